Source: an optimization exercise on an open RTL-to-GDS flow (aim: small area, a short achievable clock period and few clock cycles per item). Production flows keep margins and buffers that such runs may drop. RTL that was checked went through simulation tests only; none was proved equivalent to the original. Order is by start time. A run may have started before the one above it ended, and the first run may already hold edits. The series may have gaps, and a smaller design here may also do less where the tests do not look. Only the layout flow was run in runs 1 to 4; the RTL was not checked for function there.

<file path="design/flow/config.mk">
export PLATFORM = sky130hd
export DESIGN_NAME = hlp_crc
export DESIGN_NICKNAME = hlp_crc
export VERILOG_FILES = /design/flow/design.v
export SDC_FILE = /design/flow/constraint.sdc
export NUM_CORES = 4
export LEC_CHECK = 0
export CAP_MARGIN = 20
export CORE_MARGIN = 2
export CORE_UTILIZATION = 40
export SLEW_MARGIN = 20
</file>
<file path="design/flow/constraint.sdc">
create_clock -name core_clock -period 80.0 [get_ports {clk}]
set_input_delay 16.0000 -clock core_clock [delete_from_list [all_inputs] [get_ports {clk}]]
set_output_delay 16.0000 -clock core_clock [all_outputs]
set_load 0.01 [all_outputs]
</file>
<file path="design/flow/design.v">
module hlp_crc (
    input  wire         clk,
    input  wire         rst,
    input  wire         req_valid,
    output wire         req_ready,
    input  wire [63:0]  req_b,
    input  wire [9:0]   req_tag,
    input  wire [255:0] req_data,
    output wire         rsp_valid,
    input  wire         rsp_ready,
    output wire [63:0]  rsp_data,
    output wire [9:0]   rsp_tag
);
    localparam [63:0] ERR_BAD_ARG = 64'h8000_0010_0000_0009;
    localparam [1:0] S_IDLE = 2'd0;    
    localparam [1:0] S_HALF = 2'd1;    
    localparam [1:0] S_NEXT = 2'd2;    
    localparam [1:0] S_RSP  = 2'd3;    
    reg  [1:0]  state;
    reg  [9:0]  tag_q;
    reg  [63:0] result_q;
    reg  [9:0]  left_q;      
    reg  [31:0] crc_q;       
    reg  [2:0]  prof_q;
    reg         bad_q;
    assign req_ready = (state == S_HALF);
    assign rsp_valid = (state == S_RSP);
    assign rsp_data  = result_q;
    assign rsp_tag   = tag_q;
    function [5:0] p_width(input [2:0] p);
        case (p)
            3'd2, 3'd3: p_width = 6'd16;
            3'd4:       p_width = 6'd24;
            3'd5:       p_width = 6'd8;
            default:    p_width = 6'd32;
        endcase
    endfunction
    function [31:0] p_poly(input [2:0] p);
        case (p)
            3'd1:       p_poly = 32'h1EDC_6F41;
            3'd2, 3'd3: p_poly = 32'h0000_1021;
            3'd4:       p_poly = 32'h0086_4CFB;
            3'd5:       p_poly = 32'h0000_0007;
            default:    p_poly = 32'h04C1_1DB7;
        endcase
    endfunction
    function [31:0] p_init(input [2:0] p);
        case (p)
            3'd2:       p_init = 32'h0000_FFFF;
            3'd3, 3'd5: p_init = 32'h0000_0000;
            3'd4:       p_init = 32'h00B7_04CE;
            default:    p_init = 32'hFFFF_FFFF;
        endcase
    endfunction
    function p_refl(input [2:0] p);
        p_refl = (p == 3'd0) || (p == 3'd1) || (p == 3'd3);
    endfunction
    function [31:0] p_xorout(input [2:0] p);
        case (p)
            3'd0, 3'd1, 3'd6: p_xorout = 32'hFFFF_FFFF;
            default:          p_xorout = 32'h0000_0000;
        endcase
    endfunction
    function [31:0] rev32(input [31:0] x);
        integer k;
        for (k = 0; k < 32; k = k + 1)
            rev32[k] = x[31 - k];
    endfunction
    function [31:0] wmask(input [5:0] w);
        wmask = (w == 6'd32) ? 32'hFFFF_FFFF : ((32'd1 << w) - 32'd1);
    endfunction
    wire [15:0] n_in    = req_b[15:0];
    wire [2:0]  prof_in = req_b[18:16];
    wire        n_bad   = (n_in == 16'd0) || (n_in > 16'd512);
    wire        first   = (state == S_IDLE);
    wire [2:0]  prof    = first ? prof_in : prof_q;
    wire [5:0]  w_in    = p_width(prof_in);
    wire [31:0] prev_in = (req_b[63:32] & wmask(w_in)) ^ (p_xorout(prof_in) & wmask(w_in));
    wire [31:0] start_x = req_b[19] ? prev_in : p_init(prof_in);
    wire [31:0] start_r = p_refl(prof_in) ? rev32(start_x) : (start_x << (6'd32 - w_in));
    wire [31:0] crc_in  = first ? start_r : crc_q;
    wire [9:0]  left    = first ? (n_bad ? 10'd0 : n_in[9:0]) : left_q;
    wire [9:0]  left_nx = (left > 10'd16) ? left - 10'd16 : 10'd0;
    wire [127:0] half   = (state == S_HALF) ? req_data[255:128] : req_data[127:0];
    wire [31:0] poly_al = p_poly(prof) << (6'd32 - p_width(prof));
    wire        refl    = p_refl(prof);
    reg  [31:0] crc_nx;
    reg  [7:0]  byte_v;
    reg         fb;
    integer     j, b;
    always @(*) begin
        crc_nx = crc_in;
        byte_v = 8'd0;
        fb     = 1'b0;
        for (j = 0; j < 16; j = j + 1) begin
            if (j < left) begin
                byte_v = half[8*j +: 8];
                for (b = 0; b < 8; b = b + 1) begin
                    fb = crc_nx[31] ^ (refl ? byte_v[b] : byte_v[7 - b]);
                    crc_nx = {crc_nx[30:0], 1'b0} ^ (fb ? poly_al : 32'd0);
                end
            end
        end
    end
    wire [5:0]  w_q     = p_width(prof_q);
    wire [31:0] out_raw = p_refl(prof_q) ? rev32(crc_nx) : (crc_nx >> (6'd32 - w_q));
    wire [31:0] out_crc = (out_raw ^ p_xorout(prof_q)) & wmask(w_q);
    always @(posedge clk) begin
        if (rst) begin
            state <= S_IDLE;
        end else begin
            case (state)
                S_IDLE, S_NEXT: if (req_valid) begin
                    if (first) begin
                        tag_q  <= req_tag;
                        prof_q <= prof_in;
                        bad_q  <= n_bad || (prof_in == 3'd7);
                    end
                    crc_q  <= crc_nx;
                    left_q <= left_nx;
                    state  <= S_HALF;
                end
                S_HALF: if (req_valid) begin
                    if (left <= 10'd16) begin
                        result_q <= bad_q ? ERR_BAD_ARG : {32'd0, out_crc};
                        state    <= S_RSP;
                    end else begin
                        crc_q  <= crc_nx;
                        left_q <= left_nx;
                        state  <= S_NEXT;
                    end
                end
                S_RSP: if (rsp_ready)
                    state <= S_IDLE;
                default: state <= S_IDLE;
            endcase
        end
    end
endmodule
</file>
<file path="design/flow/run.sh">
#!/bin/bash
# synth_recipe.tcl (not shown) runs the flow's synth.tcl, then flattens the netlist and writes it again
# the make line also repeats each setting of config.mk as NAME=value (left out here)
make -C /OpenROAD-flow-scripts/flow DESIGN_CONFIG=/design/flow/config.mk WORK_HOME=/design/flow/orfs CLKGATE_MAP_FILE= SYNTH_SCRIPT=/design/flow/synth_recipe.tcl finish
</file>
==> results.yml, run 1 <==
outcome:
  outcome: "finished clean"
clock_tree:
  cts_tree: "built"
  path_clk_slew_ns: 0.07
  clock_sinks: 91
  clk-insertion-delay-late_ns: 0.35
  root_buffer: "clkbuf_16"
  clock_path_buffers: 2
  cts.htree.levels: 3
  numCtsBuffers: 9
  cts_hold_buf: 0
synthesis:
  synth_comb_area_leader: "XOR/XNOR gates"
  synth-seq-area-share_pct: 3.15
  synth_top_cell_by_area: "xnor2_1"
  synthAdderAreaFrac_pct: 0.145
  synth_xor_area_share_pct: 37.8
  ys.flop_type: "edfxtp_1"
  yosys.cell_types.count: 196
  synth_compound_area_share_pct: 20.3
  yosys.area_share.simple_pct: 23.6
  netlist_instances: 12000
  synth_mux_area_share_pct: 6.21
  syn_avg_cell_area_um2: 7.19
  synth_edf_count: 89
  synth_area_leaders: "xnor2_1, nor2_1, nand2_1"
  async_reset_ff_share_pct: 0
  ys_seq_elements: 91
  synth_top_area_share_pct: 25.5
  syn_area_mm2: 0.0860
  ys.warnings.count: 1
timing:
  hold_viol: 0
  drv_slew: 0
  setup_viol: 0
  skew_ns: 0.00983
  fin_setup_tns_ns: 0
  fmax_ghz: 0.0128
  timing.final.crit_share_pct: 97.5
  max_slew_margin_pct: 18.2
  finalCriticalPeriod_ns: 77.98
  tightest_slew_ns: 1.21
die:
  die-width_um: 468
  core_area_mm2: 0.214
  dieArea_mm2: 0.219
  dieHeight_um: 468
  rows: 170
  io_pins: 410
  initial_core_util_pct: 40.2
grt:
  grt_max_degree: 109
  grt_pass1_wl_um: 579000
  grt_pass1_vias: 84200
  grt_usage_pct: 34.7
  grt_overflow: 0
  antenna_found_initial: 22
route:
  drt_iter0_drc: 12700
  drc: 0
  post_drt_wl_per_cell_um: 27.5
  vias: 90700
  via_per_inst: 6.24
  wl_um: 400000
  antenna_left: 0
  drtPass1Iterations: 8
worst_setup_path:
  path_max_fanout: 27
  required_ns: 80.10
  cp_slowest_cell: "xnor3_4"
  cp.arrival_ns: 78.08
  critPathCaptureType: "register"
  cp-start-kind: "input port"
  max_stage_delay_ns: 0.81
  path_class: "in -> reg"
  crit_top_cell: "xnor2_1"
min_path:
  hold_class: "reg -> reg"
placed_design:
  hpwlAfterDp_um: 288000
  port_buffers: 367
  gp_congestion: 1.00
cells_and_area:
  multi_input_area_mm2: 0.0768
  area_growth_syn_to_layout_pct: 5.18
  layout-drive-gt1-share_pct: 12.1
  regArea_mm2: 0.00271
  final_nets: 12000
  fill_cells: 21800
run:
  cap_viol_max_count: 0
## cells in the mapped netlist (32+ instances only)
cell type,count
a211oi_1,68
a21o_1,32
a21oi_1,734
a21oi_2,46
a22oi_1,93
a31oi_1,107
and2_1,68
and3_1,69
buf_1,164
buf_2,43
buf_4,48
buf_6,80
clkbuf_1,522
clkbuf_8,202
edfxtp_1,89
inv_1,52
mux2i_1,171
mux4_2,87
nand2_1,1075
nand2b_1,48
nand3_1,189
nand4_1,56
nor2_1,2279
nor2_2,42
nor3_1,219
nor4_1,35
o211ai_1,92
o21a_1,51
o21ai_0,526
o21ai_1,110
o22ai_1,160
o31ai_1,47
or3_1,74
xnor2_1,2508
xnor2_2,98
xnor3_1,133
xnor3_2,39
xor2_1,368
## metrics by stage
step	worst slack, ns	utilization (%)	hold WS [ns]	instance area, µm²	std cells
after CTS	0.213	42.1	0.757	90100	14500
after detailed placement	-0.266	41.9	0.738	89800	14500
after global routing	-0.0331	42.2	0.839	90500	14500
final	2.02	42.2	0.757	90500	14500
after global placement	0.928	41.9	0.671	89800	14500
after floorplan	13.85	-	0.516	86100	12000
## cell families after synthesis
logic type | count (synthesis)
flip-flops | 91
XOR/XNOR | 3224
AND/OR/NAND/NOR | 4514
other | 1
adder cells (fa/ha/maj) | 10
buffers and inverters | 1151
multiplexers | 347
AO/OA/AOI/OAI | 2626
## cells in the final DEF, fill, tap and decap left out, types with 46 or more instances in the layout
cell,count
a211oi_1,67
a21oi_1,726
a21oi_2,48
a22oi_1,93
a31oi_1,104
and2_1,65
and3_1,68
buf_4,398
clkdlybuf4s50_1,364
edfxtp_1,89
inv_1,52
mux2i_1,166
mux4_2,87
nand2_1,1059
nand3_1,187
nand4_1,56
nor2_1,2254
nor2_2,48
nor3_1,214
o211ai_1,92
o21a_1,48
o21ai_0,519
o21ai_1,108
o22ai_1,160
o31ai_1,46
or3_1,73
xnor2_1,2491
xnor2_2,111
xnor3_1,133
xor2_1,365
## sequential cells by signal, summed over array words and instances, names as in the netlist
| register | flops |
|---|---|
| result_q | 33 |
| left_q | 10 |
| state | 2 |
| crc_q | 32 |
| prof_q | 3 |
| bad_q | 1 |
| tag_q | 10 |
## routing by layer
| metal | global-route usage, % | part of all wire (%) |
|---|---|---|
| met5 | 0 | 0.036 |
| met4 | 20.5 | 7.2 |
| met3 | 6.05 | 11 |
| met2 | 52.3 | 42 |
| met1 | 46.3 | 39 |
## timing repair
item,CTS,global route
gates resized for setup,1,36
gates cloned,0,0
pin swaps,0,5
setup endpoints to repair,1,64
setup buffers,0,20
## layout make-up
type	count	area share, %
sequential	91	3.00
multi-input combinational	10800	84.9
timing repair buffer	775	7.57
inverter	59	0.248
tap	2838	3.92
antenna	3	0.00830
clock buffer	9	0.249
clock inverter	7	0.0982
## worst paths after layout
| kind | start | to | slack [ns] | depth (start not counted) |
|---|---|---|---|---|
| worst max-delay path | req_b[16] | result_q[10]$_SDFFCE_PP0P_ | 2.02 | 194 |
| worst min register to register | left_q[9]$_SDFFCE_PN0P_ | left_q[9]$_SDFFCE_PN0P_ | 0.76 | 2 |
| worst max register to register | state[0]$_SDFFE_PP0P_ | result_q[10]$_SDFFCE_PP0P_ | 16.91 | 198 |
| worst min-delay path | left_q[9]$_SDFFCE_PN0P_ | left_q[9]$_SDFFCE_PN0P_ | 0.76 | 2 |
## worst max-delay path, delay by kind of cell
| kind | cells | cell delay, ns |
|---|---|---|
| AOI/OAI and AO/OA | 51 | 13.81 |
| xor gates and xnor gates | 68 | 25.16 |
| adders and majority gates | 1 | 0.52 |
| buffers and inverters | 11 | 3.83 |
| muxes | 10 | 3.55 |
| and+or+nand+nor | 53 | 14.94 |
Power of run 1 is not shown: default switching activity piles up to over one toggle a cycle in this logic, so the estimate is an artifact.
--- run 2: outline of the changes from run 1 ---
design/flow/design.v: 139 -> 595 lines; modules unchanged: 0
  hlp_crc: edited, 139 -> 595 lines, shown in part
==> module hlp_crc, changes in run 2, first 54 of 630 lines <==
@@ -13,19 +13,16 @@
 );
     localparam [63:0] ERR_BAD_ARG = 64'h8000_0010_0000_0009;
-    localparam [1:0] S_IDLE = 2'd0;    
-    localparam [1:0] S_HALF = 2'd1;    
-    localparam [1:0] S_NEXT = 2'd2;    
-    localparam [1:0] S_RSP  = 2'd3;    
-    reg  [1:0]  state;
-    reg  [9:0]  tag_q;
-    reg  [63:0] result_q;
-    reg  [9:0]  left_q;      
-    reg  [31:0] crc_q;       
+    reg         act_q;       
+    reg         pend_q;      
+    reg  [31:0] s_q;         
     reg  [2:0]  prof_q;
     reg         bad_q;
-    assign req_ready = (state == S_HALF);
-    assign rsp_valid = (state == S_RSP);
-    assign rsp_data  = result_q;
-    assign rsp_tag   = tag_q;
+    reg  [9:0]  tag_q;
+    reg  [9:0]  rem_q;       
+    reg         rv_q;        
+    reg  [31:0] r_q;         
+    reg  [2:0]  rprof_q;
+    reg         rbad_q;
+    reg  [9:0]  rtag_q;
     function [5:0] p_width(input [2:0] p);
         case (p)
@@ -36,13 +33,4 @@
         endcase
     endfunction
-    function [31:0] p_poly(input [2:0] p);
-        case (p)
-            3'd1:       p_poly = 32'h1EDC_6F41;
-            3'd2, 3'd3: p_poly = 32'h0000_1021;
-            3'd4:       p_poly = 32'h0086_4CFB;
-            3'd5:       p_poly = 32'h0000_0007;
-            default:    p_poly = 32'h04C1_1DB7;
-        endcase
-    endfunction
     function [31:0] p_init(input [2:0] p);
         case (p)
@@ -70,69 +58,537 @@
         wmask = (w == 6'd32) ? 32'hFFFF_FFFF : ((32'd1 << w) - 32'd1);
     endfunction
+    function [4:0] p_cls(input [2:0] p);
+        case (p)
+            3'd0, 3'd6: p_cls = 5'b00001;
+            3'd1:       p_cls = 5'b00010;
+            3'd2, 3'd3: p_cls = 5'b00100;
+            3'd4:       p_cls = 5'b01000;
+            3'd5:       p_cls = 5'b10000;
==> run 2 against run 1 <==
Effect of this change:
- the flow now stops in global routing
- synthesized cell count rose by 0.95%
- synthesized area rose by 11%
==> results.yml, run 2 <==
placed_design:
  gp_congestion: 1.52
  place_area_mm2: 0.108
  hpwlAfterDp_um: 834000
  port_buffers: 367
synthesis:
  async_reset_ff_share_pct: 0
  ys.flop_type: "edfxtp_1"
  ys_seq_elements: 105
  synth_edf_count: 102
  syn_area_mm2: 0.0952
  synth-seq-area-share_pct: 3.28
  netlist_instances: 12100
  synth_top_area_share_pct: 33.1
  synth_area_leaders: "xnor2_1, xor2_1, xnor3_1"
  synth_top_cell_by_area: "xnor2_1"
  ys.warnings.count: 1
  synth_most_common_cell: "xnor2_1"
  syn_avg_cell_area_um2: 7.88
  yosys.cell_types.count: 145
  synthTopCellsByCount: "xnor2_1, nand2_1, nor2_1, xor2_1, mux2i_1"
die:
  initial_core_util_pct: 40.1
  die-width_um: 492
  dieHeight_um: 492
  rows: 179
  io_pins: 410
clock_tree:
  cts_hold_buf: 0
  post_cts_resized: 0
  root_buffer: "clkbuf_16"
  clock_sinks: 105
  clock_path_buffers: 2
  cts.htree.levels: 3
  numCtsBuffers: 9
  postCtsSetupRepairBufs: 0
outcome:
  outcome: "did not finish"
  stop_error: "[ERROR GRT-0116] Global routing finished with congestion. Check the congestion regions in the DRC Viewer."
  flow.stopped_at: "global routing"
grt:
  grt_overflow: 21600
  grt_pass1_wl_um: 1650000
  grt_usage_pct: 99.6
  grt_max_degree: 159
  grt_pass1_vias: 137000
run 2: cell count changes after synthesis, sizes merged, moves of 298 or more:
cell    delta
xor2     +488
a21oi    -298
xnor2    +992
clkbuf   -527
buf      +421
nor2    -1471
mux2i    +536
run 2: routing by layer:
metal,global-route usage [%],overflow
met1,101,4785
met2,106,9934
met3,98.1,3378
met4,86.0,3113
met5,93.3,407
run 2: how the worst max path moves through the flow:
| stage | end | slack (ns) | depth (start not counted) |
|---|---|---|---|
| after global placement | r_q[16]$_DFFE_PP_ | 52.19 | 27 |
| after floorplan | r_q[8]$_DFFE_PP_ | 57.21 | 30 |
| after detailed placement | r_q[16]$_DFFE_PP_ | 52.26 | 27 |
| after CTS | r_q[16]$_DFFE_PP_ | 52.61 | 27 |
run 2: cell families after synthesis:
| family | Yosys count | synth area share, % |
|---|---|---|
| buf+inv | 1026 | 5.76 |
| other cells | 1 | 0.00394 |
| flops | 105 | 3.28 |
| fa+ha+maj | 14 | 0.184 |
| xor+xnor | 4839 | 49.9 |
| mux | 902 | 10.2 |
| simple gates | 2909 | 13.8 |
| compound gates | 2282 | 16.8 |
run 2: per-stage QoR:
step           hold WS [ns]  std cells  worst slack (ns)
2_1_floorplan         0.519      12100             57.21
3_3_place_gp          0.541      15600             52.19
3_5_place_dp          0.559      15600             52.26
4_1_cts               0.587      15700             52.61
--- run 3: outline of the changes from run 2 ---
design/flow/design.v: 595 -> 10125 lines; modules unchanged: 0
  hlp_crc: edited, 595 -> 10118 lines, shown in part
  hlp_crc_x2: new, 7 lines
==> module hlp_crc, changes in run 3, first 50 of 10572 lines <==
@@ -13,14 +13,24 @@
 );
     localparam [63:0] ERR_BAD_ARG = 64'h8000_0010_0000_0009;
-    reg         act_q;       
-    reg         pend_q;      
+    reg         tk_q;
+    reg  [255:0] d_q;
+    reg  [2:0]  bp_q;        
+    reg         bc_q;
+    reg  [31:0] bv_q;
+    reg  [9:0]  bt_q;
+    reg         fst_q;       
+    reg         lst_q;       
+    reg  [4:0]  sh_q;        
+    reg         bad0_q;      
+    reg         rx_q;        
+    reg  [9:0]  rxr_q;       
+    reg         rdy_q;
     reg  [31:0] s_q;         
     reg  [2:0]  prof_q;
     reg         bad_q;
     reg  [9:0]  tag_q;
-    reg  [9:0]  rem_q;       
+    reg         pend_q;      
     reg         rv_q;        
     reg  [31:0] r_q;         
-    reg  [2:0]  rprof_q;
     reg         rbad_q;
     reg  [9:0]  rtag_q;
@@ -68,23 +78,18 @@
         endcase
     endfunction
-    assign req_ready = !pend_q;
-    assign rsp_valid = rv_q;
-    assign rsp_tag   = rtag_q;
-    wire        take     = req_valid && !pend_q;
-    wire        rsp_take = rv_q && rsp_ready;
-    wire        first   = !act_q;
+    assign req_ready = rdy_q;
+    wire        take    = req_valid && rdy_q;
     wire [15:0] n_in    = req_b[15:0];
-    wire [2:0]  prof_in = req_b[18:16];
     wire        n_bad   = (n_in == 16'd0) || (n_in > 16'd512);
-    wire [2:0]  prof    = first ? prof_in : prof_q;
-    wire        bad     = first ? (n_bad || (prof_in == 3'd7)) : bad_q;
-    wire [9:0]  tag     = first ? req_tag : tag_q;
-    wire [9:0]  rem     = first ? n_in[9:0] : rem_q;
-    wire        last    = first ? (n_bad || (n_in <= 16'd32)) : (rem_q <= 10'd32);
-    wire [5:0]  w_in    = p_width(prof_in);
-    wire [31:0] prev_in = (req_b[63:32] & wmask(w_in)) ^ (p_xorout(prof_in) & wmask(w_in));
==> module hlp_crc_x2 as of run 3 <==
module hlp_crc_x2 (
    input  wire a,
    input  wire b,
    output wire y
);
    assign y = a ^ b;
endmodule
--- a/design/flow/config.mk
+++ b/design/flow/config.mk
@@ -8,4 +8,7 @@
 export CAP_MARGIN = 20
 export CORE_MARGIN = 2
-export CORE_UTILIZATION = 40
+export CORE_UTILIZATION = 25
+export PLACE_DENSITY = 0.4
 export SLEW_MARGIN = 20
+export SYNTH_HIERARCHICAL = 1
+export SYNTH_MINIMUM_KEEP_SIZE = 0
==> run 3 against run 2 <==
Effect of this change:
- now fails the layout checks on capacitance limit, slew limit
- synthesized cell count shrank 29%
- synthesized area fell by 21%
==> results.yml, run 3 <==
timing:
  tightest_slew_ns: 1.57
  rsz0062_at_grt: "false"
  drv_slew: 3
  max_slew_margin_pct: -5.06
  fmax_ghz: 0.0557
  hold_viol: 0
  fin_setup_tns_ns: 0
  timing.final.crit_share_pct: 22.4
  setup_ws_ns: 62.04
  setup_viol: 0
  skew_ns: 0.0356
  finalCriticalPeriod_ns: 17.96
grt:
  antenna_found_initial: 79
  grt_pass1_vias: 76300
  grt_max_degree: 121
  grt_overflow: 0
  grt_usage_pct: 58.0
  grt_pass1_wl_um: 1080000
worst_setup_path:
  cp-start-kind: "input port"
  rrSetupSlack_ns: 63.72
  path_max_fanout: 7
  path_class: "in -> reg"
  critPathCaptureType: "register"
  cp.arrival_ns: 18.50
  required_ns: 80.54
clock_tree:
  clk-insertion-delay-late_ns: 0.65
  postCtsSetupRepairBufs: 0
  numCtsBuffers: 38
  post_cts_resized: 0
  root_buffer: "clkbuf_16"
  clock_path_buffers: 3
  cts_hold_buf: 0
  cts_tree: "built"
  cts.htree.levels: 2
  clock_sinks: 414
  path_clk_slew_ns: 0.07
cells_and_area:
  fin_cells: 13700
  final_cell_mix: "xor2_1, buf_4, mux2i_1"
  fill_cells: 31200
  stdcell_area_mm2: 0.0975
  mostFrequentLayoutCell: "xor2_1"
  multi_input_area_mm2: 0.0706
  area_growth_syn_to_layout_pct: 29.7
  regMostFlops: "d_q"
  layout-drive-gt1-share_pct: 18.4
  regArea_mm2: 0.00931
  final_nets: 9997
  largest_register_ffs: 256
route:
  wl_um: 924000
  drt_iter0_drc: 18100
  drc: 0
  vias: 89200
  post_drt_wl_per_cell_um: 67.2
  drtPass1Iterations: 8
  via_per_inst: 6.49
  antenna_left: 0
synthesis:
  netlist_instances: 8634
  synth_top_cell_by_area: "xor2_1"
  synth_edf_count: 99
  ys.warnings.count: 7
  yosys.cell_types.count: 107
  ys.flop_type: "dfxtp_1"
  syn_area_mm2: 0.0752
  async_reset_ff_share_pct: 0
  synthTopCellsByCount: "xor2_1, mux2i_1, dfxtp_1, nand2_1, nor2_1"
  ys_seq_elements: 414
  synth_most_common_cell: "xor2_1"
  synth-seq-area-share_pct: 12.3
  synth_area_leaders: "xor2_1, mux2i_1, dfxtp_1"
  synth_top_area_share_pct: 57.5
  syn_avg_cell_area_um2: 8.71
placed_design:
  hpwlAfterDp_um: 760000
  gp_congestion: 1.38
  dp_slack_ns: 61.44
  placedCellCount: 13500
  place_area_mm2: 0.0947
  port_buffers: 367
die:
  core_area_mm2: 0.300
  dieArea_mm2: 0.305
  rows: 201
  die-width_um: 552
  initial_core_util_pct: 25.1
  io_pins: 410
  dieHeight_um: 552
min_path:
  hold_class: "reg -> reg"
run:
  cap_viol_max_count: 3
outcome:
  so_faults: "capacitance limit, slew limit"
  outcome: "failed layout checks"
## run 3: cell count changes after synthesis, sizes merged, moves of 280 or more
cell,before,now
xor2,888,4936
dfxtp,3,315
nor2,873,280
nand2,1042,288
xnor3,326,0
a21oi,492,212
buf,775,147
o21ai,514,173
xnor2,3620,36
## run 3: worst max-delay path, stage by stage
cell and delay, ns:
clkdlybuf4s50_1 0.45, nor3_1 0.20, nand2_1 0.10, nor4b_1 0.49, a21oi_1 0.14, o31ai_1 0.76, inv_1 0.15, and2_1 0.20
## run 3: cells by family after synthesis
group,synth area share (%)
xor+xnor,57.9
simple gates,6.83
compound gates,8.98
mux,11.6
flops,12.3
buf+inv,2.19
fa+ha+maj,0.183
other cells,0.00499
## run 3: layout make-up
cell class | count | share of cell area, %
clock buffer | 51 | 1.11
multi-input combinational | 7872 | 72.4
tap | 3958 | 5.08
antenna | 109 | 0.280
sequential | 414 | 9.54
inverter | 36 | 0.162
clock inverter | 15 | 0.219
timing repair buffer | 1290 | 11.2
## run 3: layer usage
| metal | up-vias | wire length, µm | global-route usage, % |
|---|---|---|---|
| li1 | 30500 | - | - |
| met1 | 44600 | 334000 | 62.7 |
| met2 | 10600 | 317000 | 69.4 |
| met3 | 3319 | 160000 | 44.3 |
| met4 | 107 | 103000 | 51.1 |
| met5 | - | 10100 | 22.9 |
## run 3: path summary, 6_finish.rpt
path / startpoint / to / cells past startpoint
setup reg to reg: bp_q[1]$_DFF_P_ / r_q[3]$_SDFFCE_PP1P_ / 36
setup / recovery: req_b[4] / sh_q[1]$_SDFF_PP0_ / 8
hold reg to reg: rdy_q$_SDFF_PP1_ / rx_q$_SDFFE_PP0P_ / 2
hold / removal: rdy_q$_SDFF_PP1_ / rx_q$_SDFFE_PP0P_ / 2
## run 3: stage by stage
step           hold slack, ns  utilization (%)
2_1_floorplan           0.494                -
3_3_place_gp            0.496             31.4
3_5_place_dp            0.488             31.6
4_1_cts                 0.506             32.0
5_1_grt                 0.528             32.5
6_report                0.507             32.5
## run 3: per-module statistics from Yosys (local to each module, per instance)
module,times used,cells,flip-flops and latches
hlp_crc,1,3729,414
hlp_crc_x2,4905,1,0
Power of run 3 is left out for the same reason.
==> run 4, diff against run 3 <==
--- a/design/flow/design.v
+++ b/design/flow/design.v
@@ -15,24 +15,26 @@
     reg         tk_q;
     reg  [255:0] d_q;
+    reg  [9:0]  n_q;         
+    reg         nhi_q;       
     reg  [2:0]  bp_q;        
     reg         bc_q;
     reg  [31:0] bv_q;
     reg  [9:0]  bt_q;
-    reg         fst_q;       
-    reg         lst_q;       
-    reg  [4:0]  sh_q;        
-    reg         bad0_q;      
-    reg         rx_q;        
-    reg  [9:0]  rxr_q;       
     reg         rdy_q;
+    reg         act_q;       
+    reg  [9:0]  rem_q;       
     reg  [31:0] s_q;         
     reg  [2:0]  prof_q;
     reg         bad_q;
     reg  [9:0]  tag_q;
-    reg         pend_q;      
-    reg         rv_q;        
+    reg         spend_q;     
+    reg         rv_q;
     reg  [31:0] r_q;         
     reg         rbad_q;
     reg  [9:0]  rtag_q;
+    reg         pv_q;
+    reg  [31:0] p_q;
+    reg         pbad_q;
+    reg  [9:0]  ptag_q;
     function [5:0] p_width(input [2:0] p);
         case (p)
@@ -80,16 +82,17 @@
     assign req_ready = rdy_q;
     wire        take    = req_valid && rdy_q;
-    wire [15:0] n_in    = req_b[15:0];
-    wire        n_bad   = (n_in == 16'd0) || (n_in > 16'd512);
-    wire [9:0]  rem0    = rx_q ? rxr_q : n_in[9:0];
-    wire        last0   = rx_q ? (rxr_q <= 10'd32) : (n_bad || (n_in <= 16'd32));
-    wire [2:0]  prof    = fst_q ? bp_q : prof_q;
-    wire        bad     = fst_q ? bad0_q : bad_q;
-    wire [9:0]  tag     = fst_q ? bt_q : tag_q;
+    wire        first   = !act_q;
+    wire        n_bad   = nhi_q || (n_q == 10'd0) || (n_q[9] && (n_q[8:0] != 9'd0));
+    wire [2:0]  prof    = first ? bp_q : prof_q;
+    wire        bad     = first ? (n_bad || (bp_q == 3'd7)) : bad_q;
+    wire [9:0]  tag     = first ? bt_q : tag_q;
+    wire [9:0]  rem     = first ? n_q : rem_q;
+    wire        last    = first ? (n_bad || (n_q <= 10'd32)) : (rem_q <= 10'd32);
+    wire [4:0]  sh      = last ? (5'd0 - rem[4:0]) : 5'd0;    
     wire [5:0]  w_b     = p_width(bp_q);
     wire [31:0] prev_b  = (bv_q & wmask(w_b)) ^ (p_xorout(bp_q) & wmask(w_b));
     wire [31:0] start_x = bc_q ? prev_b : p_init(bp_q);
     wire [31:0] start_r = p_refl(bp_q) ? rev32(start_x) : (start_x << (6'd32 - w_b));
-    wire [31:0] s_in    = fst_q ? start_r : s_q;
+    wire [31:0] s_in    = first ? start_r : s_q;
     wire        refl    = p_refl(prof);
     reg  [255:0] t;
@@ -101,8 +104,8 @@
         t[255:224] = t[255:224] ^ s_in;
     end
-    wire [255:0] u      = t >> {sh_q, 3'b000};
-    wire [31:0] u_lo    = (sh_q == 5'd31) ? {s_in[23:0], 8'd0} :
-                          (sh_q == 5'd30) ? {s_in[15:0], 16'd0} :
-                          (sh_q == 5'd29) ? {s_in[7:0], 24'd0} : 32'd0;
+    wire [255:0] u      = t >> {sh, 3'b000};
+    wire [31:0] u_lo    = (sh == 5'd31) ? {s_in[23:0], 8'd0} :
+                          (sh == 5'd30) ? {s_in[15:0], 16'd0} :
+                          (sh == 5'd29) ? {s_in[7:0], 24'd0} : 32'd0;
     wire [4:0]  cls     = p_cls(prof);
     wire [31:0] y;
@@ -10062,30 +10065,31 @@
     hlp_crc_x2 g_xt3114 (.a(xt3113), .b(ya31_4), .y(xt3114));
     assign y[31] = xt3114;
-    wire        rsp_take = rv_q && rsp_ready;
-    wire        r_free   = !rv_q || rsp_ready;
-    wire        done     = tk_q && lst_q;
-    wire        to_r     = (done || pend_q) && r_free;
-    wire [31:0] f_s     = pend_q ? s_q : s_nx;
-    wire [2:0]  f_p     = pend_q ? prof_q : prof;
-    wire        f_bad   = pend_q ? bad_q : bad;
-    wire [9:0]  f_tag   = pend_q ? tag_q : tag;
+    wire        done    = tk_q && last;           
+    wire        nres    = done || spend_q;        
+    wire        r_free  = !rv_q || rsp_ready;
+    wire [31:0] f_s     = spend_q ? s_q : s_nx;
+    wire [2:0]  f_p     = spend_q ? prof_q : prof;
+    wire        f_bad   = spend_q ? bad_q : bad;
+    wire [9:0]  f_tag   = spend_q ? tag_q : tag;
     wire [5:0]  w_f     = p_width(f_p);
     wire [31:0] out_raw = p_refl(f_p) ? rev32(f_s) : (f_s >> (6'd32 - w_f));
     wire [31:0] out_crc = (out_raw ^ p_xorout(f_p)) & wmask(w_f);
+    wire [31:0] f_dat   = f_bad ? 32'h0000_0009 : out_crc;
     assign rsp_valid = rv_q;
     assign rsp_tag   = rtag_q;
     assign rsp_data  = {rbad_q, 26'd0, rbad_q, 4'd0, r_q};
-    wire        rv_nx   = to_r || (rv_q && !rsp_ready);
-    wire        pend_nx = (done && !r_free) || (pend_q && !r_free);
+    wire        r_ld    = r_free && (pv_q || nres);
+    wire        p_ld    = nres && (r_free ? pv_q : !pv_q);
+    wire        rv_nx   = r_ld || !r_free;
+    wire        pv_nx   = r_free ? (pv_q && nres) : (pv_q || nres);
+    wire        spend_nx = nres && !r_free && pv_q;
     always @(posedge clk) begin
         d_q    <= req_data;
+        n_q    <= req_b[9:0];
+        nhi_q  <= (req_b[15:10] != 6'd0);
         bp_q   <= req_b[18:16];
         bc_q   <= req_b[19];
         bv_q   <= req_b[63:32];
         bt_q   <= req_tag;
-        fst_q  <= !rx_q;
-        lst_q  <= last0;
-        sh_q   <= last0 ? (5'd0 - rem0[4:0]) : 5'd0;
-        bad0_q <= n_bad || (req_b[18:16] == 3'd7);
         if (tk_q) begin
             s_q    <= s_nx;
@@ -10093,25 +10097,31 @@
             bad_q  <= bad;
             tag_q  <= tag;
+            rem_q  <= rem - 10'd32;
         end
-        if (to_r) begin
-            r_q    <= f_bad ? 32'h0000_0009 : out_crc;
-            rbad_q <= f_bad;
-            rtag_q <= f_tag;
+        if (r_ld) begin
+            r_q    <= pv_q ? p_q : f_dat;
+            rbad_q <= pv_q ? pbad_q : f_bad;
+            rtag_q <= pv_q ? ptag_q : f_tag;
+        end
+        if (p_ld) begin
+            p_q    <= f_dat;
+            pbad_q <= f_bad;
+            ptag_q <= f_tag;
         end
         if (rst) begin
-            tk_q   <= 1'b0;
-            rx_q   <= 1'b0;
-            rdy_q  <= 1'b1;
-            pend_q <= 1'b0;
-            rv_q   <= 1'b0;
+            tk_q    <= 1'b0;
+            rdy_q   <= 1'b1;
+            act_q   <= 1'b0;
+            spend_q <= 1'b0;
+            rv_q    <= 1'b0;
+            pv_q    <= 1'b0;
         end else begin
-            tk_q   <= take;
-            if (take) begin
-                rx_q  <= !last0;
-                rxr_q <= rem0 - 10'd32;
-            end
-            pend_q <= pend_nx;
-            rv_q   <= rv_nx;
-            rdy_q  <= !pend_nx && !(take && last0 && rv_nx);
+            tk_q    <= take;
+            if (tk_q)
+                act_q <= !last;
+            spend_q <= spend_nx;
+            rv_q    <= rv_nx;
+            pv_q    <= pv_nx;
+            rdy_q   <= !pv_nx && !spend_nx;
         end
     end
==> design/flow/config.mk (replaced) <==
export PLATFORM = sky130hd
export DESIGN_NAME = hlp_crc
export DESIGN_NICKNAME = hlp_crc
export VERILOG_FILES = /design/flow/design.v
export SDC_FILE = /design/flow/constraint.sdc
export NUM_CORES = 4
export LEC_CHECK = 0
export CAP_MARGIN = 10
export CORE_MARGIN = 2
export CORE_UTILIZATION = 45
export PLACE_DENSITY = 0.6
export SLEW_MARGIN = 10
export SYNTH_HIERARCHICAL = 1
export SYNTH_MINIMUM_KEEP_SIZE = 0
==> run 4 against run 3 <==
Effect of this change:
- synthesized area increased by 3.7%
- the flow now stops in global routing
- synthesized cell count increased by 5.9%
==> results.yml, run 4 <==
synthesis:
  synth-seq-area-share_pct: 13.7
  syn_avg_cell_area_um2: 8.53
  yosys.cell_types.count: 113
  ys.flop_type: "dfxtp_1"
  synth_area_leaders: "xor2_1, mux2i_1, dfxtp_1"
  ys.warnings.count: 7
  synth_top_area_share_pct: 55.4
  synthTopCellsByCount: "xor2_1, mux2i_1, nand2_1, dfxtp_1, nor2_1"
  synth_most_common_cell: "xor2_1"
  synth_edf_count: 142
  syn_area_mm2: 0.0780
  async_reset_ff_share_pct: 0
  ys_seq_elements: 461
  synth_top_cell_by_area: "xor2_1"
  netlist_instances: 9146
die:
  dieHeight_um: 420
  rows: 152
  io_pins: 410
  die-width_um: 420
  initial_core_util_pct: 45.4
grt:
  grt_max_degree: 165
clock_tree:
  cts_hold_buf: 0
  clock_path_buffers: 3
  numCtsBuffers: 42
  root_buffer: "clkbuf_16"
  postCtsSetupRepairBufs: 0
  clock_sinks: 461
  cts.htree.levels: 2
  post_cts_resized: 0
outcome:
  flow.stopped_at: "global routing"
  stop_error: "[ERROR GRT-0116] Global routing finished with congestion. Check the congestion regions in the DRC Viewer."
  outcome: "did not finish"
placed_design:
  port_buffers: 367
  hpwlAfterDp_um: 550000
  gp_congestion: 1.75
  dp_slack_ns: 61.67
## run 4: metrics by stage
step           instance area, µm²  cells  utilization, %  hold WS (ns)
2_1_floorplan               78100   9175               -         0.454
3_5_place_dp                91200  12200            53.0         0.428
3_3_place_gp                91100  12200            53.0         0.416
4_1_cts                     92600  12300            53.8         0.438
## run 4: logic make-up after synthesis
| family | count (synthesis) | synth area share [%] |
|---|---|---|
| AND/OR/NAND/NOR | 1487 | 8.75 |
| multiplexers | 736 | 9.61 |
| XOR/XNOR | 5000 | 56.2 |
| adder cells (fa/ha/maj) | 11 | 0.176 |
| flip-flops | 461 | 13.7 |
| AO/OA/AOI/OAI | 1024 | 9.14 |
| other | 1 | 0.00481 |
| buffers and inverters | 426 | 2.50 |
## run 4: how the worst min path moves through the flow
stage / to / slack (ns) / cells after the start
after floorplan: tk_q$_SDFF_PP0_ / 0.45 / 2
after global placement: tk_q$_SDFF_PP0_ / 0.42 / 2
after detailed placement: tk_q$_SDFF_PP0_ / 0.43 / 2
after CTS: tk_q$_SDFF_PP0_ / 0.44 / 2
## run 4: per-module statistics from Yosys, one instance, submodules excluded
module	copies in the design	cell area, µm²
hlp_crc	1	35000
hlp_crc_x2	4905	8.76
==> run 5, diff against run 4 <==
--- a/design/flow/design.v
+++ b/design/flow/design.v
@@ -17,15 +17,13 @@
     reg  [9:0]  n_q;         
     reg         nhi_q;       
-    reg  [2:0]  bp_q;        
-    reg         bc_q;
+    reg         bc_q;        
     reg  [31:0] bv_q;
-    reg  [9:0]  bt_q;
     reg         rdy_q;
     reg         act_q;       
     reg  [9:0]  rem_q;       
     reg  [31:0] s_q;         
-    reg  [2:0]  prof_q;
-    reg         bad_q;
+    reg  [2:0]  prof_q;      
     reg  [9:0]  tag_q;
+    reg         bad_q;
     reg         spend_q;     
     reg         rv_q;
@@ -84,14 +82,13 @@
     wire        first   = !act_q;
     wire        n_bad   = nhi_q || (n_q == 10'd0) || (n_q[9] && (n_q[8:0] != 9'd0));
-    wire [2:0]  prof    = first ? bp_q : prof_q;
-    wire        bad     = first ? (n_bad || (bp_q == 3'd7)) : bad_q;
-    wire [9:0]  tag     = first ? bt_q : tag_q;
+    wire [2:0]  prof    = prof_q;
+    wire        bad     = first ? (n_bad || (prof_q == 3'd7)) : bad_q;
     wire [9:0]  rem     = first ? n_q : rem_q;
     wire        last    = first ? (n_bad || (n_q <= 10'd32)) : (rem_q <= 10'd32);
     wire [4:0]  sh      = last ? (5'd0 - rem[4:0]) : 5'd0;    
-    wire [5:0]  w_b     = p_width(bp_q);
-    wire [31:0] prev_b  = (bv_q & wmask(w_b)) ^ (p_xorout(bp_q) & wmask(w_b));
-    wire [31:0] start_x = bc_q ? prev_b : p_init(bp_q);
-    wire [31:0] start_r = p_refl(bp_q) ? rev32(start_x) : (start_x << (6'd32 - w_b));
+    wire [5:0]  w_b     = p_width(prof_q);
+    wire [31:0] prev_b  = (bv_q & wmask(w_b)) ^ (p_xorout(prof_q) & wmask(w_b));
+    wire [31:0] start_x = bc_q ? prev_b : p_init(prof_q);
+    wire [31:0] start_r = p_refl(prof_q) ? rev32(start_x) : (start_x << (6'd32 - w_b));
     wire [31:0] s_in    = first ? start_r : s_q;
     wire        refl    = p_refl(prof);
@@ -10069,7 +10066,7 @@
     wire        r_free  = !rv_q || rsp_ready;
     wire [31:0] f_s     = spend_q ? s_q : s_nx;
-    wire [2:0]  f_p     = spend_q ? prof_q : prof;
+    wire [2:0]  f_p     = prof_q;
     wire        f_bad   = spend_q ? bad_q : bad;
-    wire [9:0]  f_tag   = spend_q ? tag_q : tag;
+    wire [9:0]  f_tag   = tag_q;
     wire [5:0]  w_f     = p_width(f_p);
     wire [31:0] out_raw = p_refl(f_p) ? rev32(f_s) : (f_s >> (6'd32 - w_f));
@@ -10079,7 +10076,8 @@
     assign rsp_tag   = rtag_q;
     assign rsp_data  = {rbad_q, 26'd0, rbad_q, 4'd0, r_q};
-    wire        r_ld    = r_free && (pv_q || nres);
-    wire        p_ld    = nres && (r_free ? pv_q : !pv_q);
-    wire        rv_nx   = r_ld || !r_free;
+    wire        cmd0    = tk_q ? last : !act_q;
+    wire        r_ld    = r_free;
+    wire        p_ld    = !pv_q || r_free;
+    wire        rv_nx   = r_free ? (pv_q || nres) : 1'b1;
     wire        pv_nx   = r_free ? (pv_q && nres) : (pv_q || nres);
     wire        spend_nx = nres && !r_free && pv_q;
@@ -10088,13 +10086,13 @@
         n_q    <= req_b[9:0];
         nhi_q  <= (req_b[15:10] != 6'd0);
-        bp_q   <= req_b[18:16];
         bc_q   <= req_b[19];
         bv_q   <= req_b[63:32];
-        bt_q   <= req_tag;
+        if (rdy_q && cmd0) begin
+            prof_q <= req_b[18:16];
+            tag_q  <= req_tag;
+        end
         if (tk_q) begin
             s_q    <= s_nx;
-            prof_q <= prof;
             bad_q  <= bad;
-            tag_q  <= tag;
             rem_q  <= rem - 10'd32;
         end
==> design/flow/config.mk (replaced) <==
export PLATFORM = sky130hd
export DESIGN_NAME = hlp_crc
export DESIGN_NICKNAME = hlp_crc
export VERILOG_FILES = /design/flow/design.v
export SDC_FILE = /design/flow/constraint.sdc
export NUM_CORES = 4
export LEC_CHECK = 0
export CAP_MARGIN = 30
export CORE_MARGIN = 2
export CORE_UTILIZATION = 25
export PLACE_DENSITY = 0.4
export SLEW_MARGIN = 30
export SYNTH_HIERARCHICAL = 1
export SYNTH_MINIMUM_KEEP_SIZE = 0
==> run 5 against run 4 <==
Effect of this change:
- now clean on timing, DRC and antenna
- synthesized area down 2.5%
- synthesized cell count down 3.7%
==> results.yml, run 5 <==
grt:
  grt_pass1_vias: 77200
  grt_max_degree: 166
  antenna_found_initial: 93
  grt_usage_pct: 58.3
  grt_pass1_wl_um: 1100000
  grt_overflow: 0
synthesis:
  synth-seq-area-share_pct: 13.7
  synth_most_common_cell: "xor2_1"
  syn_area_mm2: 0.0760
  ys.warnings.count: 7
  netlist_instances: 8811
  synth_top_cell_by_area: "xor2_1"
  ys_seq_elements: 448
  synth_area_leaders: "xor2_1, dfxtp_1, mux2i_1"
  syn_avg_cell_area_um2: 8.63
  synth_top_area_share_pct: 56.8
  synthTopCellsByCount: "xor2_1, mux2i_1, nand2_1, nor2_1, dfxtp_1"
  ys.flop_type: "dfxtp_1"
  async_reset_ff_share_pct: 0
  yosys.cell_types.count: 97
  synth_edf_count: 142
cells_and_area:
  regMostFlops: "d_q"
  largest_register_ffs: 256
  fill_cells: 31300
  final_cell_mix: "xor2_1, buf_4, mux2i_1"
  mostFrequentLayoutCell: "xor2_1"
  layout-drive-gt1-share_pct: 19.8
  fin_cells: 14000
  final_nets: 10200
  area_growth_syn_to_layout_pct: 32.2
worst_setup_path:
  cp_cell_sequence: "clkdlybuf4s50_1"
  reg2reg_depth: 36
  path_max_fanout: 1
  critPathCaptureType: "output port"
  worst-path-buf-inv: 1
  crit_cells: 1
  max_stage_delay_ns: 0.59
  cp-start-kind: "register"
  cp.arrival_ns: 1.56
  required_ns: 64.00
  cp_slowest_cell: "clkdlybuf4s50_1"
  crit_family: "buffers and inverters"
  path_class: "reg -> out"
timing:
  setup_viol: 0
  skew_ns: 0.0145
  hold_viol: 0
  max_slew_margin_pct: 5.77
  finalHoldWorstSlack_ns: 0.444
  timing.final.crit_share_pct: 22.0
  drv_slew: 0
  fin_setup_tns_ns: 0
  setup_ws_ns: 62.44
  finalCriticalPeriod_ns: 17.56
  tightest_slew_ns: 1.41
  fmax_ghz: 0.0569
  rsz0062_at_grt: "false"
clock_tree:
  clock_sinks: 448
  cts_hold_buf: 0
  root_buffer: "clkbuf_16"
  cts_tree: "built"
  postCtsSetupRepairBufs: 0
  numCtsBuffers: 42
  clk-insertion-delay-late_ns: 0.64
  path_clk_slew_ns: 0.07
  post_cts_resized: 0
  clock_path_buffers: 3
  cts.htree.levels: 2
die:
  initial_core_util_pct: 25.1
  dieArea_mm2: 0.309
  dieHeight_um: 555
  die-width_um: 555
  rows: 202
  core_area_mm2: 0.303
  io_pins: 410
route:
  via_per_inst: 6.57
  vias: 91700
  drt_iter0_drc: 18000
  antenna_left: 0
  post_drt_wl_per_cell_um: 66.8
  wl_um: 931000
  drtPass1Iterations: 10
  drc: 0
run:
  cap_viol_max_count: 0
placed_design:
  placedCellCount: 13700
  hpwlAfterDp_um: 758000
  dp_slack_ns: 62.24
  gp_congestion: 1.36
  port_buffers: 367
min_path:
  min_path_cells: 0
  hold_class: "reg -> reg"
outcome:
  outcome: "finished clean"
## run 5: path summary, 6_finish.rpt
kind | to | from | slack, ns
worst min-delay path | ptag_q[4]$_DFFE_PP_ | tag_q[4]$_DFFE_PP_ | 0.44
worst min register to register | ptag_q[4]$_DFFE_PP_ | tag_q[4]$_DFFE_PP_ | 0.44
worst max register to register | r_q[20]$_DFFE_PP_ | prof_q[2]$_DFFE_PP_ | 63.03
worst max-delay path | rsp_tag[6] | rtag_q[6]$_DFFE_PP_ | 62.44
## run 5: cell families after synthesis
| logic type | Yosys count | share of synthesized area (%) |
|---|---|---|
| XOR/XNOR | 4988 | 57.5 |
| AND/OR/NAND/NOR | 1376 | 8.51 |
| AO/OA/AOI/OAI | 926 | 8.12 |
| multiplexers | 680 | 9.93 |
| flip-flops | 448 | 13.7 |
| buffers and inverters | 383 | 2.16 |
| adder cells (fa/ha/maj) | 9 | 0.148 |
| other | 1 | 0.00493 |
## run 5: per-layer routing
layer  vias to the layer above  GRT usage, %  share of wire (%)
met5                         -          29.9                1.3
met4                       145          49.6                 11
met3                      3514          44.7                 17
met2                     11000          70.3                 35
met1                     46200          62.4                 36
li1                      30900             -                  -
## run 5: cell type report
type,instances,area [µm²],area share [%]
multi-input combinational,8009,72000,71.7
antenna,121,303,0.301
sequential,448,10400,10.3
clock inverter,28,274,0.273
inverter,28,106,0.106
timing repair buffer,1292,11300,11.2
tap,3978,4980,4.95
clock buffer,49,1130,1.12
## run 5: through the flow
step           util (%)  area, µm²
2_1_floorplan         -      76100
3_3_place_gp       31.4      95100
3_5_place_dp       32.1      97300
4_1_cts            32.6      98700
5_1_grt            33.1     100000
6_report           33.2     100000
## run 5: per-module statistics from Yosys, one instance, submodules excluded
module / times used / cell area, µm² / cells / flip-flops and latches
hlp_crc_x2: 4905 / 8.76 / 1 / 0
hlp_crc: 1 / 33100 / 3906 / 448
Testbench counts for the RTL of run 5, summed over its fixed seeds: cycles 10,506, items 2,400.
Power of run 5 is left out for the same reason.
==> run 6, diff against run 5 <==
==> design/flow/flow/run.sh (new file) <==
#!/bin/bash
set -euo pipefail
bash standard.sh "BUFFER_PORTS_ARGS=-buffer_cell sky130_fd_sc_hd__buf_1" finish > standard.log 2>&1
==> design/flow/standard.sh (new file) <==
#!/bin/bash
# synth_recipe.tcl (not shown) runs the flow's synth.tcl, then flattens the netlist and writes it again
# the make line also repeats each setting of config.mk as NAME=value (left out here)
make -C /OpenROAD-flow-scripts/flow DESIGN_CONFIG=/design/flow/config.mk WORK_HOME=/design/flow/orfs CLKGATE_MAP_FILE= SYNTH_SCRIPT=/design/flow/synth_recipe.tcl "${@:-finish}"
removed: design/flow/run.sh
==> run 6 against run 5 <==
Effect of this change:
- first-iteration DRC count grew 6.2%
- critical endpoint is now rsp_data[8]
- sequential share of layout area rose by 0.25 points
- register-to-register slack gained 0.74 ns
==> results.yml, run 6 <==
route:
  wl_um: 933000
  drtPass1Iterations: 10
  post_drt_wl_per_cell_um: 66.9
  antenna_left: 0
  via_per_inst: 6.49
  drt_iter0_drc: 19100
  drc: 0
  vias: 90600
run:
  cap_viol_max_count: 0
synthesis:
  synth_comb_area_leader: "XOR/XNOR gates"
  async_reset_ff_share_pct: 0
  synthTopCellsByCount: "xor2_1, mux2i_1, nand2_1, nor2_1, dfxtp_1"
  netlist_instances: 8811
  synth_top_area_share_pct: 56.8
  synth_xor_area_share_pct: 57.5
  synth_area_leaders: "xor2_1, dfxtp_1, mux2i_1"
  syn_avg_cell_area_um2: 8.63
  ys_seq_elements: 448
  yosys.cell_types.count: 97
  synth_edf_count: 142
  synth_compound_area_share_pct: 8.12
  synth_mux_area_share_pct: 9.93
  yosys.area_share.simple_pct: 8.51
  synth_most_common_cell: "xor2_1"
  syn_area_mm2: 0.0760
  ys.warnings.count: 7
  synthAdderAreaFrac_pct: 0.148
  ys.flop_type: "dfxtp_1"
  synth-seq-area-share_pct: 13.7
  synth_top_cell_by_area: "xor2_1"
timing:
  setup_viol: 0
  tightest_slew_ns: 1.36
  fmax_ghz: 0.0580
  timing.final.crit_share_pct: 21.5
  rsz0062_at_grt: "false"
  max_slew_margin_pct: 8.78
  hold_viol: 0
  finalCriticalPeriod_ns: 17.23
  fin_setup_tns_ns: 0
  skew_ns: 0.0334
  drv_slew: 0
worst_setup_path:
  crit_family: "flip-flops"
  critPathCaptureType: "output port"
  cp-start-kind: "register"
  crit_cells: 1
  path_class: "reg -> out"
  path_max_fanout: 1
  worst-path-buf-inv: 1
  cp.arrival_ns: 1.23
  cp_slowest_cell: "edfxtp_1"
  cp_cell_sequence: "buf_1"
  max_stage_delay_ns: 0.44
  required_ns: 64.00
  reg2reg_depth: 40
grt:
  grt_pass1_vias: 77300
  grt_usage_pct: 58.4
  grt_overflow: 0
  grt_max_degree: 149
  met1_usage_pct: 62.3
  antenna_found_initial: 80
  grtUsageMet2_pct: 70.1
  grt_pass1_wl_um: 1100000
  busiest_layer: "met2"
  use_met3_pct: 45.1
die:
  rows: 202
  io_pins: 410
  die-width_um: 555
  dieArea_mm2: 0.309
  core_area_mm2: 0.303
  dieHeight_um: 555
  initial_core_util_pct: 25.1
min_path:
  hold_class: "reg -> reg"
  min_path_cells: 2
placed_design:
  gp_congestion: 1.36
  port_buffers: 367
  hpwlAfterDp_um: 764000
  placedCellCount: 13700
clock_tree:
  post_cts_resized: 0
  clk-insertion-delay-late_ns: 0.64
  root_buffer: "clkbuf_16"
  numCtsBuffers: 40
  path_clk_slew_ns: 0.07
  cts_tree: "built"
  postCtsSetupRepairBufs: 0
  clock_sinks: 448
  cts.htree.levels: 2
  cts_hold_buf: 0
  clock_path_buffers: 3
cells_and_area:
  final_cell_mix: "xor2_1, buf_4, mux2i_1"
  regArea_mm2: 0.0104
  fill_cells: 31700
  layout-drive-gt1-share_pct: 19.3
  multi_input_area_mm2: 0.0717
  mostFrequentLayoutCell: "xor2_1"
  area_growth_syn_to_layout_pct: 29.1
  largest_register_ffs: 256
  fin_cells: 14000
  regMostFlops: "d_q"
  final_nets: 10200
outcome:
  outcome: "finished clean"
run 6: changes by cell type in the layout (fill, tap and decap cells not counted), sizes merged:
cell,before,now
clkdlybuf4s50,367,0
buf,918,1296
clkbuf,55,51
clkinv,19,15
diode,121,122
clkdlybuf4s18,1,0
inv,34,29
bufinv,2,1
run 6: modules after synthesis (local to each module, per instance):
module	cells inside	flip-flops and latches
hlp_crc_x2	1	0
hlp_crc	3906	448
run 6: cell families (layout without fill, tap and decap cells):
kind of cell | count (synthesis) | count (layout)
xor+xnor | 4988 | 4988
flops | 448 | 448
mux | 680 | 680
simple gates | 1376 | 1376
other cells | 1 | 152
compound gates | 926 | 926
buf+inv | 383 | 1393
fa+ha+maj | 9 | 9
run 6: worst min-delay path, delay by kind of cell, from the launching register on:
family           cells  cell delay [ns]
and+or+nand+nor      2             0.10
DFF                  1             0.32
run 6: final timing paths:
path / from / end / slack, ns
min reg2reg: rdy_q$_SDFF_PP1_ / tk_q$_SDFF_PP0_ / 0.45
max: r_q[8]$_DFFE_PP_ / rsp_data[8] / 62.77
min: rdy_q$_SDFF_PP1_ / tk_q$_SDFF_PP0_ / 0.45
max reg2reg: prof_q[2]$_DFFE_PP_ / r_q[6]$_DFFE_PP_ / 63.77
run 6: area by class of cell:
class,count,share of cell area (%)
multi-input cells,8009,73.1
flip-flops and latches,448,10.6
repair buffers,1297,9.48
well taps,3978,5.07
clock buffers,50,1.16
diodes,122,0.311
clock inverters,18,0.194
inverters,28,0.108
run 6: stage by stage:
| stage | area (µm²) | util [%] | setup WS [ns] | hold WS [ns] |
|---|---|---|---|---|
| global route | 98000 | 32.4 | 62.71 | 0.467 |
| floorplan | 76100 | - | 62.49 | 0.422 |
| CTS | 96400 | 31.8 | 62.70 | 0.453 |
| global placement | 92800 | 30.6 | 62.38 | 0.430 |
| detailed placement | 95000 | 31.4 | 62.63 | 0.436 |
| finish | 98100 | 32.4 | 62.77 | 0.447 |
run 6: layer usage:
metal  up-vias  part of all wire (%)  wire length (µm)
met1     45400                    36            336000
met3      3388                    17            161000
met4       127                    11            104000
met2     10800                    34            322000
li1      30900                     -                 -
met5         -                   1.2             11000
Power of run 6 is left out for the same reason.
==> run 7, diff against run 6 <==
--- a/design/flow/design.v
+++ b/design/flow/design.v
@@ -93,13 +93,42 @@
     wire [31:0] s_in    = first ? start_r : s_q;
     wire        refl    = p_refl(prof);
-    reg  [255:0] t;
-    integer     k, m;
-    always @(*) begin
-        for (k = 0; k < 32; k = k + 1)
-            for (m = 0; m < 8; m = m + 1)
-                t[8 * (31 - k) + m] = refl ? d_q[8 * k + 7 - m] : d_q[8 * k + m];
-        t[255:224] = t[255:224] ^ s_in;
-    end
-    wire [255:0] u      = t >> {sh, 3'b000};
+    wire [255:0] tr, t0, t1, t2, t3, t4, u;
+    genvar gk, gm, gi;
+    generate
+        for (gk = 0; gk < 32; gk = gk + 1) begin : g_rf
+            for (gm = 0; gm < 8; gm = gm + 1) begin : g_b
+                hlp_crc_mxi u_m (.s(refl), .a(d_q[8 * gk + 7 - gm]), .b(d_q[8 * gk + gm]),
+                                 .y(tr[8 * (31 - gk) + gm]));
+            end
+        end
+        for (gi = 0; gi < 256; gi = gi + 1) begin : g_sh
+            if (gi < 128) begin : g_4
+                hlp_crc_mxi u_m (.s(sh[4]), .a(t0[gi + 128]), .b(t0[gi]), .y(t1[gi]));
+            end else begin : g_4z
+                assign t1[gi] = !(sh[4] || t0[gi]);
+            end
+            if (gi < 192) begin : g_3
+                hlp_crc_mxi u_m (.s(sh[3]), .a(t1[gi + 64]), .b(t1[gi]), .y(t2[gi]));
+            end else begin : g_3z
+                assign t2[gi] = sh[3] || !t1[gi];
+            end
+            if (gi < 224) begin : g_2
+                hlp_crc_mxi u_m (.s(sh[2]), .a(t2[gi + 32]), .b(t2[gi]), .y(t3[gi]));
+            end else begin : g_2z
+                assign t3[gi] = !(sh[2] || t2[gi]);
+            end
+            if (gi < 240) begin : g_1
+                hlp_crc_mxi u_m (.s(sh[1]), .a(t3[gi + 16]), .b(t3[gi]), .y(t4[gi]));
+            end else begin : g_1z
+                assign t4[gi] = sh[1] || !t3[gi];
+            end
+            if (gi < 248) begin : g_0
+                hlp_crc_mxi u_m (.s(sh[0]), .a(t4[gi + 8]), .b(t4[gi]), .y(u[gi]));
+            end else begin : g_0z
+                assign u[gi] = !(sh[0] || t4[gi]);
+            end
+        end
+    endgenerate
+    assign t0 = {tr[255:224] ^ s_in, tr[223:0]};
     wire [31:0] u_lo    = (sh == 5'd31) ? {s_in[23:0], 8'd0} :
                           (sh == 5'd30) ? {s_in[15:0], 16'd0} :
@@ -10080,4 +10109,12 @@
     wire        p_ld    = !pv_q || r_free;
     wire        rv_nx   = r_free ? (pv_q || nres) : 1'b1;
+    wire [42:0] r_new   = pv_q ? {ptag_q, pbad_q, p_q} : {f_tag, f_bad, f_dat};
+    wire [42:0] r_cur   = {rtag_q, rbad_q, r_q};
+    wire [42:0] r_d;
+    generate
+        for (gi = 0; gi < 43; gi = gi + 1) begin : g_r
+            hlp_crc_mx2 u_mx (.s(r_ld), .a(r_new[gi]), .b(r_cur[gi]), .y(r_d[gi]));
+        end
+    endgenerate
     wire        pv_nx   = r_free ? (pv_q && nres) : (pv_q || nres);
     wire        spend_nx = nres && !r_free && pv_q;
@@ -10097,9 +10134,7 @@
             rem_q  <= rem - 10'd32;
         end
-        if (r_ld) begin
-            r_q    <= pv_q ? p_q : f_dat;
-            rbad_q <= pv_q ? pbad_q : f_bad;
-            rtag_q <= pv_q ? ptag_q : f_tag;
-        end
+        r_q    <= r_d[31:0];
+        rbad_q <= r_d[32];
+        rtag_q <= r_d[42:33];
         if (p_ld) begin
             p_q    <= f_dat;
@@ -10125,4 +10160,20 @@
     end
 endmodule
+module hlp_crc_mxi (
+    input  wire s,
+    input  wire a,
+    input  wire b,
+    output wire y
+);
+    assign y = !(s ? a : b);
+endmodule
+module hlp_crc_mx2 (
+    input  wire s,
+    input  wire a,
+    input  wire b,
+    output wire y
+);
+    assign y = s ? a : b;
+endmodule
 module hlp_crc_x2 (
     input  wire a,
==> design/flow/flow/run.sh (replaced) <==
#!/bin/bash
set -euo pipefail
PLATFORM_DONT_USE="sky130_fd_sc_hd__probe_p_8 sky130_fd_sc_hd__probec_p_8 sky130_fd_sc_hd__lpflow_bleeder_1 sky130_fd_sc_hd__lpflow_clkbufkapwr_1 sky130_fd_sc_hd__lpflow_clkbufkapwr_16 sky130_fd_sc_hd__lpflow_clkbufkapwr_2 sky130_fd_sc_hd__lpflow_clkbufkapwr_4 sky130_fd_sc_hd__lpflow_clkbufkapwr_8 sky130_fd_sc_hd__lpflow_clkinvkapwr_1 sky130_fd_sc_hd__lpflow_clkinvkapwr_16 sky130_fd_sc_hd__lpflow_clkinvkapwr_2 sky130_fd_sc_hd__lpflow_clkinvkapwr_4 sky130_fd_sc_hd__lpflow_clkinvkapwr_8 sky130_fd_sc_hd__lpflow_decapkapwr_12 sky130_fd_sc_hd__lpflow_decapkapwr_3 sky130_fd_sc_hd__lpflow_decapkapwr_4 sky130_fd_sc_hd__lpflow_decapkapwr_6 sky130_fd_sc_hd__lpflow_decapkapwr_8 sky130_fd_sc_hd__lpflow_inputiso0n_1 sky130_fd_sc_hd__lpflow_inputiso0p_1 sky130_fd_sc_hd__lpflow_inputiso1n_1 sky130_fd_sc_hd__lpflow_inputiso1p_1 sky130_fd_sc_hd__lpflow_inputisolatch_1 sky130_fd_sc_hd__lpflow_isobufsrc_1 sky130_fd_sc_hd__lpflow_isobufsrc_16 sky130_fd_sc_hd__lpflow_isobufsrc_2 sky130_fd_sc_hd__lpflow_isobufsrc_4 sky130_fd_sc_hd__lpflow_isobufsrc_8 sky130_fd_sc_hd__lpflow_isobufsrckapwr_16 sky130_fd_sc_hd__lpflow_lsbuf_lh_hl_isowell_tap_1 sky130_fd_sc_hd__lpflow_lsbuf_lh_hl_isowell_tap_2 sky130_fd_sc_hd__lpflow_lsbuf_lh_hl_isowell_tap_4 sky130_fd_sc_hd__lpflow_lsbuf_lh_isowell_4 sky130_fd_sc_hd__lpflow_lsbuf_lh_isowell_tap_1 sky130_fd_sc_hd__lpflow_lsbuf_lh_isowell_tap_2 sky130_fd_sc_hd__lpflow_lsbuf_lh_isowell_tap_4"
bash standard.sh "BUFFER_PORTS_ARGS=-buffer_cell sky130_fd_sc_hd__buf_1" \
    "DONT_USE_CELLS=$PLATFORM_DONT_USE sky130_fd_sc_hd__xor2_2 sky130_fd_sc_hd__xor2_4 sky130_fd_sc_hd__xnor2_2 sky130_fd_sc_hd__xnor2_4" \
    finish > standard.log 2>&1
==> run 7 against run 6 <==
Effect of this change:
- hold slack about the same
- via count is 4.5% lower
- still clean
- setup slack got worse by 0.020 ns
- register-to-register slack improved by 0.42 ns
- critical path depth stayed put
- non-clock buffer count rose by 409
- cell count increased by 0.17%
- clock skew is 0.00058 ns lower
- die area fell by 0.56%
- synthesized area is 0.57% lower
==> results.yml, run 7 <==
timing:
  tightest_slew_ns: 1.34
  skew_ns: 0.0328
  max_slew_margin_pct: 10.4
  finalCriticalPeriod_ns: 17.25
  hold_viol: 0
  fmax_ghz: 0.0580
  drv_slew: 0
  setup_viol: 0
  setup_ws_ns: 62.75
  timing.final.crit_share_pct: 21.6
  fin_setup_tns_ns: 0
  rsz0062_at_grt: "false"
min_path:
  min_path_cells: 0
  hold_class: "reg -> reg"
  worstHoldEndpoint: "ptag_q[3]$_DFFE_PP_"
  hold_path_startpoint: "tag_q[3]$_DFFE_PP_"
clock_tree:
  clock_sinks: 448
  postCtsSetupRepairBufs: 0
  cts_tree: "built"
  clock_path_buffers: 3
  cts_hold_buf: 0
  root_buffer: "clkbuf_16"
  cts.htree.levels: 2
  path_clk_slew_ns: 0.07
  numCtsBuffers: 43
  clk-insertion-delay-late_ns: 0.68
  post_cts_resized: 0
cells_and_area:
  largest_register_ffs: 256
  mostFrequentLayoutCell: "xor2_1"
  final_nets: 10200
  multi_input_area_mm2: 0.0658
  final_cell_mix: "xor2_1, mux2i_1, buf_4"
  regMostFlops: "d_q"
  regArea_mm2: 0.00997
  area_growth_syn_to_layout_pct: 24.8
  layout-drive-gt1-share_pct: 16.3
  fill_cells: 31900
worst_setup_path:
  path_max_fanout: 3
  max_stage_delay_ns: 0.39
  r2r-end: "r_q[13]$_DFF_P_"
  worst-path-buf-inv: 1
  required_ns: 64.00
  critPathCaptureType: "output port"
  crit_family: "flip-flops"
  cp.arrival_ns: 1.25
  cp_slowest_cell: "dfxtp_1"
  reg2reg_depth: 39
  crit_cells: 1
  reg2reg_from: "act_q$_SDFFE_PP0P_"
  cp-start-kind: "register"
  rrSetupSlack_ns: 64.19
  cp_cell_sequence: "buf_1"
  path_class: "reg -> out"
synthesis:
  ys.warnings.count: 7
  async_reset_ff_share_pct: 0
  synth_top_area_share_pct: 57.2
  synth_edf_count: 99
  synth-seq-area-share_pct: 13.2
  synth_area_leaders: "xor2_1, mux2i_1, dfxtp_1"
  synthTopCellsByCount: "xor2_1, mux2i_1, dfxtp_1, nor2_1, nand2_1"
  syn_area_mm2: 0.0756
  yosys.cell_types.count: 86
  synth_top_cell_by_area: "xor2_1"
  syn_avg_cell_area_um2: 9.16
  ys_seq_elements: 448
  synth_most_common_cell: "xor2_1"
  netlist_instances: 8255
  ys.flop_type: "dfxtp_1"
route:
  post_drt_wl_per_cell_um: 66.7
  antenna_left: 0
  drt_iter0_drc: 16100
  vias: 86500
  drtPass1Iterations: 8
  drc: 0
  via_per_inst: 6.19
  wl_um: 932000
die:
  initial_core_util_pct: 25.2
  core_area_mm2: 0.300
  rows: 201
  dieArea_mm2: 0.307
  io_pins: 410
  die-width_um: 554
  dieHeight_um: 554
placed_design:
  gp_congestion: 1.32
  hpwlAfterDp_um: 768000
  port_buffers: 367
  dp_slack_ns: 62.64
grt:
  grt_max_degree: 152
  grt_pass1_vias: 73200
  grt_overflow: 0
  grt_pass1_wl_um: 1090000
  antenna_found_initial: 94
  grt_usage_pct: 58.3
run:
  cap_viol_max_count: 0
outcome:
  outcome: "finished clean"
[run 7: cell count changes after synthesis, sizes merged, moves of 45 or more]
cell / change
mux2i: +766
a21oi: -123
nor3: -46
clkbuf: -88
mux4: -51
nand3: -93
o21ai: -102
nand2: -353
a22oi: -45
buf: -88
[run 7: layout make-up]
| cell class | instances | area share, % |
|---|---|---|
| multi-input combinational | 7621 | 69.7 |
| timing repair buffer | 1706 | 12.4 |
| sequential | 448 | 10.6 |
| tap | 3958 | 5.25 |
| clock buffer | 57 | 1.27 |
| antenna | 126 | 0.334 |
| clock inverter | 22 | 0.280 |
| inverter | 36 | 0.159 |
[run 7: metrics by stage]
step	instances	area [µm²]	utilization [%]	hold WS (ns)
2_1_floorplan	8284	75700	-	0.422
3_3_place_gp	13500	90200	30.0	0.438
3_5_place_dp	13700	91700	30.6	0.430
4_1_cts	13800	93200	31.0	0.447
5_1_grt	13900	94100	31.3	0.455
6_report	14000	94300	31.4	0.447
[run 7: per-module statistics from Yosys (local to each module, per instance)]
module / area [µm²] / flops+latches / cells inside / times used
hlp_crc_mxi: 10.0 / 0 / 1 / 1288
hlp_crc: 19100 / 448 / 2019 / 1
hlp_crc_x2: 8.76 / 0 / 1 / 4905
hlp_crc_mx2: 15.0 / 0 / 1 / 43
[run 7: cell families (layout without fill, tap and decap cells)]
group | after synthesis | after routing | share of synthesized area, %
xor+xnor | 4997 | 4997 | 57.9
mux | 1410 | 1410 | 19.0
simple gates | 767 | 767 | 4.93
flops | 448 | 448 | 13.2
compound gates | 413 | 413 | 3.64
buf+inv | 215 | 1821 | 1.24
fa+ha+maj | 4 | 4 | 0.0662
other cells | 1 | 156 | 0.00496
[run 7: worst max path at each step]
stage                           startpoint                to  slack [ns]
after global placement           rsp_ready  rdy_q$_SDFF_PP1_       62.48
after global routing      rdy_q$_SDFF_PP1_         req_ready       62.69
final                     rdy_q$_SDFF_PP1_         req_ready       62.75
after floorplan             n_q[1]$_DFF_P_   r_q[13]$_DFF_P_       52.72
after detailed placement         rsp_ready   r_q[31]$_DFF_P_       62.64
after CTS                 rdy_q$_SDFF_PP1_         req_ready       62.73
[run 7: worst register-to-register path, delay by kind of cell, from the launching register on]
family	cells	cell delay (ns)
buf+inv	9	4.12
fa+ha+maj	1	0.38
compound gates	4	1.11
mux	6	1.53
xor+xnor	12	5.83
flops	1	0.69
simple gates	7	2.03
[run 7: metal layers]
metal	vias to the layer above	track usage, %	share of wire (%)
met4	78	54.2	11
met3	3191	41.8	16
li1	30600	-	-
met5	-	17.6	0.75
met2	9460	72.3	36
met1	43200	62.0	37
Testbench counts for the RTL of run 7, summed over its fixed seeds: cycles 10,506, items 2,400.
Power of run 7 is left out for the same reason.
==> run 8, diff against run 7 <==
==> design/flow/flow/run.sh (replaced) <==
#!/bin/bash
set -euo pipefail
PLATFORM_DONT_USE="sky130_fd_sc_hd__probe_p_8 sky130_fd_sc_hd__probec_p_8 sky130_fd_sc_hd__lpflow_bleeder_1 sky130_fd_sc_hd__lpflow_clkbufkapwr_1 sky130_fd_sc_hd__lpflow_clkbufkapwr_16 sky130_fd_sc_hd__lpflow_clkbufkapwr_2 sky130_fd_sc_hd__lpflow_clkbufkapwr_4 sky130_fd_sc_hd__lpflow_clkbufkapwr_8 sky130_fd_sc_hd__lpflow_clkinvkapwr_1 sky130_fd_sc_hd__lpflow_clkinvkapwr_16 sky130_fd_sc_hd__lpflow_clkinvkapwr_2 sky130_fd_sc_hd__lpflow_clkinvkapwr_4 sky130_fd_sc_hd__lpflow_clkinvkapwr_8 sky130_fd_sc_hd__lpflow_decapkapwr_12 sky130_fd_sc_hd__lpflow_decapkapwr_3 sky130_fd_sc_hd__lpflow_decapkapwr_4 sky130_fd_sc_hd__lpflow_decapkapwr_6 sky130_fd_sc_hd__lpflow_decapkapwr_8 sky130_fd_sc_hd__lpflow_inputiso0n_1 sky130_fd_sc_hd__lpflow_inputiso0p_1 sky130_fd_sc_hd__lpflow_inputiso1n_1 sky130_fd_sc_hd__lpflow_inputiso1p_1 sky130_fd_sc_hd__lpflow_inputisolatch_1 sky130_fd_sc_hd__lpflow_isobufsrc_1 sky130_fd_sc_hd__lpflow_isobufsrc_16 sky130_fd_sc_hd__lpflow_isobufsrc_2 sky130_fd_sc_hd__lpflow_isobufsrc_4 sky130_fd_sc_hd__lpflow_isobufsrc_8 sky130_fd_sc_hd__lpflow_isobufsrckapwr_16 sky130_fd_sc_hd__lpflow_lsbuf_lh_hl_isowell_tap_1 sky130_fd_sc_hd__lpflow_lsbuf_lh_hl_isowell_tap_2 sky130_fd_sc_hd__lpflow_lsbuf_lh_hl_isowell_tap_4 sky130_fd_sc_hd__lpflow_lsbuf_lh_isowell_4 sky130_fd_sc_hd__lpflow_lsbuf_lh_isowell_tap_1 sky130_fd_sc_hd__lpflow_lsbuf_lh_isowell_tap_2 sky130_fd_sc_hd__lpflow_lsbuf_lh_isowell_tap_4"
bash standard.sh "BUFFER_PORTS_ARGS=-buffer_cell sky130_fd_sc_hd__buf_1" \
    "DONT_USE_CELLS=$PLATFORM_DONT_USE sky130_fd_sc_hd__xor2_2 sky130_fd_sc_hd__xor2_4 sky130_fd_sc_hd__xnor2_2 sky130_fd_sc_hd__xnor2_4 sky130_fd_sc_hd__mux2i_2 sky130_fd_sc_hd__mux2i_4 sky130_fd_sc_hd__mux2_4" \
    finish > standard.log 2>&1
==> run 8 against run 7 <==
Effect of this change:
- critical path depth did not move
- global-route usage barely moved
- sequential share of layout area rose by 0.14 points
- via count rose by 0.23%
- count of clock-buffer cells in the layout fell by 1
- synthesized cell count did not move
- clock skew fell by 0.0058 ns
- cell count barely moved
- core utilization fell by 0.38 points
- largest cell class unchanged
- highest routed layer unchanged
==> results.yml, run 8 <==
outcome:
  outcome: "finished clean"
clock_tree:
  root_buffer: "clkbuf_16"
  clock_path_buffers: 3
  clk-insertion-delay-late_ns: 0.67
  cts.htree.levels: 2
  postCtsSetupRepairBufs: 0
  cts_tree: "built"
  path_clk_slew_ns: 0.07
  cts_hold_buf: 0
  clock_sinks: 448
  post_cts_resized: 0
  numCtsBuffers: 43
worst_setup_path:
  required_ns: 64.00
  worst-path-buf-inv: 1
  max_stage_delay_ns: 0.36
  cp_cell_sequence: "buf_1"
  cp-start-kind: "register"
  path_max_fanout: 3
  cp_slowest_cell: "dfxtp_1"
  crit_cells: 1
  path_class: "reg -> out"
  crit_family: "flip-flops"
  critPathCaptureType: "output port"
  reg2reg_depth: 40
  rrSetupSlack_ns: 63.01
  cp.arrival_ns: 1.18
timing:
  skew_ns: 0.0270
  max_slew_margin_pct: 4.75
  hold_viol: 0
  timing.final.crit_share_pct: 21.5
  rsz0062_at_grt: "false"
  tightest_slew_ns: 1.42
  drv_slew: 0
  fin_setup_tns_ns: 0
  finalCriticalPeriod_ns: 17.18
  setup_viol: 0
  fmax_ghz: 0.0582
min_path:
  hold_class: "reg -> reg"
  min_path_cells: 0
die:
  die-width_um: 553
  initial_core_util_pct: 25.1
  dieArea_mm2: 0.306
  dieHeight_um: 553
  io_pins: 410
  core_area_mm2: 0.300
  rows: 201
synthesis:
  synth_edf_count: 99
  ys.flop_type: "dfxtp_1"
  ys_seq_elements: 448
  synth_top_area_share_pct: 57.3
  netlist_instances: 8255
  synth_area_leaders: "xor2_1, mux2i_1, dfxtp_1"
  ys.warnings.count: 7
  synth_top_cell_by_area: "xor2_1"
  async_reset_ff_share_pct: 0
  synth_most_common_cell: "xor2_1"
  yosys.cell_types.count: 86
  synthTopCellsByCount: "xor2_1, mux2i_1, dfxtp_1, nor2_1, nand2_1"
  syn_avg_cell_area_um2: 9.14
  synth-seq-area-share_pct: 13.2
  syn_area_mm2: 0.0754
cells_and_area:
  area_growth_syn_to_layout_pct: 23.5
  mostFrequentLayoutCell: "xor2_1"
  layout-drive-gt1-share_pct: 15.0
  largest_register_ffs: 256
  final_nets: 10200
  regMostFlops: "d_q"
  final_cell_mix: "xor2_1, mux2i_1, buf_4"
grt:
  grt_pass1_wl_um: 1090000
  grt_pass1_vias: 74000
  grt_usage_pct: 58.4
  grt_max_degree: 122
  antenna_found_initial: 115
  grt_overflow: 0
route:
  wl_um: 932000
  drtPass1Iterations: 11
  antenna_left: 0
  vias: 86700
  drc: 0
  via_per_inst: 6.21
  drt_iter0_drc: 16400
  post_drt_wl_per_cell_um: 66.7
run:
  cap_viol_max_count: 0
placed_design:
  port_buffers: 367
  gp_congestion: 1.34
  hpwlAfterDp_um: 773000
[run 8: changes by cell type after synthesis]
cell / delta
mux2_4: -43
mux2_1: +43
[run 8: layout make-up]
class / instances / area [µm²]
Fill cell: 31900 / 207000
Multi-Input combinational cell: 7621 / 64800
Timing Repair Buffer: 1703 / 11600
Sequential cell: 448 / 9970
Tap cell: 3958 / 4950
Clock buffer: 56 / 1180
Antenna cell: 130 / 325
Clock inverter: 23 / 215
Inverter: 36 / 150
[run 8: kinds of logic after synthesis]
group | Yosys count | share of synthesized area (%)
other | 1 | 0.00497
and+or+nand+nor | 767 | 4.94
AOI/OAI and AO/OA | 413 | 3.64
DFF | 448 | 13.2
xor gates and xnor gates | 4997 | 58.0
adders and majority gates | 4 | 0.0664
muxes | 1410 | 18.9
buffers and inverters | 215 | 1.24
[run 8: modules after synthesis, one instance, submodules excluded]
module       copies in the design  cells inside  area (µm²)
hlp_crc_mxi                  1288             1        10.0
hlp_crc                         1          2019       19100
hlp_crc_mx2                    43             1        11.3
hlp_crc_x2                   4905             1        8.76
[run 8: per-stage QoR]
step	instance area (µm²)	hold slack [ns]	util, %	setup WS, ns	cells
final	93100	0.456	31.0	62.82	14000
after global routing	92900	0.473	31.0	62.77	13900
after CTS	92100	0.453	30.7	62.81	13800
after detailed placement	90700	0.443	30.2	62.30	13700
after global placement	89400	0.434	29.8	62.51	13500
after floorplan	75500	0.422	-	52.69	8284
[run 8: final timing paths]
check,start,endpoint
setup / recovery,rdy_q$_SDFF_PP1_,req_ready
hold / removal,tag_q[7]$_DFFE_PP_,ptag_q[7]$_DFFE_PP_
setup reg to reg,act_q$_SDFFE_PP0P_,r_q[27]$_DFF_P_
hold reg to reg,tag_q[7]$_DFFE_PP_,ptag_q[7]$_DFFE_PP_
[run 8: layer usage]
metal / track usage (%) / vias up / share of wire, %
met2: 72.6 / 9740 / 35
li1: - / 30500 / -
met3: 41.5 / 3286 / 16
met4: 55.1 / 93 / 12
met1: 61.8 / 43100 / 36
met5: 16.7 / - / 0.67
Power of run 8 is left out for the same reason.
==> run 9, diff against run 8 <==
--- a/design/flow/design.v
+++ b/design/flow/design.v
@@ -18,5 +18,4 @@
     reg         nhi_q;       
     reg         bc_q;        
-    reg  [31:0] bv_q;
     reg         rdy_q;
     reg         act_q;       
@@ -88,5 +87,5 @@
     wire [4:0]  sh      = last ? (5'd0 - rem[4:0]) : 5'd0;    
     wire [5:0]  w_b     = p_width(prof_q);
-    wire [31:0] prev_b  = (bv_q & wmask(w_b)) ^ (p_xorout(prof_q) & wmask(w_b));
+    wire [31:0] prev_b  = (s_q & wmask(w_b)) ^ (p_xorout(prof_q) & wmask(w_b));
     wire [31:0] start_x = bc_q ? prev_b : p_init(prof_q);
     wire [31:0] start_r = p_refl(prof_q) ? rev32(start_x) : (start_x << (6'd32 - w_b));
@@ -10124,11 +10123,12 @@
         nhi_q  <= (req_b[15:10] != 6'd0);
         bc_q   <= req_b[19];
-        bv_q   <= req_b[63:32];
         if (rdy_q && cmd0) begin
             prof_q <= req_b[18:16];
             tag_q  <= req_tag;
+            s_q    <= req_b[63:32];
+        end else if (tk_q) begin
+            s_q    <= s_nx;
         end
         if (tk_q) begin
-            s_q    <= s_nx;
             bad_q  <= bad;
             rem_q  <= rem - 10'd32;
==> run 9 against run 8 <==
Effect of this change:
- routed wire length rose by 1.4%
- via count rose by 3.2%
- cell count rose by 0.49%
- synthesized area fell by 0.15%
- fmax fell by 0.91%
- register-to-register slack improved by 0.95 ns
- flip-flop and latch count fell by 32
- critical path type is now in -> reg
- critical endpoint is now r_q[28]$_DFF_P_
==> results.yml, run 9 <==
outcome:
  outcome: "finished clean"
grt:
  antenna_found_initial: 99
  met1_usage_pct: 61.8
  grt_pass1_wl_um: 1100000
  use_met3_pct: 44.2
  grt_pass1_vias: 75300
  grt_overflow: 0
  grt_usage_pct: 59.1
  grt_max_degree: 133
  busiest_layer: "met2"
  grtUsageMet2_pct: 72.4
worst_setup_path:
  crit_start: "rsp_ready"
  cp_slowest_cell: "clkinv_2"
  cp-start-kind: "input port"
  required_ns: 80.55
  cp_cell_sequence: "buf_1 -> nor2b_1 -> clkinv_2 -> mux2_1"
  reg2reg_depth: 44
  path_max_fanout: 43
  reg2reg_from: "prof_q[1]$_DFFE_PP_"
  cp.arrival_ns: 17.88
  critPathCaptureType: "register"
  max_stage_delay_ns: 0.75
  path_class: "in -> reg"
timing:
  finalCriticalPeriod_ns: 17.33
  fmax_ghz: 0.0577
  hold_viol: 0
  tightest_slew_ns: 1.31
  skew_ns: 0.0212
  max_slew_margin_pct: 12.2
  setup_ws_ns: 62.67
  fin_setup_tns_ns: 0
  timing.final.crit_share_pct: 21.7
  setup_viol: 0
  drv_slew: 0
  rsz0062_at_grt: "false"
synthesis:
  ys_seq_elements: 416
  synth_top_area_share_pct: 57.4
  synthTopCellsByCount: "xor2_1, mux2i_1, dfxtp_1, nor2_1, nand2_1"
  syn_area_mm2: 0.0753
  async_reset_ff_share_pct: 0
  synth_top_cell_by_area: "xor2_1"
  synth-seq-area-share_pct: 12.4
  syn_avg_cell_area_um2: 9.08
  ys.warnings.count: 7
  synth_area_leaders: "xor2_1, mux2i_1, dfxtp_1"
  synth_most_common_cell: "xor2_1"
  synth_edf_count: 99
  yosys.cell_types.count: 101
  netlist_instances: 8291
  ys.flop_type: "dfxtp_1"
clock_tree:
  postCtsSetupRepairBufs: 0
  post_cts_resized: 0
  cts.htree.levels: 2
  path_clk_slew_ns: 0.07
  clock_path_buffers: 3
  numCtsBuffers: 43
  clock_sinks: 416
  cts_tree: "built"
  root_buffer: "clkbuf_16"
  cts_hold_buf: 0
  clk-insertion-delay-late_ns: 0.67
route:
  vias: 89500
  wl_um: 945000
  post_drt_wl_per_cell_um: 67.3
  drtPass1Iterations: 10
  antenna_left: 0
  drt_iter0_drc: 16900
  via_per_inst: 6.38
  drc: 0
cells_and_area:
  layout-drive-gt1-share_pct: 15.5
  final_nets: 10300
  area_growth_syn_to_layout_pct: 23.9
  largest_register_ffs: 256
  regMostFlops: "d_q"
  mostFrequentLayoutCell: "xor2_1"
  final_cell_mix: "xor2_1, mux2i_1, buf_4"
  stdcell_area_mm2: 0.0933
  final_util_pct: 31.1
die:
  die-width_um: 553
  rows: 201
  initial_core_util_pct: 25.1
  dieHeight_um: 553
  core_area_mm2: 0.300
  dieArea_mm2: 0.306
  io_pins: 410
min_path:
  min_path_cells: 0
  hold_path_startpoint: "tag_q[9]$_DFFE_PP_"
  hold_class: "reg -> reg"
placed_design:
  place_area_mm2: 0.0906
  port_buffers: 367
  gp_congestion: 1.33
  hpwlAfterDp_um: 771000
  dp_slack_ns: 62.36
run:
  cap_viol_max_count: 0
run 9: cell families (layout without fill, tap and decap cells):
| kind of cell | after synthesis | in the layout | synth area share, % |
|---|---|---|---|
| other | 1 | 159 | 0.00498 |
| XOR/XNOR | 5004 | 5004 | 58.2 |
| buffers and inverters | 222 | 1859 | 1.33 |
| AO/OA/AOI/OAI | 423 | 423 | 3.96 |
| flip-flops | 416 | 416 | 12.4 |
| AND/OR/NAND/NOR | 822 | 822 | 5.35 |
| multiplexers | 1399 | 1399 | 18.7 |
| adder cells (fa/ha/maj) | 4 | 4 | 0.0665 |
run 9: final timing paths:
check,endpoint,slack (ns)
setup reg to reg,r_q[23]$_DFF_P_,63.96
hold / removal,ptag_q[9]$_DFFE_PP_,0.45
setup / recovery,r_q[28]$_DFF_P_,62.67
hold reg to reg,ptag_q[9]$_DFFE_PP_,0.45
run 9: metrics by stage:
stage                     hold slack (ns)  instances
final                               0.452      14000
after CTS                           0.456      13800
after floorplan                     0.422       8320
after global placement              0.439      13600
after detailed placement            0.441      13700
after global routing                0.461      13900
run 9: cell type report:
class	instances	area, µm²
inverters	34	144
flip-flops and latches	416	9320
well taps	3958	4950
clock buffers	57	1240
multi-input cells	7682	65200
fillers	31800	206000
diodes	129	323
clock inverters	17	181
repair buffers	1751	11900
run 9: Yosys stat by module (local to each module, per instance):
module,cell area [µm²],times used,flops+latches
hlp_crc,19000,1,416
hlp_crc_mx2,11.3,43,0
hlp_crc_x2,8.76,4905,0
hlp_crc_mxi,10.0,1288,0
run 9: routing by layer:
layer	share of wire [%]	vias to the layer above
li1	-	30700
met1	36	44600
met2	35	10400
met3	16	3663
met4	12	111
met5	0.80	-
run 9: critical path, delay by kind of cell:
| kind | cells | cell delay, ns |
|---|---|---|
| muxes | 1 | 0.59 |
| and+or+nand+nor | 1 | 0.41 |
| buffers and inverters | 2 | 0.82 |
Testbench counts for the RTL of run 9, summed over its fixed seeds: cycles 10,506, items 2,400.
Power of run 9 is left out for the same reason.
==> run 10, diff against run 9 <==
==> design/flow/flow/run.sh (replaced) <==
#!/bin/bash
set -euo pipefail
PLATFORM_DONT_USE="sky130_fd_sc_hd__probe_p_8 sky130_fd_sc_hd__probec_p_8 sky130_fd_sc_hd__lpflow_bleeder_1 sky130_fd_sc_hd__lpflow_clkbufkapwr_1 sky130_fd_sc_hd__lpflow_clkbufkapwr_16 sky130_fd_sc_hd__lpflow_clkbufkapwr_2 sky130_fd_sc_hd__lpflow_clkbufkapwr_4 sky130_fd_sc_hd__lpflow_clkbufkapwr_8 sky130_fd_sc_hd__lpflow_clkinvkapwr_1 sky130_fd_sc_hd__lpflow_clkinvkapwr_16 sky130_fd_sc_hd__lpflow_clkinvkapwr_2 sky130_fd_sc_hd__lpflow_clkinvkapwr_4 sky130_fd_sc_hd__lpflow_clkinvkapwr_8 sky130_fd_sc_hd__lpflow_decapkapwr_12 sky130_fd_sc_hd__lpflow_decapkapwr_3 sky130_fd_sc_hd__lpflow_decapkapwr_4 sky130_fd_sc_hd__lpflow_decapkapwr_6 sky130_fd_sc_hd__lpflow_decapkapwr_8 sky130_fd_sc_hd__lpflow_inputiso0n_1 sky130_fd_sc_hd__lpflow_inputiso0p_1 sky130_fd_sc_hd__lpflow_inputiso1n_1 sky130_fd_sc_hd__lpflow_inputiso1p_1 sky130_fd_sc_hd__lpflow_inputisolatch_1 sky130_fd_sc_hd__lpflow_isobufsrc_1 sky130_fd_sc_hd__lpflow_isobufsrc_16 sky130_fd_sc_hd__lpflow_isobufsrc_2 sky130_fd_sc_hd__lpflow_isobufsrc_4 sky130_fd_sc_hd__lpflow_isobufsrc_8 sky130_fd_sc_hd__lpflow_isobufsrckapwr_16 sky130_fd_sc_hd__lpflow_lsbuf_lh_hl_isowell_tap_1 sky130_fd_sc_hd__lpflow_lsbuf_lh_hl_isowell_tap_2 sky130_fd_sc_hd__lpflow_lsbuf_lh_hl_isowell_tap_4 sky130_fd_sc_hd__lpflow_lsbuf_lh_isowell_4 sky130_fd_sc_hd__lpflow_lsbuf_lh_isowell_tap_1 sky130_fd_sc_hd__lpflow_lsbuf_lh_isowell_tap_2 sky130_fd_sc_hd__lpflow_lsbuf_lh_isowell_tap_4"
bash standard.sh "BUFFER_PORTS_ARGS=-buffer_cell sky130_fd_sc_hd__buf_1" \
    "DONT_USE_CELLS=$PLATFORM_DONT_USE sky130_fd_sc_hd__xor2_2 sky130_fd_sc_hd__xor2_4 sky130_fd_sc_hd__xnor2_2 sky130_fd_sc_hd__xnor2_4" \
    finish > standard.log 2>&1
--- a/design/flow/config.mk
+++ b/design/flow/config.mk
@@ -8,6 +8,6 @@
 export CAP_MARGIN = 30
 export CORE_MARGIN = 2
-export CORE_UTILIZATION = 25
-export PLACE_DENSITY = 0.4
+export CORE_UTILIZATION = 30
+export PLACE_DENSITY = 0.5
 export SLEW_MARGIN = 30
 export SYNTH_HIERARCHICAL = 1
==> run 10 against run 9 <==
Effect of this change:
- the run now fails in global routing
- synthesized area rose by 0.19%
- synthesized cell count did not move
==> results.yml, run 10 <==
synthesis:
  ys.flop_type: "dfxtp_1"
  synthAdderAreaFrac_pct: 0.0663
  ys.warnings.count: 7
  synth_area_leaders: "xor2_1, mux2i_1, dfxtp_1"
  synth_top_cell_by_area: "xor2_1"
  synth_xor_area_share_pct: 58.1
  yosys.cell_types.count: 100
  syn_avg_cell_area_um2: 9.10
  synth_edf_count: 99
  synth_top_area_share_pct: 57.3
  synth_mux_area_share_pct: 18.9
  async_reset_ff_share_pct: 0
  synth_comb_area_leader: "XOR/XNOR gates"
  yosys.area_share.simple_pct: 5.35
  synth_most_common_cell: "xor2_1"
  synth-seq-area-share_pct: 12.4
  synth_compound_area_share_pct: 3.92
  ys_seq_elements: 416
  synthTopCellsByCount: "xor2_1, mux2i_1, dfxtp_1, nor2_1, nand2_1"
  syn_area_mm2: 0.0755
  netlist_instances: 8291
clock_tree:
  clock_sinks: 416
  numCtsBuffers: 41
  postCtsSetupRepairBufs: 0
  cts.htree.levels: 2
  cts_hold_buf: 0
  root_buffer: "clkbuf_16"
  post_cts_resized: 0
  clock_path_buffers: 3
outcome:
  stop_error: "[ERROR GRT-0116] Global routing finished with congestion. Check the congestion regions in the DRC Viewer."
  outcome: "did not finish"
  flow.stopped_at: "global routing"
grt:
  grt_max_degree: 107
placed_design:
  port_buffers: 367
  hpwlAfterDp_um: 710000
  gp_congestion: 1.42
die:
  die-width_um: 506
  rows: 184
  io_pins: 410
  dieHeight_um: 506
  initial_core_util_pct: 30.1
-- run 10: stage by stage --
step | worst slack, ns | std cells | area, µm² | hold WS, ns
2_1_floorplan | 46.59 | 8320 | 75600 | 0.422
3_3_place_gp | 62.20 | 12800 | 89200 | 0.434
3_5_place_dp | 62.49 | 13000 | 90300 | 0.435
4_1_cts | 62.75 | 13100 | 91600 | 0.455
-- run 10: per-module statistics from Yosys, one instance, submodules excluded --
module | cell area, µm² | copies in the design | cells inside | flops+latches
hlp_crc | 19000 | 1 | 2055 | 416
hlp_crc_mx2 | 15.0 | 43 | 1 | 0
hlp_crc_mxi | 10.0 | 1288 | 1 | 0
hlp_crc_x2 | 8.76 | 4905 | 1 | 0
-- run 10: cell families after synthesis --
family | Yosys count
buffers and inverters | 222
adders and majority gates | 4
xor gates and xnor gates | 5004
other | 1
muxes | 1399
AOI/OAI and AO/OA | 423
and+or+nand+nor | 822
DFF | 416
-- run 10: worst min-delay path by stage --
stage	start	end
after floorplan	tag_q[0]$_DFFE_PP_	ptag_q[0]$_DFFE_PP_
after detailed placement	tag_q[9]$_DFFE_PP_	ptag_q[9]$_DFFE_PP_
after global placement	tag_q[0]$_DFFE_PP_	ptag_q[0]$_DFFE_PP_
after CTS	tag_q[1]$_DFFE_PP_	ptag_q[1]$_DFFE_PP_
==> run 11, diff against run 10 <==
--- a/design/flow/config.mk
+++ b/design/flow/config.mk
@@ -8,6 +8,6 @@
 export CAP_MARGIN = 30
 export CORE_MARGIN = 2
-export CORE_UTILIZATION = 30
-export PLACE_DENSITY = 0.5
+export CORE_UTILIZATION = 25
+export PLACE_DENSITY = 0.4
 export SLEW_MARGIN = 30
 export SYNTH_HIERARCHICAL = 1
==> run 11 against run 10 <==
Effect of this change:
- now clean on timing, DRC and antenna
- synthesized area did not move
- synthesized cell count did not move
==> results.yml, run 11 <==
grt:
  grt_usage_pct: 58.9
  grt_overflow: 0
  antenna_found_initial: 100
  grt_pass1_wl_um: 1100000
  grt_max_degree: 132
  grt_pass1_vias: 74100
cells_and_area:
  mostFrequentLayoutCell: "xor2_1"
  fill_cells: 31700
  regMostFlops: "d_q"
  layout-drive-gt1-share_pct: 16.5
  final_cell_mix: "xor2_1, buf_4, mux2i_1"
  final_nets: 10200
  largest_register_ffs: 256
  fin_cells: 14000
  area_growth_syn_to_layout_pct: 24.7
synthesis:
  synth_top_cell_by_area: "xor2_1"
  synthTopCellsByCount: "xor2_1, mux2i_1, dfxtp_1, nor2_1, nand2_1"
  syn_area_mm2: 0.0755
  ys_seq_elements: 416
  synth-seq-area-share_pct: 12.4
  synth_top_area_share_pct: 57.3
  synth_edf_count: 99
  synth_most_common_cell: "xor2_1"
  ys.flop_type: "dfxtp_1"
  ys.warnings.count: 7
  yosys.cell_types.count: 100
  syn_avg_cell_area_um2: 9.10
  synth_area_leaders: "xor2_1, mux2i_1, dfxtp_1"
  async_reset_ff_share_pct: 0
  netlist_instances: 8291
die:
  dieHeight_um: 553
  initial_core_util_pct: 25.1
  dieArea_mm2: 0.306
  rows: 201
  io_pins: 410
  core_area_mm2: 0.300
  die-width_um: 553
timing:
  hold_viol: 0
  skew_ns: 0.0216
  finalCriticalPeriod_ns: 17.22
  setup_ws_ns: 62.78
  tightest_slew_ns: 1.35
  max_slew_margin_pct: 10.0
  timing.final.crit_share_pct: 21.5
  drv_slew: 0
  rsz0062_at_grt: "false"
  setup_viol: 0
  fin_setup_tns_ns: 0
  fmax_ghz: 0.0581
placed_design:
  placedCellCount: 13700
  dp_slack_ns: 62.43
  port_buffers: 367
  hpwlAfterDp_um: 770000
  gp_congestion: 1.34
worst_setup_path:
  path_class: "reg -> out"
  r2r-end: "r_q[9]$_DFF_P_"
  critPathCaptureType: "output port"
  rrSetupSlack_ns: 64.23
  crit_family: "flip-flops"
  cp_slowest_cell: "dfxtp_1"
  path_max_fanout: 3
  cp_cell_sequence: "buf_1"
  max_stage_delay_ns: 0.38
  reg2reg_depth: 37
  reg2reg_from: "act_q$_SDFFE_PP0P_"
  cp-start-kind: "register"
  required_ns: 64.00
  cp.arrival_ns: 1.22
  worst-path-buf-inv: 1
clock_tree:
  postCtsSetupRepairBufs: 0
  numCtsBuffers: 42
  clock_path_buffers: 3
  post_cts_resized: 0
  clock_sinks: 416
  path_clk_slew_ns: 0.07
  clk-insertion-delay-late_ns: 0.68
  cts.htree.levels: 2
  cts_tree: "built"
  cts_hold_buf: 0
  root_buffer: "clkbuf_16"
route:
  post_drt_wl_per_cell_um: 67.0
  drt_iter0_drc: 16000
  wl_um: 938000
  antenna_left: 0
  drtPass1Iterations: 9
  vias: 87100
  drc: 0
  via_per_inst: 6.22
min_path:
  hold_class: "reg -> reg"
  min_path_cells: 0
  worstHoldEndpoint: "ptag_q[6]$_DFFE_PP_"
  hold_path_startpoint: "tag_q[6]$_DFFE_PP_"
outcome:
  outcome: "finished clean"
run:
  cap_viol_max_count: 0
[run 11: cell counts after synthesis]
No cell type changed its count.
[run 11: area by class of cell]
| cell class | count | area (µm²) | share of cell area [%] |
|---|---|---|---|
| sequential | 416 | 9320 | 9.91 |
| antenna | 128 | 320 | 0.340 |
| tap | 3958 | 4950 | 5.26 |
| clock inverter | 20 | 168 | 0.178 |
| multi-input combinational | 7682 | 66300 | 70.5 |
| inverter | 34 | 143 | 0.152 |
| clock buffer | 55 | 1200 | 1.28 |
| timing repair buffer | 1716 | 11700 | 12.4 |
[run 11: worst max-delay path by stage]
stage | startpoint | endpoint | slack [ns] | depth (start not counted)
finish | rdy_q$_SDFF_PP1_ | req_ready | 62.78 | 1
global route | rtag_q[8]$_DFF_P_ | rsp_tag[8] | 62.76 | 1
CTS | rtag_q[6]$_DFF_P_ | rsp_tag[6] | 62.74 | 1
detailed placement | rsp_ready | rdy_q$_SDFF_PP1_ | 62.43 | 5
global placement | rsp_ready | rdy_q$_SDFF_PP1_ | 62.11 | 5
floorplan | act_q$_SDFFE_PP0P_ | r_q[7]$_DFF_P_ | 46.59 | 32
[run 11: per-stage QoR]
stage / hold WS, ns / util (%) / area [µm²]
2_1_floorplan: 0.422 / - / 75600
3_3_place_gp: 0.437 / 30.1 / 90200
3_5_place_dp: 0.435 / 30.5 / 91600
4_1_cts: 0.457 / 31.0 / 92900
5_1_grt: 0.468 / 31.3 / 93900
6_report: 0.453 / 31.4 / 94100
[run 11: per-module statistics from Yosys (local to each module, per instance)]
module | times used | cells | flip-flops and latches
hlp_crc_mx2 | 43 | 1 | 0
hlp_crc_mxi | 1288 | 1 | 0
hlp_crc | 1 | 2055 | 416
hlp_crc_x2 | 4905 | 1 | 0
[run 11: cell families (layout without fill, tap and decap cells)]
kind of cell	Yosys count	in the layout	share of synthesized area [%]
xor+xnor	5004	5004	58.1
mux	1399	1399	18.9
simple gates	822	822	5.35
compound gates	423	423	3.92
flops	416	416	12.4
other cells	1	158	0.00497
buf+inv	222	1825	1.33
fa+ha+maj	4	4	0.0663
[run 11: metal layers]
metal | global-route usage, % | share of wire [%] | vias to the layer above
met5 | 17.7 | 0.71 | -
met4 | 54.8 | 12 | 104
met3 | 45.0 | 16 | 3259
met2 | 72.5 | 35 | 9793
met1 | 61.3 | 36 | 43300
li1 | - | - | 30700
Power of run 11 is left out for the same reason.

[what the ideal ports hide]
The flow's constraints put no driver on any port. The routed layouts listed below were extracted and timed again, unchanged, in two steps. Step 1, drivers: a clkbuf_16 drives clk and a buf_2 each remaining input, both assumed. Step 2 also shifts input and output timing later by t, the mid clock arrival at the registers, as if the neighbouring blocks saw the same clock. Slacks: ideal / step 1 / step 2; pairs: ideal / step 1.
run	t (ns)	setup WS [ns]	worst hold slack (ns)
run 1	0.401	2.016 / 2.042 / 1.640	0.757 / 0.757 / 0.757
run 3	0.732	62.042 / 62.113 / 61.381	0.507 / 0.507 / 0.507
run 5	0.726	62.440 / 62.346 / 61.960	0.444 / 0.444 / 0.444
run 6	0.730	62.773 / 62.669 / 62.374	0.447 / 0.447 / 0.447
run 7	0.759	62.752 / 62.654 / 62.603	0.447 / 0.447 / 0.447
run 8	0.750	62.824 / 62.732 / 62.267	0.456 / 0.456 / 0.456
run 9	0.757	62.666 / 62.707 / 61.983	0.452 / 0.452 / 0.452
run 11	0.761	62.783 / 62.687 / 62.387	0.453 / 0.453 / 0.453
For run 9, which loses most, drivers alone change the setup slack by +0.041 ns; drivers and shift together by -0.683 ns.
